What follows belongs to an exercise in optimizing a design on an open flow for small area, a short achievable clock period and few clock cycles per item; a production flow would make more cautious choices. Only simulation tests tie the RTL to the original design; equivalence was not proved. Order is by start time. A run may have started before the one above it ended, and the first run may already hold edits. Some runs may be left out. An edit can pass the tests and still lose a function that they never use. No activity file was given, so power comes from the tool's default toggle rates.

===== config.mk =====
export PLATFORM = sky130hd
export DESIGN_NAME = ch_topk
export DESIGN_NICKNAME = ch_topk
export VERILOG_FILES = /design/flow/design.v
export SDC_FILE = /design/flow/constraint.sdc
export NUM_CORES = 4
export LEC_CHECK = 0
export CAP_MARGIN = 35
export CORE_MARGIN = 2
export CORE_UTILIZATION = 30
export SLEW_MARGIN = 35

===== constraint.sdc =====
create_clock -name core_clock -period 13.0 [get_ports {clk}]
set_input_delay 2.6000 -clock core_clock [delete_from_list [all_inputs] [get_ports {clk}]]
set_output_delay 2.6000 -clock core_clock [all_outputs]
set_load 0.01 [all_outputs]

===== design.v =====
module ch_rank (
    input  wire [31:0] score,
    input  wire [1:0]  fmt,            
    input  wire        larger_better,  
    output wire        is_nan,
    output wire [32:0] rank
);
    localparam FMT_FP32 = 2'd0, FMT_BF16 = 2'd1, FMT_FP16 = 2'd2, FMT_INT32 = 2'd3;
    reg        nan;
    reg [31:0] v;     
    reg [31:0] key;   
    always @(*) begin
        case (fmt)
            FMT_FP32: begin
                nan = (&score[30:23]) && (|score[22:0]);
                v   = (score[30:0] == 31'd0) ? 32'd0 : score;
            end
            FMT_BF16: begin
                nan = (&score[14:7]) && (|score[6:0]);
                v   = (score[14:0] == 15'd0) ? 32'd0 : {score[15:0], 16'd0};
            end
            FMT_FP16: begin
                nan = (&score[14:10]) && (|score[9:0]);
                v   = (score[14:0] == 15'd0) ? 32'd0 : {score[15:0], 16'd0};
            end
            default: begin
                nan = 1'b0;
                v   = score;
            end
        endcase
        if (fmt == FMT_INT32)
            key = {~v[31], v[30:0]};
        else if (v[31])
            key = ~v;
        else
            key = {1'b1, v[30:0]};
    end
    assign is_nan = nan;
    assign rank   = nan ? {1'b1, 32'd0} : {1'b0, larger_better ? ~key : key};
endmodule
module ch_topk (
    input  wire        clk,
    input  wire        rst,
    input  wire        in_valid,
    output wire        in_ready,
    input  wire [1:0]  in_kind,        
    input  wire [47:0] in_id,
    input  wire [31:0] in_score,
    input  wire [4:0]  cfg_k,          
    input  wire [1:0]  cfg_fmt,        
    input  wire [1:0]  cfg_dist,
    input  wire        cfg_incl_nan,
    input  wire        cfg_dedup,
    output wire        out_valid,
    input  wire        out_ready,
    output wire [47:0] out_id,
    output wire [31:0] out_score,
    output wire        out_last,
    output wire [4:0]  out_count,
    output wire        out_short,
    output wire        out_ties,
    output wire        out_nan_included,
    output wire [15:0] out_tie_excess,
    output wire [15:0] out_dup_removed,
    output wire [15:0] out_dup_conflict,
    output wire [15:0] out_nan_excluded,
    output wire [15:0] out_sentinel_in
);
    localparam K = 16;
    localparam [1:0] KIND_ENTRY = 2'd0, KIND_OPEN = 2'd1, KIND_CLOSE = 2'd2;
    localparam [1:0] ST_IDLE = 2'd0, ST_COLLECT = 2'd1, ST_OUTPUT = 2'd2;
    localparam [47:0] SENTINEL = 48'hFFFF_FFFF_FFFF;
    localparam [1:0] FMT_FP32 = 2'd0, FMT_BF16 = 2'd1, FMT_FP16 = 2'd2, FMT_INT32 = 2'd3;
    reg [1:0]  state;
    reg [4:0]  k_q;
    reg [1:0]  fmt_q;
    reg [1:0]  dist_q;
    reg        incl_nan_q;
    reg        dedup_q;
    reg [K*48-1:0] s_id;
    reg [K*32-1:0] s_sc;
    reg [K-1:0]    s_v;
    reg [4:0]      n_held;
    reg [15:0] tie_q, dup_rm_q, dup_cf_q, nan_ex_q, sent_q;
    reg        nan_incl_q;
    reg [4:0]  beat;
    wire larger_better = ~dist_q[1];
    wire        e_nan;
    wire [32:0] e_rank;
    ch_rank u_rank_e (.score(in_score), .fmt(fmt_q), .larger_better(larger_better),
                      .is_nan(e_nan), .rank(e_rank));
    wire [K*33-1:0] s_rank;
    wire [K-1:0]    s_nan;
    genvar g;
    generate
        for (g = 0; g < K; g = g + 1) begin : g_rank
            ch_rank u_rank (.score(s_sc[g*32 +: 32]), .fmt(fmt_q), .larger_better(larger_better),
                            .is_nan(s_nan[g]), .rank(s_rank[g*33 +: 33]));
        end
    endgenerate
    reg [K-1:0] ahead;     
    reg [K-1:0] same_rank;  
    reg [K-1:0] twin;      
    reg [K-1:0] wsel;       
    reg [K-1:0] first_free;
    integer j;
    wire [K-1:0]    v_prev      = {s_v[K-2:0], 1'b1};
    wire [K-1:0]    sv_prev     = {s_v[K-2:0], 1'b0};
    wire [K-1:0]    ahead_prev = {ahead[K-2:0], 1'b1};
    wire [K-1:0]    at          = ~ahead & ahead_prev;   
    wire [K*48-1:0] id_prev     = {s_id[K*48-49:0], 48'd0};
    wire [K*32-1:0] sc_prev     = {s_sc[K*32-33:0], 32'd0};
    always @(*) begin
        for (j = 0; j < K; j = j + 1) begin
            ahead[j]     = s_v[j] && ({s_rank[j*33 +: 33], s_id[j*48 +: 48]} <= {e_rank, in_id});
            same_rank[j]  = s_v[j] && (s_rank[j*33 +: 33] == e_rank);
            twin[j]      = s_v[j] && dedup_q && (s_id[j*48 +: 48] == in_id);
            wsel[j]       = (j == k_q - 5'd1);
            first_free[j] = !s_v[j] && v_prev[j];
        end
    end
    wire full      = |(s_v & wsel);
    wire any_match = |twin;
    wire dup_equal = |(twin & same_rank);
    wire dup_wins  = |(twin & ~ahead);    
    wire w_le_e    = |(wsel & ahead);      
    wire w_tie     = |(wsel & same_rank);
    wire [K-1:0] wsel_next = {1'b0, wsel[K-1:1]};
    reg [32:0] rank_w, rank_w1;
    always @(*) begin
        rank_w  = 33'd0;
        rank_w1 = 33'd0;
        for (j = 0; j < K; j = j + 1) begin
            if (wsel[j])
                rank_w = s_rank[j*33 +: 33];
            if (wsel_next[j])
                rank_w1 = s_rank[j*33 +: 33];
        end
    end
    wire take       = in_valid && in_ready && state == ST_COLLECT && in_kind == KIND_ENTRY;
    wire is_sent    = in_id == SENTINEL;
    wire nan_drop   = !is_sent && e_nan && !incl_nan_q;
    wire dup        = !is_sent && !nan_drop && any_match;
    wire plain      = !is_sent && !nan_drop && !any_match;
    wire discard    = plain && full && w_le_e;
    wire do_replace = dup && !dup_equal && dup_wins;
    wire do_insert  = plain && !discard;
    wire evict      = do_insert && full;
    wire [K-1:0] rmv = do_replace ? twin : (full ? wsel : first_free);
    reg  [K-1:0] upto;   
    always @(*) begin
        upto[K-1] = rmv[K-1];
        for (j = K - 2; j >= 0; j = j - 1)
            upto[j] = upto[j+1] | rmv[j];
    end
    wire        e_at_w    = |(wsel & at);
    wire [32:0] rank_nw   = e_at_w ? e_rank : rank_w1;
    wire out_fire = out_valid && out_ready;
    wire last_beat = beat == k_q - 5'd1;
    reg [31:0] worst_score;
    always @(*) begin
        case (fmt_q)
            FMT_FP32:  worst_score = larger_better ? 32'hFF80_0000 : 32'h7F80_0000;
            FMT_BF16:  worst_score = larger_better ? 32'h0000_FF80 : 32'h0000_7F80;
            FMT_FP16:  worst_score = larger_better ? 32'h0000_FC00 : 32'h0000_7C00;
            default:   worst_score = larger_better ? 32'h8000_0000 : 32'h7FFF_FFFF;
        endcase
    end
    always @(posedge clk) begin
        if (rst) begin
            state  <= ST_IDLE;
            s_v    <= {K{1'b0}};
            n_held <= 5'd0;
            beat   <= 5'd0;
        end else begin
            case (state)
                ST_IDLE: begin
                    if (in_valid && in_kind == KIND_OPEN)
                        state <= ST_COLLECT;
                end
                ST_COLLECT: begin
                    if (in_valid && in_kind == KIND_CLOSE) begin
                        state <= ST_OUTPUT;
                        beat  <= 5'd0;
                    end
                end
                default: begin
                    if (out_fire) begin
                        beat <= beat + 5'd1;
                        if (last_beat)
                            state <= ST_IDLE;
                    end
                end
            endcase
            if (in_valid && in_ready && in_kind == KIND_OPEN) begin
                s_v    <= {K{1'b0}};
                n_held <= 5'd0;
            end else if (take && (do_insert || do_replace)) begin
                for (j = 0; j < K; j = j + 1) begin
                    if (ahead[j]) begin
                    end else if (at[j]) begin
                        s_v[j] <= 1'b1;
                    end else if (upto[j]) begin
                        s_v[j] <= sv_prev[j];
                    end
                end
                if (do_insert && !full)
                    n_held <= n_held + 5'd1;
            end else if (out_fire) begin
                s_v <= {1'b0, s_v[K-1:1]};
            end
        end
    end
    always @(posedge clk) begin
        if (in_valid && in_ready && in_kind == KIND_OPEN) begin
            k_q        <= cfg_k;
            fmt_q      <= cfg_fmt;
            dist_q     <= cfg_dist;
            incl_nan_q <= cfg_incl_nan;
            dedup_q    <= cfg_dedup;
            tie_q      <= 16'd0;
            dup_rm_q   <= 16'd0;
            dup_cf_q   <= 16'd0;
            nan_ex_q   <= 16'd0;
            sent_q     <= 16'd0;
        end else if (take) begin
            if (is_sent)
                sent_q <= sent_q + 16'd1;
            if (nan_drop)
                nan_ex_q <= nan_ex_q + 16'd1;
            if (dup)
                dup_rm_q <= dup_rm_q + 16'd1;
            if (dup && !dup_equal)
                dup_cf_q <= dup_cf_q + 16'd1;
            if (discard && w_tie)
                tie_q <= tie_q + 16'd1;
            if (evict)
                tie_q <= (rank_w == rank_nw) ? tie_q + 16'd1 : 16'd0;
        end
        if (take && (do_insert || do_replace)) begin
            for (j = 0; j < K; j = j + 1) begin
                if (ahead[j]) begin
                end else if (at[j]) begin
                    s_id[j*48 +: 48] <= in_id;
                    s_sc[j*32 +: 32] <= in_score;
                end else if (upto[j]) begin
                    s_id[j*48 +: 48] <= id_prev[j*48 +: 48];
                    s_sc[j*32 +: 32] <= sc_prev[j*32 +: 32];
                end
            end
        end else if (state == ST_OUTPUT && out_fire) begin
            s_id <= {48'd0, s_id[K*48-1:48]};
            s_sc <= {32'd0, s_sc[K*32-1:32]};
        end
        if (state == ST_COLLECT && in_valid && in_kind == KIND_CLOSE)
            nan_incl_q <= |(s_v & s_nan);
    end
    assign in_ready         = state != ST_OUTPUT;
    assign out_valid        = state == ST_OUTPUT;
    assign out_id           = s_v[0] ? s_id[47:0] : SENTINEL;
    assign out_score        = s_v[0] ? s_sc[31:0] : worst_score;
    assign out_last         = last_beat;
    assign out_count        = n_held;
    assign out_short        = n_held < k_q;
    assign out_ties         = tie_q != 16'd0;
    assign out_nan_included = nan_incl_q;
    assign out_tie_excess   = tie_q;
    assign out_dup_removed  = dup_rm_q;
    assign out_dup_conflict = dup_cf_q;
    assign out_nan_excluded = nan_ex_q;
    assign out_sentinel_in  = sent_q;
endmodule

===== run.sh =====
#!/bin/bash
# synth_recipe.tcl (not shown) runs the flow's synth.tcl, then flattens the netlist and writes it again
# the make line also repeats each setting of config.mk as NAME=value (left out here)
make -C /OpenROAD-flow-scripts/flow DESIGN_CONFIG=/design/flow/config.mk WORK_HOME=/design/flow/orfs CLKGATE_MAP_FILE= SYNTH_SCRIPT=/design/flow/synth_recipe.tcl finish

==> flow_summary_export.csv, run 1 <==
group,metric,value,unit
worst_setup_path,crit_top_cell,"buf_4",
drt,via_per_inst,6.396,
placement,port_buffers,266,
global_route,grt_usage,0.3836,
sta,tightestPinTransition,1274,ps
die,die_area,426000,µm²
yosys,synthesis.nets,16110,
die,row_count,238,
finish,fin_nets,16690,
die,io-pin-count,268,
clocking,hold_buffers,0,
sta,rsz0062_at_grt,"no",
worst_setup_path,critPathMaxStageDelay,530,ps
run,drv_cap,0,
power,sequentialPowerShare,0.336,
yosys,postSynthAreaPerCell,8.576,µm²
global_route,grt_max_degree,88,
clocking,clockBufferDepth,4,
clocking,htree_levels,4,
global_route,grt_pass1_wl,1120000,µm
sta,max_freq,87.16,MHz
power,pwr-share-clk,0.342,
finish,area_growth,18.45,%
drt,top_layer,"met5",
drt,vias,134600,
global_route,antenna_found_initial,84,
placement,preCtsSetupSlack,885.2,ps
drt,drtIter0Drc,21810,
die,start_util,0.3009,
power,p_sw,5.619,mW
sta,tns,0,ps
yosys,ys_seq_area_frac,0.3242,
power,power.total,14.78,mW
drt,ant_nets,0,
sta,period_share,0.8825,
clocking,clock-root-buffer,"clkbuf_16",
clocking,clkTransAtPathRegs,60,ps
placement,gp_congestion,1.143,
run_status,outcome,"timing/DRC/antenna clean",
die,die_w,652.7,µm
clocking,post_cts_resized,0,
clocking,post_cts_buffers,0,
yosys,synth_cell_types,109,
yosys,synth_edf_count,1291,
worst_setup_path,cp-end-kind,"register",
drt,first_pass_iters,11,
placement,post-dp-hpwl,672800,µm
clocking,tritoncts,"done",
finish,layout-drive-gt1-share,0.1121,
global_route,overflow,0,
worst_setup_path,crit_family,"simple AND/OR/NAND/NOR gates",
die,core,419600,µm²
power,p_comb_frac,0.322,
clocking,clkSinkCount,1399,
yosys,synth_cells,14720,
sta,finalClockSkew,94.45,ps
sta,min_period,11470,ps
power,p_int,9.160,mW
worst_setup_path,worstPathRequired,13800,ps
sta,finalHoldViolations,0,
drt,dr_wl_met3,98620,µm
sta,setup_viol,0,
power,leakagePower,59.21,nW
worst_setup_path,path_class,"input pin to register",
drt,drt_wl_total,852400,µm
worst_setup_path,crit_arrival,12270,ps
clocking,numCtsBuffers,173,
drt,post_drt_wl_per_cell,40.51,µm
sta,holdWs,504.0,ps
yosys,synth_ff_type,"edfxtp_1",
power,max-vdd-ir-drop,0.09894,mV
global_route,grt_pass1_vias,122500,
drt,m1WireLength,324500,µm
finish,fin_area,149500,µm²
placement,placed_area,143500,µm²
worst_setup_path,cp.buffers_inverters,15,
worst_setup_path,crit_path_top_delay_cell,"or4_1",
worst_setup_path,cp_max_fo,12,
sta,relSlewSlack,0.1509,
power,power.density,98.83,nW/µm²
die,die_y,652.7,µm
worst_setup_path,start_kind,"input pin",
hold_path,hp-class,"register to register",
sta,worst_slack,1527,ps
sta,slew_viol_final,0,
yosys,async_flop_share,0,
power,swShare,0.3802,
yosys,synth_warnings,2,
yosys,syn_area,126200,µm²
yosys,ys_seq_elements,1399,
drt,drc,0,
clocking,clkLatencyLatePin,950,ps
drt,met2_wirelength,350700,µm
==> worst reg2reg max path: cells and delay by family (launching register included) <==
family	cells	cell delay, ps
AO/OA/AOI/OAI	12	2900
XOR/XNOR	1	180
AND/OR/NAND/NOR	11	3790
adder cells (fa/ha/maj)	2	890
flip-flops	1	420
buffers and inverters	10	2480
==> cell usage after synthesis (all sizes together) (161+ instances only) <==
cell       n  area share
edfxtp  1291        0.31
nor2    1288       0.038
mux2i    951       0.075
xnor2    350       0.024
a21oi    872       0.035
nand2   2037       0.061
a22oi    281       0.017
inv      161      0.0048
a21o     283       0.017
nor3     262       0.011
xor2     211       0.015
buf      253      0.0095
clkbuf   742       0.022
o21ai   1653       0.066
nand3    273       0.011
ha      1289        0.13
nand4    394       0.020
==> path summary, 6_finish.rpt <==
kind,from,endpoint,cells after the start,slack (ps)
max reg2reg,fmt_q[0],tie_q[15],36,2320
min reg2reg,state[0],state[0],2,500
max,in_score[2],tie_q[0],40,1530
min,state[0],state[0],2,500
==> layout make-up <==
cell class                      count  area (µm²)
Fill cell                       43400      270000
Inverter                          212       795.8
Timing Repair Buffer             1405       13220
Clock inverter                    107        1086
Multi-Input combinational cell  12110       81850
Clock buffer                      210        4562
Tap cell                         5520        6907
Sequential cell                  1399       40930
Antenna cell                       73       182.7
==> power groups by stage <==
stage | clock [mW] | combinational (mW) | sequential (mW)
3_5_place_dp | 0 | 4.48 | 5.05
6_report | 5.05 | 4.77 | 4.96
4_1_cts | 5.08 | 4.50 | 4.96
2_1_floorplan | 0 | 2.18 | 5.02
5_1_grt | 5.23 | 4.86 | 4.96
3_3_place_gp | 0 | 4.50 | 5.05
==> flip-flops by register name, summed over array words and instances (netlist names) <==
name and flops:
state 2, tie_q 16, dedup_q 1, s_v 16, fmt_q 2, nan_incl_q 1
s_id 768, s_sc 512, dist_q 1, dup_rm_q 16, incl_nan_q 1, sent_q 16
dup_cf_q 16, nan_ex_q 16, beat 5, k_q 5, n_held 5
==> per-stage QoR <==
step | utilization | instances
global placement | 0.3409 | 20640
detailed placement | 0.3419 | 20650
global route | 0.3560 | 20980
CTS | 0.3554 | 20960
floorplan | - | 14720
finish | 0.3564 | 21040
==> routing by layer <==
metal / global-route usage / vias up
met1: 0.4739 / 66490
met3: 0.1209 / 2318
met2: 0.5573 / 9236
li1: - / 56490
met4: 0.2854 / 35
met5: 0 / -
==> placed cells by master (no fill, tap or decap), types with 228 or more instances in the layout <==
| cell type | count |
|---|---|
| nand2_1 | 2020 |
| o21ai_0 | 1630 |
| edfxtp_1 | 1291 |
| ha_1 | 1288 |
| nor2_1 | 1231 |
| buf_4 | 971 |
| mux2i_1 | 949 |
| a21oi_1 | 863 |
| nand4_1 | 394 |
| xnor2_1 | 326 |
| a21o_1 | 282 |
| a22oi_1 | 279 |
| clkdlybuf4s50_1 | 265 |
| nand3_1 | 258 |
| nor3_1 | 228 |
==> cells by family (layout without fill, tap and decap cells) <==
| group | count (synthesis) | count (layout) | share of synthesized area |
|---|---|---|---|
| flip-flops | 1399 | 1399 | 0.3242 |
| XOR/XNOR | 583 | 583 | 0.04291 |
| other | 0 | 73 | 0 |
| AO/OA/AOI/OAI | 4226 | 4226 | 0.2069 |
| AND/OR/NAND/NOR | 5044 | 5044 | 0.1831 |
| multiplexers | 965 | 965 | 0.07665 |
| buffers and inverters | 1207 | 1934 | 0.03784 |
| adder cells (fa/ha/maj) | 1296 | 1296 | 0.1283 |
Testbench counts, summed over its fixed seeds: cycles 17,233, items 14,404.
==> run 2, diff against run 1 <==
==> design.v (replaced) <==
module ch_rank (
    input  wire [31:0] score,
    input  wire [1:0]  fmt,            
    input  wire        larger_better,  
    output wire        is_nan,
    output wire        negz,
    output wire [32:0] rank
);
    localparam FMT_FP32 = 2'd0, FMT_BF16 = 2'd1, FMT_FP16 = 2'd2, FMT_INT32 = 2'd3;
    reg        nan, nz;
    reg [31:0] v;     
    reg [31:0] key;   
    always @(*) begin
        case (fmt)
            FMT_FP32: begin
                nan = (&score[30:23]) && (|score[22:0]);
                nz  = score[30:0] == 31'd0;
                v   = nz ? 32'd0 : score;
                nz  = nz & score[31];
            end
            FMT_BF16: begin
                nan = (&score[14:7]) && (|score[6:0]);
                nz  = score[14:0] == 15'd0;
                v   = nz ? 32'd0 : {score[15:0], 16'd0};
                nz  = nz & score[15];
            end
            FMT_FP16: begin
                nan = (&score[14:10]) && (|score[9:0]);
                nz  = score[14:0] == 15'd0;
                v   = nz ? 32'd0 : {score[15:0], 16'd0};
                nz  = nz & score[15];
            end
            default: begin
                nan = 1'b0;
                nz  = 1'b0;
                v   = score;
            end
        endcase
        if (fmt == FMT_INT32)
            key = {~v[31], v[30:0]};
        else if (v[31])
            key = ~v;
        else
            key = {1'b1, v[30:0]};
    end
    assign is_nan = nan;
    assign negz   = nz;
    assign rank   = nan ? {1'b1, score} : {1'b0, larger_better ? ~key : key};
endmodule
module ch_unrank (
    input  wire [32:0] rank,
    input  wire        negz,
    input  wire [1:0]  fmt,
    input  wire        larger_better,
    output reg  [31:0] score
);
    reg [31:0] key, v;
    always @(*) begin
        key = larger_better ? ~rank[31:0] : rank[31:0];
        if (fmt == 2'd3)
            v = {~key[31], key[30:0]};
        else if (negz)
            v = 32'h8000_0000;
        else if (key[31])
            v = {1'b0, key[30:0]};
        else
            v = ~key;
        if (rank[32])
            score = rank[31:0];
        else if (fmt == 2'd1 || fmt == 2'd2)
            score = {16'd0, v[31:16]};
        else
            score = v;
    end
endmodule
module ch_topk (
    input  wire        clk,
    input  wire        rst,
    input  wire        in_valid,
    output wire        in_ready,
    input  wire [1:0]  in_kind,        
    input  wire [47:0] in_id,
    input  wire [31:0] in_score,
    input  wire [4:0]  cfg_k,          
    input  wire [1:0]  cfg_fmt,        
    input  wire [1:0]  cfg_dist,
    input  wire        cfg_incl_nan,
    input  wire        cfg_dedup,
    output wire        out_valid,
    input  wire        out_ready,
    output wire [47:0] out_id,
    output wire [31:0] out_score,
    output wire        out_last,
    output wire [4:0]  out_count,
    output wire        out_short,
    output wire        out_ties,
    output wire        out_nan_included,
    output wire [15:0] out_tie_excess,
    output wire [15:0] out_dup_removed,
    output wire [15:0] out_dup_conflict,
    output wire [15:0] out_nan_excluded,
    output wire [15:0] out_sentinel_in
);
    localparam K = 16;
    localparam [1:0] KIND_ENTRY = 2'd0, KIND_OPEN = 2'd1, KIND_CLOSE = 2'd2;
    localparam [47:0] SENTINEL = 48'hFFFF_FFFF_FFFF;
    integer j;
    genvar g;
    reg [3:0] km1_q;       
    reg [1:0] fmt_q;
    reg       lb_q;        
    reg       incl_q;
    reg       dedup_q;
    reg       open_q;
    reg        s1_v;
    reg [1:0]  s1_kind;
    reg [47:0] s1_id;
    reg [32:0] s1_rank;
    reg        s1_negz;
    reg        s1_sent;    
    reg        s1_nd;      
    wire        in_nan, in_negz;
    wire [32:0] in_rank;
    ch_rank u_rank_in (.score(in_score), .fmt(fmt_q), .larger_better(lb_q),
                       .is_nan(in_nan), .negz(in_negz), .rank(in_rank));
    reg [47:0] s_id   [0:K-1];
    reg [32:0] s_rank [0:K-1];
    reg [K-1:0] s_negz;
    reg [3:0]  s_pos  [0:K-1];
    reg [K-1:0] vc;        
    reg [K-1:0] vo;        
    reg [K-1:0] eqp;       
    reg [4:0]  n_cur;
    reg [15:0] tie_q, drm_q, dcf_q, nex_q, sent_q;
    reg        busy_o;     
    reg [4:0]  beat;       
    reg [3:0]  km1_o;
    reg [1:0]  fmt_o;
    reg        lb_o;
    reg [4:0]  n_o;
    reg        short_o, ties_o, nani_o;
    reg [15:0] tie_o, drm_o, dcf_o, nex_o, sent_o;
    reg        ovalid;
    reg [47:0] oid;
    reg [31:0] osc;
    reg        olast;
    wire [K-1:0] free = ~(vc | vo);
    wire         free_any = |free;
    wire [4:0]   k_q = {1'b0, km1_q} + 5'd1;
    wire         full = n_cur == k_q;
    wire         stall_e = !full && !free_any;
    reg s1_go;
    always @(*) begin
        case (s1_kind)
            KIND_ENTRY: s1_go = !(open_q && stall_e);
            KIND_CLOSE: s1_go = !(open_q && busy_o);
            default:    s1_go = 1'b1;
        endcase
    end
    wire go      = s1_v && s1_go;
    wire p_open  = go && s1_kind == KIND_OPEN;
    wire p_close = go && s1_kind == KIND_CLOSE && open_q;
    wire p_entry = go && s1_kind == KIND_ENTRY && open_q;
    assign in_ready = !s1_v || s1_go;
    wire take = in_valid && in_ready;
    reg [K-1:0] ahead, same, twin, wsel;
    reg [K-1:0] ffree;
    reg         seen;
    always @(*) begin
        seen = 1'b0;
        for (j = 0; j < K; j = j + 1) begin
            ahead[j] = vc[j] && ((s_rank[j][32] && s1_rank[32])
                                 ? (s_id[j] <= s1_id)
                                 : ({s_rank[j], s_id[j]} <= {s1_rank, s1_id}));
            same[j]  = vc[j] && ((s_rank[j][32] && s1_rank[32]) || s_rank[j] == s1_rank);
            twin[j]  = vc[j] && dedup_q && s_id[j] == s1_id;
            wsel[j]  = vc[j] && s_pos[j] == km1_q;
            ffree[j] = free[j] && !seen;
            seen     = seen || free[j];
        end
    end
    wire live     = !s1_sent && !s1_nd;
    wire any_twin = |twin;
    wire dup      = live && any_twin;
    wire plain    = live && !any_twin;
    wire dup_eq   = |(twin & same);
    wire dup_wins = |(twin & ~ahead);
    wire discard  = plain && full && |(wsel & ahead);
    wire w_tie    = |(wsel & same);
    wire w_eqp    = |(wsel & eqp);
    wire e_at_w   = &(ahead | ~vc | wsel);
    wire ins      = plain && !discard;
    wire evict    = ins && full;
    wire repl     = dup && dup_wins;
    wire wr       = p_entry && (ins || repl);
    wire [K-1:0] target = repl ? twin : (full ? wsel : ffree);
    reg [4:0] p;
    reg [3:0] h;       
    reg       tw_eqp;
    always @(*) begin
        p = 5'd0;
        h = 4'd0;
        for (j = 0; j < K; j = j + 1) begin
            p = p + {4'd0, ahead[j]};
            h = h | (twin[j] ? s_pos[j] : 4'd0);
        end
    end
    wire tw_eqp_w = |(twin & eqp);
    wire e_eqp    = |(ahead & same);
    wire h_at_p   = {1'b0, h} == p;
    wire [4:0] nb_pos = p + {4'd0, repl && h_at_p};    
    wire [4:0] h_nxt  = {1'b0, h} + 5'd1;
    wire [K-1:0] s_nan;
    generate
        for (g = 0; g < K; g = g + 1) begin : g_nan
            assign s_nan[g] = s_rank[g][32];
        end
    endgenerate
    reg [K-1:0] sel;
    always @(*)
        for (j = 0; j < K; j = j + 1)
            sel[j] = vo[j] && s_pos[j] == beat[3:0];
    reg [47:0] sel_id;
    reg [32:0] sel_rank;
    reg        sel_negz;
    always @(*) begin
        sel_id   = 48'd0;
        sel_rank = 33'd0;
        sel_negz = 1'b0;
        for (j = 0; j < K; j = j + 1) begin
            sel_id   = sel_id   | ({48{sel[j]}} & s_id[j]);
            sel_rank = sel_rank | ({33{sel[j]}} & s_rank[j]);
            sel_negz = sel_negz | (sel[j] & s_negz[j]);
        end
    end
    wire [31:0] sel_score;
    ch_unrank u_unrank (.rank(sel_rank), .negz(sel_negz), .fmt(fmt_o), .larger_better(lb_o),
                        .score(sel_score));
    reg [31:0] worst_score;
    always @(*) begin
        case (fmt_o)
            2'd0:    worst_score = lb_o ? 32'hFF80_0000 : 32'h7F80_0000;
            2'd1:    worst_score = lb_o ? 32'h0000_FF80 : 32'h0000_7F80;
            2'd2:    worst_score = lb_o ? 32'h0000_FC00 : 32'h0000_7C00;
            default: worst_score = lb_o ? 32'h8000_0000 : 32'h7FFF_FFFF;
        endcase
    end
    wire ld      = busy_o && !beat[4] && beat[3:0] <= km1_o && (!ovalid || out_ready);
    wire real_b  = beat < n_o;
    wire sent_last = ovalid && out_ready && olast;
    always @(posedge clk) begin
        if (rst) begin
            s1_v   <= 1'b0;
            open_q <= 1'b0;
            vc     <= {K{1'b0}};
            vo     <= {K{1'b0}};
            n_cur  <= 5'd0;
            busy_o <= 1'b0;
            ovalid <= 1'b0;
        end else begin
            if (in_ready)
                s1_v <= in_valid;
            if (p_open) begin
                open_q <= 1'b1;
                vc     <= {K{1'b0}};
                n_cur  <= 5'd0;
            end else if (p_close) begin
                open_q <= 1'b0;
                vc     <= {K{1'b0}};
                n_cur  <= 5'd0;
            end else if (wr) begin
                vc <= vc | target;
                if (ins && !full)
                    n_cur <= n_cur + 5'd1;
            end
            if (p_close)
                vo <= vc;
            else if (ld)
                vo <= vo & ~sel;
            if (p_close)
                busy_o <= 1'b1;
            else if (sent_last)
                busy_o <= 1'b0;
            if (ld)
                ovalid <= 1'b1;
            else if (out_ready)
                ovalid <= 1'b0;
        end
    end
    always @(posedge clk) begin
        if (take) begin
            s1_kind <= in_kind;
            s1_id   <= in_id;
            s1_rank <= in_rank;
            s1_negz <= in_negz;
            s1_sent <= &in_id;
            s1_nd   <= in_nan && !incl_q;
        end
        if (take && in_kind == KIND_OPEN) begin
            km1_q   <= cfg_k[3:0] - 4'd1;
            fmt_q   <= cfg_fmt;
            lb_q    <= ~cfg_dist[1];
            incl_q  <= cfg_incl_nan;
            dedup_q <= cfg_dedup;
        end
        for (j = 0; j < K; j = j + 1) begin
            if (wr && target[j]) begin
                s_id[j]   <= s1_id;
                s_rank[j] <= s1_rank;
                s_negz[j] <= s1_negz;
                s_pos[j]  <= p[3:0];
                eqp[j]    <= e_eqp;
            end else if (wr && vc[j]) begin
                if (!ahead[j] && (!repl || s_pos[j] < h))
                    s_pos[j] <= s_pos[j] + 4'd1;
                if ({1'b0, s_pos[j]} == nb_pos)
                    eqp[j] <= same[j];
                else if (repl && !h_at_p && {1'b0, s_pos[j]} == h_nxt)
                    eqp[j] <= eqp[j] & tw_eqp_w;
            end
        end
        if (p_open) begin
            tie_q  <= 16'd0;
            drm_q  <= 16'd0;
            dcf_q  <= 16'd0;
            nex_q  <= 16'd0;
            sent_q <= 16'd0;
        end else if (p_entry) begin
            if (s1_sent)
                sent_q <= sent_q + 16'd1;
            if (!s1_sent && s1_nd)
                nex_q <= nex_q + 16'd1;
            if (dup)
                drm_q <= drm_q + 16'd1;
            if (dup && !dup_eq)
                dcf_q <= dcf_q + 16'd1;
            if (discard && w_tie)
                tie_q <= tie_q + 16'd1;
            if (evict)
                tie_q <= (e_at_w ? w_tie : w_eqp) ? tie_q + 16'd1 : 16'd0;
        end
        if (p_close) begin
            km1_o   <= km1_q;
            fmt_o   <= fmt_q;
            lb_o    <= lb_q;
            n_o     <= n_cur;
            short_o <= !full;
            ties_o  <= tie_q != 16'd0;
            nani_o  <= |(vc & s_nan);
            tie_o   <= tie_q;
            drm_o   <= drm_q;
            dcf_o   <= dcf_q;
            nex_o   <= nex_q;
            sent_o  <= sent_q;
            beat    <= 5'd0;
        end else if (ld) begin
            beat  <= beat + 5'd1;
            oid   <= real_b ? sel_id : SENTINEL;
            osc   <= real_b ? sel_score : worst_score;
            olast <= beat[3:0] == km1_o;
        end
    end
    assign out_valid        = ovalid;
    assign out_id           = oid;
    assign out_score        = osc;
    assign out_last         = olast;
    assign out_count        = n_o;
    assign out_short        = short_o;
    assign out_ties         = ties_o;
    assign out_nan_included = nani_o;
    assign out_tie_excess   = tie_o;
    assign out_dup_removed  = drm_o;
    assign out_dup_conflict = dcf_o;
    assign out_nan_excluded = nex_o;
    assign out_sentinel_in  = sent_o;
endmodule
==> flow_summary_export.csv, run 2 <==
group,metric,value,unit
run_status,outcome,"timing/DRC/antenna clean",
global_route,grt_pass1_wl,706700,µm
drt,ant_nets,0,
hold_path,hp-class,"register to register",
clocking,clkLatencyLatePin,970,ps
yosys,postSynthAreaPerCell,11.50,µm²
finish,final_common_cell,"edfxtp_1",
clocking,clockBufferDepth,4,
drt,drt_wl_total,527800,µm
clocking,hold_buffers,0,
clocking,post_cts_buffers,0,
power,max-vdd-ir-drop,0.1074,mV
worst_setup_path,reg2reg_depth,32,
yosys,synth_ff_type,"edfxtp_1",
yosys,async_flop_share,0,
sta,holdWs,458.6,ps
drt,post_drt_wl_per_cell,35.72,µm
worst_setup_path,cp-end-kind,"register",
yosys,syn_area,108100,µm²
die,die_area,365000,µm²
placement,placed_area,118000,µm²
finish,area_growth,15.69,%
global_route,antenna_found_initial,57,
power,p_int,10.15,mW
clocking,clkTransAtPathRegs,60,ps
sta,finalClockSkew,57.80,ps
global_route,overflow,0,
clocking,post_cts_resized,0,
yosys,synth_edf_count,1663,
yosys,synth_warnings,6,
die,start_util,0.3011,
finish,layout_common_cells,"1663 x edfxtp_1, 1425 x ha_1, 648 x a21oi_1",
yosys,ys_seq_area_frac,0.4855,
finish,top_regs,"s_id x768, s_rank x528, s_pos x64",
finish,layout-drive-gt1-share,0.07795,
run,drv_cap,0,
clocking,numCtsBuffers,207,
worst_setup_path,r2r_slack,1360,ps
clocking,clkSinkCount,1789,
finish,largest_register_ffs,768,
worst_setup_path,crit_top_cell,"fa_1",
yosys,synth_area_leaders,"edfxtp_1 46%, ha_1 17%, a21oi_1 3.0%",
global_route,grt_usage,0.2775,
yosys,synth.most_common_cell,"edfxtp_1",
sta,tightestPinTransition,1157,ps
finish,regMostFlops,"s_id",
sta,setup_viol,0,
worst_setup_path,r2r-end,"eqp[8]",
yosys,synth_cell_types,94,
finish,fin_area,125000,µm²
sta,relSlewSlack,0.2289,
sta,rsz0062_at_grt,"no",
worst_setup_path,cp_max_fo,17,
die,core,358900,µm²
sta,tns,0,ps
worst_setup_path,crit_path_start,"s1_id[46]",
clocking,clock-root-buffer,"clkbuf_16",
power,pwr-share-clk,0.443,
power,swShare,0.2606,
worst_setup_path,reg2reg_from,"s1_id[46]",
placement,preCtsSetupSlack,1796,ps
worst_setup_path,path_class,"register to register",
placement,port_buffers,265,
worst_setup_path,crit_end,"eqp[8]",
worst_setup_path,crit_arrival,12310,ps
worst_setup_path,cp.buffers_inverters,6,
sta,slew_viol_final,0,
finish,fin_nets,11330,
die,row_count,220,
global_route,grt_max_degree,71,
placement,gp_congestion,1.060,
sta,period_share,0.8955,
die,die_y,604.2,µm
die,die_w,604.2,µm
die,io-pin-count,268,
power,sequentialPowerShare,0.466,
yosys,synthesis.nets,10930,
worst_setup_path,crit_family,"adder cells",
clocking,tritoncts,"done",
sta,min_period,11640,ps
power,p_sw,3.578,mW
yosys,synth_top_area_frac,0.4621,
worst_setup_path,path_depth,32,
drt,drtIter0Drc,15270,
power,power.total,13.73,mW
worst_setup_path,crit_path_top_delay_cell,"a2111oi_0",
clocking,htree_levels,4,
yosys,synthTopCellsByCount,"1663 x edfxtp_1, 1426 x ha_1, 654 x a21oi_1",
drt,vias,92240,
sta,worst_slack,1358,ps
global_route,grt_pass1_vias,84010,
yosys,ys_seq_elements,1789,
drt,first_pass_iters,8,
sta,finalHoldViolations,0,
power,leakagePower,45.71,nW
power,p_comb_frac,0.091,
drt,via_per_inst,6.243,
power,power.density,109.8,nW/µm²
worst_setup_path,worstPathRequired,13660,ps
yosys,synth_cells,9399,
worst_setup_path,start_kind,"register",
yosys,yosysTopAreaCell,"edfxtp_1",
placement,post-dp-hpwl,392300,µm
drt,drc,0,
worst_setup_path,critPathMaxStageDelay,830,ps
sta,max_freq,85.90,MHz
[run 2: changes by cell type in the layout (fill, tap and decap cells not counted), sizes merged, moves of 129 or more]
cell    before   now
a21oi      872   654
edfxtp    1291  1663
a221oi      78   253
nand3      273   424
buf       1140   258
xnor2      350   108
a22o        18   220
nand2     2037   500
mux2i      951    90
nor2      1288   398
ha        1289  1426
o21ai     1653   391
a21o       283   134
inv        173   302
[run 2: routing by layer]
metal / wire length, µm / vias to the layer above / part of all wire / global-route usage
met1: 201300 / 45730 / 0.38 / 0.3554
met5: 308 / - / 0.00058 / 0
met3: 61510 / 1465 / 0.12 / 0.06849
met2: 222500 / 6618 / 0.42 / 0.4129
met4: 42190 / 46 / 0.080 / 0.1865
li1: - / 38380 / - / -
[run 2: final cells by class]
type / instances / area, µm²
fillers: 35610 / 233900
multi-input cells: 6981 / 53740
flip-flops and latches: 1789 / 52460
well taps: 4773 / 5972
clock buffers: 247 / 5463
repair buffers: 524 / 4757
clock inverters: 136 / 1388
inverters: 291 / 1160
diodes: 34 / 85.08
[run 2: worst register-to-register path: cells and delay by family (launching register included)]
kind / cells / cell delay, ps
xor gates and xnor gates: 3 / 610
AOI/OAI and AO/OA: 4 / 1730
DFF: 1 / 740
adders and majority gates: 8 / 3510
buffers and inverters: 6 / 1310
and+or+nand+nor: 10 / 3180
muxes: 1 / 280
[run 2: cells by family after synthesis]
| kind of cell | share of synthesized area |
|---|---|
| compound gates | 0.1603 |
| simple gates | 0.1203 |
| flops | 0.4855 |
| fa+ha+maj | 0.1670 |
| buf+inv | 0.02227 |
| xor+xnor | 0.03166 |
| mux | 0.01303 |
[run 2: worst min path at each step]
stage / startpoint / to / slack (ps) / cells after the start
2_1_floorplan: tie_q[10] / tie_o[10] / 410 / 0
3_3_place_gp: nex_q[15] / nex_o[15] / 430 / 0
3_5_place_dp: nex_q[15] / nex_o[15] / 440 / 0
4_1_cts: nex_q[15] / nex_o[15] / 450 / 0
5_1_grt: dcf_q[15] / dcf_o[15] / 470 / 0
6_report: nex_q[15] / nex_o[15] / 460 / 0
[run 2: per-stage QoR]
stage / util / std cells
after floorplan: - / 9399
after global placement: 0.3276 / 14350
after detailed placement: 0.3288 / 14360
after CTS: 0.3479 / 14740
after global routing: 0.3482 / 14760
final: 0.3483 / 14780
[run 2: power groups by stage]
| stage | logic [mW] | registers [mW] | clock network, mW |
|---|---|---|---|
| 6_report | 1.25 | 6.40 | 6.08 |
| 2_1_floorplan | 0.664 | 6.50 | 0 |
| 3_5_place_dp | 1.19 | 6.52 | 0 |
| 4_1_cts | 1.20 | 6.40 | 6.11 |
| 3_3_place_gp | 1.17 | 6.52 | 0 |
| 5_1_grt | 1.32 | 6.41 | 6.31 |
Testbench counts for the RTL of run 2, summed over its fixed seeds: cycles 14,862, items 14,404.
==> run 3, diff against run 2 <==
--- a/design.v
+++ b/design.v
@@ -75,2 +75,27 @@
 endmodule
+module ch_cmp #(parameter W = 32) (
+    input  wire [W-1:0] a,
+    input  wire [W-1:0] b,
+    output wire         lt,
+    output wire         eq
+);
+    localparam N = (W > 32) ? 64 : (W > 16) ? 32 : (W > 8) ? 16 : 8;
+    reg [N-1:0] l, e;
+    integer i, s;
+    always @(*) begin
+        l = {N{1'b0}};
+        e = {N{1'b1}};
+        for (i = 0; i < W; i = i + 1) begin
+            l[i] = ~a[i] & b[i];
+            e[i] = ~(a[i] ^ b[i]);
+        end
+        for (s = 1; s < N; s = s * 2)
+            for (i = 0; i + s < N; i = i + 2 * s) begin
+                l[i] = l[i+s] | (e[i+s] & l[i]);
+                e[i] = e[i+s] & e[i];
+            end
+    end
+    assign lt = l[0];
+    assign eq = e[0];
+endmodule
 module ch_topk (
@@ -108,6 +133,10 @@
     genvar g;
-    reg [3:0] km1_q;       
+    reg [3:0] km1_i;       
+    reg [1:0] fmt_i;
+    reg       lb_i;        
+    reg       incl_i;
+    reg       dedup_i;
+    reg [3:0] km1_q;
     reg [1:0] fmt_q;
-    reg       lb_q;        
-    reg       incl_q;
+    reg       lb_q;
     reg       dedup_q;
@@ -123,4 +152,16 @@
     wire [32:0] in_rank;
-    ch_rank u_rank_in (.score(in_score), .fmt(fmt_q), .larger_better(lb_q),
+    ch_rank u_rank_in (.score(in_score), .fmt(fmt_i), .larger_better(lb_i),
                        .is_nan(in_nan), .negz(in_negz), .rank(in_rank));
+    reg        s2_v;
+    reg [1:0]  s2_kind;
+    reg [47:0] s2_id;
+    reg [32:0] s2_rank;
+    reg        s2_negz;
+    reg        s2_sent;
+    reg        s2_nd;
+    reg [K-1:0] c_ahead;   
+    reg [K-1:0] c_same;    
+    reg [K-1:0] c_ideq;    
+    reg [K-1:0] c_fwd;     
+    reg         f_ahead, f_same, f_ideq;    
     reg [47:0] s_id   [0:K-1];
@@ -150,17 +191,37 @@
     wire         full = n_cur == k_q;
-    wire         stall_e = !full && !free_any;
-    reg s1_go;
+    reg stall;
     always @(*) begin
-        case (s1_kind)
-            KIND_ENTRY: s1_go = !(open_q && stall_e);
-            KIND_CLOSE: s1_go = !(open_q && busy_o);
-            default:    s1_go = 1'b1;
+        case (s2_kind)
+            KIND_ENTRY: stall = s2_v && open_q && !full && !free_any;
+            KIND_CLOSE: stall = s2_v && open_q && busy_o;
+            default:    stall = 1'b0;
         endcase
     end
-    wire go      = s1_v && s1_go;
-    wire p_open  = go && s1_kind == KIND_OPEN;
-    wire p_close = go && s1_kind == KIND_CLOSE && open_q;
-    wire p_entry = go && s1_kind == KIND_ENTRY && open_q;
-    assign in_ready = !s1_v || s1_go;
+    wire go      = s2_v && !stall;
+    wire p_open  = go && s2_kind == KIND_OPEN;
+    wire p_close = go && s2_kind == KIND_CLOSE && open_q;
+    wire p_entry = go && s2_kind == KIND_ENTRY && open_q;
+    assign in_ready = !(s1_v && stall);
     wire take = in_valid && in_ready;
+    wire adv  = !stall;    
+    wire [K-1:0] r_lt, r_eq, i_lt, i_eq;
+    generate
+        for (g = 0; g < K; g = g + 1) begin : g_cmp
+            ch_cmp #(.W(33)) u_cr (.a(s1_rank), .b(s_rank[g]), .lt(r_lt[g]), .eq(r_eq[g]));
+            ch_cmp #(.W(48)) u_ci (.a(s1_id),   .b(s_id[g]),   .lt(i_lt[g]), .eq(i_eq[g]));
+        end
+    endgenerate
+    wire fr_lt, fr_eq, fi_lt, fi_eq;
+    ch_cmp #(.W(33)) u_fr (.a(s1_rank), .b(s2_rank), .lt(fr_lt), .eq(fr_eq));
+    ch_cmp #(.W(48)) u_fi (.a(s1_id),   .b(s2_id),   .lt(fi_lt), .eq(fi_eq));
+    reg [K-1:0] n_ahead, n_same;
+    always @(*) begin
+        for (j = 0; j < K; j = j + 1) begin
+            n_ahead[j] = (s_rank[j][32] && s1_rank[32]) ? !i_lt[j]
+                                                        : !(r_lt[j] || (r_eq[j] && i_lt[j]));
+            n_same[j]  = (s_rank[j][32] && s1_rank[32]) || r_eq[j];
+        end
+    end
+    wire nf_ahead = (s2_rank[32] && s1_rank[32]) ? !fi_lt : !(fr_lt || (fr_eq && fi_lt));
+    wire nf_same  = (s2_rank[32] && s1_rank[32]) || fr_eq;
     reg [K-1:0] ahead, same, twin, wsel;
@@ -171,7 +232,5 @@
         for (j = 0; j < K; j = j + 1) begin
-            ahead[j] = vc[j] && ((s_rank[j][32] && s1_rank[32])
-                                 ? (s_id[j] <= s1_id)
-                                 : ({s_rank[j], s_id[j]} <= {s1_rank, s1_id}));
-            same[j]  = vc[j] && ((s_rank[j][32] && s1_rank[32]) || s_rank[j] == s1_rank);
-            twin[j]  = vc[j] && dedup_q && s_id[j] == s1_id;
+            ahead[j] = vc[j] && (c_fwd[j] ? f_ahead : c_ahead[j]);
+            same[j]  = vc[j] && (c_fwd[j] ? f_same  : c_same[j]);
+            twin[j]  = vc[j] && dedup_q && (c_fwd[j] ? f_ideq : c_ideq[j]);
             wsel[j]  = vc[j] && s_pos[j] == km1_q;
@@ -181,3 +240,3 @@
     end
-    wire live     = !s1_sent && !s1_nd;
+    wire live     = !s2_sent && !s2_nd;
     wire any_twin = |twin;
@@ -198,3 +257,2 @@
     reg [3:0] h;       
-    reg       tw_eqp;
     always @(*) begin
@@ -209,11 +267,3 @@
     wire e_eqp    = |(ahead & same);
-    wire h_at_p   = {1'b0, h} == p;
-    wire [4:0] nb_pos = p + {4'd0, repl && h_at_p};    
-    wire [4:0] h_nxt  = {1'b0, h} + 5'd1;
-    wire [K-1:0] s_nan;
-    generate
-        for (g = 0; g < K; g = g + 1) begin : g_nan
-            assign s_nan[g] = s_rank[g][32];
-        end
-    endgenerate
+    wire [4:0] h_nxt = {1'b0, h} + 5'd1;
     reg [K-1:0] sel;
@@ -247,4 +297,10 @@
     end
-    wire ld      = busy_o && !beat[4] && beat[3:0] <= km1_o && (!ovalid || out_ready);
-    wire real_b  = beat < n_o;
+    wire [K-1:0] s_nan;
+    generate
+        for (g = 0; g < K; g = g + 1) begin : g_nan
+            assign s_nan[g] = s_rank[g][32];
+        end
+    endgenerate
+    wire ld        = busy_o && !beat[4] && beat[3:0] <= km1_o && (!ovalid || out_ready);
+    wire real_b    = beat < n_o;
     wire sent_last = ovalid && out_ready && olast;
@@ -253,2 +309,3 @@
             s1_v   <= 1'b0;
+            s2_v   <= 1'b0;
             open_q <= 1'b0;
@@ -262,2 +319,4 @@
                 s1_v <= in_valid;
+            if (adv)
+                s2_v <= s1_v;
             if (p_open) begin
@@ -296,10 +355,31 @@
             s1_sent <= &in_id;
-            s1_nd   <= in_nan && !incl_q;
+            s1_nd   <= in_nan && !incl_i;
         end
         if (take && in_kind == KIND_OPEN) begin
-            km1_q   <= cfg_k[3:0] - 4'd1;
-            fmt_q   <= cfg_fmt;
-            lb_q    <= ~cfg_dist[1];
-            incl_q  <= cfg_incl_nan;
-            dedup_q <= cfg_dedup;
+            km1_i   <= cfg_k[3:0] - 4'd1;
+            fmt_i   <= cfg_fmt;
+            lb_i    <= ~cfg_dist[1];
+            incl_i  <= cfg_incl_nan;
+            dedup_i <= cfg_dedup;
+        end
+        if (adv) begin
+            s2_kind <= s1_kind;
+            s2_id   <= s1_id;
+            s2_rank <= s1_rank;
+            s2_negz <= s1_negz;
+            s2_sent <= s1_sent;
+            s2_nd   <= s1_nd;
+            c_ahead <= n_ahead;
+            c_same  <= n_same;
+            c_ideq  <= i_eq;
+            c_fwd   <= wr ? target : {K{1'b0}};
+            f_ahead <= nf_ahead;
+            f_same  <= nf_same;
+            f_ideq  <= fi_eq;
+            if (s1_v && s1_kind == KIND_OPEN) begin
+                km1_q   <= km1_i;
+                fmt_q   <= fmt_i;
+                lb_q    <= lb_i;
+                dedup_q <= dedup_i;
+            end
         end
@@ -307,14 +387,12 @@
             if (wr && target[j]) begin
-                s_id[j]   <= s1_id;
-                s_rank[j] <= s1_rank;
-                s_negz[j] <= s1_negz;
+                s_id[j]   <= s2_id;
+                s_rank[j] <= s2_rank;
+                s_negz[j] <= s2_negz;
                 s_pos[j]  <= p[3:0];
                 eqp[j]    <= e_eqp;
-            end else if (wr && vc[j]) begin
-                if (!ahead[j] && (!repl || s_pos[j] < h))
+            end else if (wr && vc[j] && !ahead[j]) begin
+                if (!repl || s_pos[j] < h)
                     s_pos[j] <= s_pos[j] + 4'd1;
-                if ({1'b0, s_pos[j]} == nb_pos)
-                    eqp[j] <= same[j];
-                else if (repl && !h_at_p && {1'b0, s_pos[j]} == h_nxt)
-                    eqp[j] <= eqp[j] & tw_eqp_w;
+                eqp[j] <= (eqp[j] | same[j]) &
+                          !(repl && !tw_eqp_w && {1'b0, s_pos[j]} == h_nxt);
             end
@@ -328,5 +406,5 @@
         end else if (p_entry) begin
-            if (s1_sent)
+            if (s2_sent)
                 sent_q <= sent_q + 16'd1;
-            if (!s1_sent && s1_nd)
+            if (!s2_sent && s2_nd)
                 nex_q <= nex_q + 16'd1;
--- a/config.mk
+++ b/config.mk
@@ -7,5 +7,7 @@
 export LEC_CHECK = 0
+export ABC_CLOCK_PERIOD_IN_PS = 4000
 export CAP_MARGIN = 35
 export CORE_MARGIN = 2
-export CORE_UTILIZATION = 30
+export CORE_UTILIZATION = 45
+export SETUP_SLACK_MARGIN = 5
 export SLEW_MARGIN = 35
==> flow_summary_export.csv, run 3 <==
group,metric,value,unit
placement,port_buffers,265,
yosys,synth_area_leaders,"edfxtp_1 50%, ha_1 17%, a22oi_1 4.2%",
sta,period_share,0.5829,
sta,finalHoldViolations,0,
yosys,synth.most_common_cell,"edfxtp_1",
finish,top_regs,"s_id x768, s_rank x528, s_pos x64",
drt,ant_nets,0,
sta,slew_viol_final,0,
die,die_area,248300,µm²
drt,drtIter0Drc,11140,
power,max-vdd-ir-drop,0.1312,mV
clocking,tritoncts,"done",
yosys,synth_edf_count,1824,
finish,fin_nets,11170,
clocking,clockBufferDepth,3,
sta,worst_slack,5423,ps
worst_setup_path,path_class,"register to output pin",
yosys,synth_ff_type,"edfxtp_1",
sta,min_period,7577,ps
global_route,grt_max_degree,83,
placement,post-dp-hpwl,326800,µm
run,drv_cap,0,
yosys,postSynthAreaPerCell,12.00,µm²
drt,drt_wl_total,455000,µm
power,power.density,118.4,nW/µm²
finish,instances_no_fill,12960,
die,core,243000,µm²
die,start_util,0.4525,
finish,layout-drive-gt1-share,0.07806,
sta,setup_viol,0,
yosys,synthTopCellsByCount,"1824 x edfxtp_1, 1490 x ha_1, 737 x nand2_1",
finish,area_growth,13.79,%
yosys,ys_seq_elements,1951,
clocking,hold_buffers,0,
yosys,ys_seq_area_frac,0.5213,
sta,relSlewSlack,0.2949,
sta,rsz0062_at_grt,"no",
yosys,synth_top_area_frac,0.4982,
worst_setup_path,cp-end-kind,"output pin",
global_route,overflow,0,
die,die_w,498.3,µm
clocking,numCtsBuffers,215,
drt,via_per_inst,6.568,
global_route,grt_usage,0.3570,
run_status,outcome,"timing/DRC/antenna clean",
worst_setup_path,worstPathRequired,10400,ps
global_route,grt_pass1_wl,630700,µm
die,die_y,498.3,µm
clocking,post_cts_buffers,0,
drt,vias,85130,
sta,tns,0,ps
global_route,grt_pass1_vias,82830,
placement,preCtsSetupSlack,6495,ps
drt,post_drt_wl_per_cell,35.10,µm
clocking,clkLatencyLatePin,900,ps
worst_setup_path,cp_max_fo,8,
die,io-pin-count,268,
clocking,htree_levels,4,
worst_setup_path,start_kind,"register",
yosys,synth_warnings,11,
sta,finalClockSkew,44.05,ps
yosys,yosysTopAreaCell,"edfxtp_1",
sta,holdWs,417.5,ps
sta,max_freq,132.0,MHz
drt,first_pass_iters,8,
worst_setup_path,crit_arrival,4980,ps
sta,tightestPinTransition,1047,ps
hold_path,hp-class,"register to register",
finish,regMostFlops,"s_id",
yosys,synth_cell_types,89,
clocking,clkTransAtPathRegs,70,ps
finish,largest_register_ffs,768,
clocking,post_cts_resized,0,
finish,layout.core_utilization,0.5149,
finish,final_common_cell,"edfxtp_1",
yosys,async_flop_share,0,
clocking,clock-root-buffer,"clkbuf_16",
finish,layout_common_cells,"1824 x edfxtp_1, 1488 x ha_1, 737 x nand2_1",
placement,place_inst,12550,
drt,drc,0,
worst_setup_path,r2r_slack,6290,ps
placement,gp_congestion,1.028,
yosys,synth_cells,9159,
yosys,syn_area,109900,µm²
yosys,synthesis.nets,10760,
global_route,antenna_found_initial,28,
clocking,clkSinkCount,1951,
power,leakagePower,49.04,nW
die,row_count,181,
==> run 3: cell types whose count changed after synthesis, sizes merged, moves of 64 or more <==
cell	change
a22oi	+339
a21o	+322
nand2	+237
nand3	-230
a221oi	-187
a22o	-184
edfxtp	+161
xor2	-152
a21oi	-147
xnor2	+94
and3	-86
a211oi	-77
inv	-69
ha	+64
==> run 3: logic make-up (layout without fill, tap and decap cells) <==
kind of cell / count (synthesis) / count (layout) / synth area share
other: 0 / 10 / 0
muxes: 99 / 99 / 0.009445
adders and majority gates: 1509 / 1509 / 0.1722
and+or+nand+nor: 2326 / 2326 / 0.1050
AOI/OAI and AO/OA: 2382 / 2382 / 0.1454
DFF: 1951 / 1951 / 0.5213
buffers and inverters: 562 / 1152 / 0.02028
xor gates and xnor gates: 330 / 330 / 0.02642
==> run 3: critical path: stages (launching register included) <==
cell             delay, ps
dfxtp_1                680
nor2_1                 180
nor4_1                 770
nand4_1                370
a2111oi_2              410
buf_4                  280
mux2i_1                100
nor2_1                 570
nand2_1                210
clkdlybuf4s50_1        520
==> run 3: layout make-up <==
class                   instances  area [µm²]
clock buffers                 260        5643
diodes                         10       25.02
inverters                     224       880.8
repair buffers                530        4818
clock inverters               138        1398
flip-flops and latches       1951       57320
fillers                     20920      117900
multi-input cells            6646       51030
well taps                    3202        4006
==> run 3: report_power, final <==
group          internal [mW]  switching, mW  total [mW]
logic                  0.528          0.933        1.46
registers               6.97          0.155        7.13
clock network           3.48           2.75        6.23
==> run 3: layer usage <==
metal  vias up  global-route usage  part of all wire
li1      36740                   -                 -
met1     42460              0.4668              0.40
met2      4786              0.5431              0.44
met3      1128             0.07338             0.091
met4        20              0.2226             0.073
met5         -                   0           0.00032
==> run 3: path summary, 6_finish.rpt <==
| check | from | to | cells after the start |
|---|---|---|---|
| setup reg to reg | f_ideq | s_id[2][9] | 12 |
| hold / removal | km1_i[1] | km1_q[1] | 0 |
| setup / recovery | vo[7] | in_ready | 9 |
| hold reg to reg | km1_i[1] | km1_q[1] | 0 |
==> run 3: per-stage QoR <==
step | area, µm² | power [mW]
after floorplan | 109900 | 8.011
after global placement | 117500 | 8.621
after detailed placement | 117900 | 8.673
after CTS | 125000 | 14.81
after global routing | 125100 | 15.21
final | 125100 | 14.81
Testbench counts for the RTL of run 3, summed over its fixed seeds: cycles 14,870, items 14,404.
==> run 4, diff against run 3 <==
==> flow/run.sh (new file) <==
#!/bin/bash
set -euo pipefail
export SETUP_SLACK_MARGIN=8
bash standard.sh > standard.log 2>&1
==> standard.sh (new file) <==
#!/bin/bash
# synth_recipe.tcl (not shown) runs the flow's synth.tcl, then flattens the netlist and writes it again
# the make line also repeats each setting of config.mk as NAME=value (left out here)
make -C /OpenROAD-flow-scripts/flow DESIGN_CONFIG=/design/flow/config.mk WORK_HOME=/design/flow/orfs CLKGATE_MAP_FILE= SYNTH_SCRIPT=/design/flow/synth_recipe.tcl "${@:-finish}"
--- a/config.mk
+++ b/config.mk
@@ -7,3 +7,2 @@
 export LEC_CHECK = 0
-export ABC_CLOCK_PERIOD_IN_PS = 4000
 export CAP_MARGIN = 35
@@ -11,3 +10,2 @@
 export CORE_UTILIZATION = 45
-export SETUP_SLACK_MARGIN = 5
 export SLEW_MARGIN = 35
removed: run.sh
==> flow_summary_export.csv, run 4 <==
group,metric,value,unit
clocking,clkSinkCount,1951,
finish,final_common_cell,"edfxtp_1",
yosys,synthesis.nets,10760,
worst_setup_path,cp_max_fo,8,
worst_setup_path,path_class,"register to output pin",
clocking,numCtsBuffers,217,
worst_setup_path,r2r-end,"osc[15]",
placement,post-dp-hpwl,331000,µm
run,drv_cap,0,
drt,ant_nets,0,
die,core,243000,µm²
hold_path,holdPathEnd,"fmt_o[1]",
yosys,postSynthAreaPerCell,12.00,µm²
yosys,yosysTopAreaCell,"edfxtp_1",
yosys,ys_seq_elements,1951,
die,die_area,248300,µm²
sta,setup_viol,0,
global_route,grt_usage,0.3624,
global_route,grt_pass1_vias,83560,
finish,fin_nets,11200,
worst_setup_path,worstPathRequired,10400,ps
sta,period_share,0.4424,
worst_setup_path,crit_arrival,3150,ps
clocking,htree_levels,4,
sta,finalHoldViolations,0,
yosys,synth_edf_count,1824,
finish,layout_common_cells,"1824 x edfxtp_1, 1486 x ha_1, 736 x nand2_1",
sta,max_freq,173.9,MHz
sta,tns,0,ps
global_route,antenna_found_initial,24,
power,max-vdd-ir-drop,0.1044,mV
sta,slew_viol_final,0,
clocking,clkTransAtPathRegs,60,ps
die,start_util,0.4525,
drt,drtIter0Drc,10740,
power,power.total,15.02,mW
sta,rsz0062_at_grt,"yes",
die,row_count,181,
placement,gp_congestion,1.005,
hold_path,hold_start,"fmt_q[1]",
finish,regMostFlops,"s_id",
yosys,synth_top_area_frac,0.4982,
finish,largest_register_ffs,768,
finish,area_growth,14.74,%
worst_setup_path,reg2reg_depth,12,
die,io-pin-count,268,
die,die_y,498.3,µm
drt,post_drt_wl_per_cell,35.66,µm
sta,relSlewSlack,0.2118,
yosys,synthTopCellsByCount,"1824 x edfxtp_1, 1490 x ha_1, 737 x nand2_1",
worst_setup_path,r2r_slack,8000,ps
hold_path,worstHoldPathCells,0,
sta,tightestPinTransition,1152,ps
run_status,outcome,"timing/DRC/antenna clean",
clocking,clkLatencyLatePin,920,ps
finish,layout-drive-gt1-share,0.08654,
sta,finalClockSkew,61.97,ps
placement,port_buffers,265,
clocking,tritoncts,"done",
global_route,overflow,0,
sta,min_period,5752,ps
yosys,synth_area_leaders,"edfxtp_1 50%, ha_1 17%, a22oi_1 4.2%",
power,power.density,119.1,nW/µm²
power,leakagePower,49.50,nW
drt,via_per_inst,6.580,
clocking,clock-root-buffer,"clkbuf_16",
global_route,grt_max_degree,124,
yosys,syn_area,109900,µm²
yosys,synth_cell_types,89,
worst_setup_path,reg2reg_from,"beat[1]",
hold_path,hp-class,"register to register",
drt,first_pass_iters,7,
drt,drc,0,
yosys,synth_cells,9159,
worst_setup_path,cp-end-kind,"output pin",
clocking,clockBufferDepth,3,
drt,drt_wl_total,463600,µm
die,die_w,498.3,µm
yosys,synth.most_common_cell,"edfxtp_1",
worst_setup_path,start_kind,"register",
drt,vias,85530,
finish,top_regs,"s_id x768, s_rank x528, s_pos x64",
global_route,grt_pass1_wl,638700,µm
yosys,async_flop_share,0,
yosys,synth_ff_type,"edfxtp_1",
yosys,ys_seq_area_frac,0.5213,
yosys,synth_warnings,11,
clocking,hold_buffers,0,
-- run 4: how the worst max path moves through the flow --
stage / startpoint / endpoint / slack, ps / depth (start not counted)
6_report: vo[7] / in_ready / 7250 / 9
5_1_grt: vo[7] / in_ready / 7150 / 9
4_1_cts: km1_q[0] / in_ready / 7190 / 11
3_5_place_dp: f_ideq / s_id[1][9] / 6350 / 12
3_3_place_gp: f_ideq / s_id[8][16] / 6100 / 10
2_1_floorplan: km1_q[0] / in_ready / 8000 / 8
-- run 4: logic make-up (layout without fill, tap and decap cells) --
family | Yosys count | count (layout) | synth area share
compound gates | 2382 | 2383 | 0.1454
xor+xnor | 330 | 330 | 0.02642
fa+ha+maj | 1509 | 1509 | 0.1722
buf+inv | 562 | 1188 | 0.02028
flops | 1951 | 1951 | 0.5213
mux | 99 | 99 | 0.009445
other cells | 0 | 10 | 0
simple gates | 2326 | 2327 | 0.1050
-- run 4: repair_timing --
action                     in CTS  in global routing
setup endpoints to repair    1303                640
cloned                          3                  1
pin swaps                      13                  5
resized for setup             103                 38
setup buffers                  19                  6
-- run 4: layout make-up --
class | instances | area [µm²]
repair buffers | 560 | 5400
well taps | 3202 | 4006
fillers | 20900 | 116800
clock buffers | 273 | 5888
flip-flops and latches | 1951 | 57330
multi-input cells | 6648 | 51270
diodes | 10 | 25.02
inverters | 224 | 897.1
clock inverters | 131 | 1330
-- run 4: layer usage --
| metal | vias to the layer above | wire [µm] | global-route usage |
|---|---|---|---|
| met1 | 42580 | 175000 | 0.4528 |
| li1 | 36830 | - | - |
| met5 | - | 118 | 0 |
| met3 | 1191 | 42820 | 0.07070 |
| met4 | 16 | 37470 | 0.2506 |
| met2 | 4913 | 208200 | 0.5673 |
-- run 4: stage by stage --
step | hold slack, ps | instance area (µm²) | utilization | std cells | worst slack [ps]
after floorplan | 400.3 | 110000 | - | 9159 | 7997
after global placement | 406.3 | 117600 | 0.4840 | 12550 | 6102
after detailed placement | 404.5 | 118000 | 0.4857 | 12550 | 6350
after CTS | 425.6 | 125800 | 0.5177 | 12980 | 7191
after global routing | 434.9 | 126100 | 0.5191 | 12990 | 7153
final | 419.7 | 126200 | 0.5192 | 13000 | 7248
-- run 4: critical path, stage by stage, from the launching register on --
cell and delay, ps:
dfxtp_2 520, nor2_1 140, nor4_2 400, nand4_1 180
a2111oi_2 350, buf_4 220, mux2i_4 80, nor2_4 130
nand2_2 100, buf_6 140
-- run 4: where the power goes --
part,total [mW],internal [mW],leakage (nW),switching [mW]
registers,7.14,6.97,17.7,0.169
clock network,6.38,3.67,3.53,2.71
logic,1.50,0.541,28.3,0.958
total,15.0,11.2,49.5,3.84
==> run 5, diff against run 4 <==
--- a/design.v
+++ b/design.v
@@ -203,5 +203,29 @@
     wire p_entry = go && s2_kind == KIND_ENTRY && open_q;
-    assign in_ready = !(s1_v && stall);
-    wire take = in_valid && in_ready;
     wire adv  = !stall;    
+    reg  in_rdy_q;
+    assign in_ready = in_rdy_q;
+    wire take = in_valid && in_rdy_q;
+    reg [3:0] g_one, g_two;
+    always @(*)
+        for (j = 0; j < 4; j = j + 1) begin
+            g_one[j] = |free[4*j +: 4];
+            g_two[j] = (free[4*j] & (free[4*j+1] | free[4*j+2] | free[4*j+3])) |
+                       (free[4*j+1] & (free[4*j+2] | free[4*j+3])) |
+                       (free[4*j+2] & free[4*j+3]);
+        end
+    wire free1 = |g_one;
+    wire free2 = (|g_two) || (g_one[0] & (g_one[1] | g_one[2] | g_one[3])) ||
+                 (g_one[1] & (g_one[2] | g_one[3])) || (g_one[2] & g_one[3]);
+    wire       s1_v_n    = in_rdy_q ? in_valid : (s1_v && !adv);
+    wire       s2_v_n    = adv ? s1_v : s2_v;
+    wire [1:0] s2_kind_n = adv ? s1_kind : s2_kind;
+    wire       s2_entry  = s2_v && s2_kind == KIND_ENTRY;
+    wire       s2_clr    = s2_v && (s2_kind == KIND_OPEN || s2_kind == KIND_CLOSE);
+    wire       almost    = {1'b0, n_cur} + 6'd1 == {1'b0, k_q};
+    wire       freed     = ld && real_b;
+    wire       free_ok_n = free2 || freed || (free1 && (!s2_entry || almost));
+    wire       full_ok_n = full && !s2_clr;
+    wire       busy_n    = busy_o || s2_clr;
+    wire       blk_n     = s2_v_n && ((s2_kind_n == KIND_CLOSE && busy_n) ||
+                                      (s2_kind_n == KIND_ENTRY && !full_ok_n && !free_ok_n));
     wire [K-1:0] r_lt, r_eq, i_lt, i_eq;
@@ -255,2 +279,5 @@
     wire [K-1:0] target = repl ? twin : (full ? wsel : ffree);
+    wire [K-1:0] wen = {K{p_entry && live}} &
+                       ((twin & ~ahead) | ({K{!any_twin}} & (full ? (wsel & ~ahead) : ffree)));
+    reg [2:0] p4 [0:3];
     reg [4:0] p;
@@ -258,8 +285,9 @@
     always @(*) begin
-        p = 5'd0;
+        for (j = 0; j < 4; j = j + 1)
+            p4[j] = ({2'd0, ahead[4*j]} + {2'd0, ahead[4*j+1]}) +
+                    ({2'd0, ahead[4*j+2]} + {2'd0, ahead[4*j+3]});
+        p = ({2'd0, p4[0]} + {2'd0, p4[1]}) + ({2'd0, p4[2]} + {2'd0, p4[3]});
         h = 4'd0;
-        for (j = 0; j < K; j = j + 1) begin
-            p = p + {4'd0, ahead[j]};
+        for (j = 0; j < K; j = j + 1)
             h = h | (twin[j] ? s_pos[j] : 4'd0);
-        end
     end
@@ -308,2 +336,3 @@
         if (rst) begin
+            in_rdy_q <= 1'b1;
             s1_v   <= 1'b0;
@@ -317,4 +346,4 @@
         end else begin
-            if (in_ready)
-                s1_v <= in_valid;
+            in_rdy_q <= !(s1_v_n && blk_n);
+            s1_v <= s1_v_n;
             if (adv)
@@ -349,3 +378,3 @@
     always @(posedge clk) begin
-        if (take) begin
+        if (in_rdy_q) begin
             s1_kind <= in_kind;
@@ -386,3 +415,3 @@
         for (j = 0; j < K; j = j + 1) begin
-            if (wr && target[j]) begin
+            if (wen[j]) begin
                 s_id[j]   <= s2_id;
@@ -390,2 +419,4 @@
                 s_negz[j] <= s2_negz;
+            end
+            if (wr && target[j]) begin
                 s_pos[j]  <= p[3:0];
==> flow/run.sh (replaced) <==
#!/bin/bash
set -euo pipefail
export SETUP_SLACK_MARGIN=8.7
export MAX_REPAIR_ANTENNAS_ITER_DRT=12
bash standard.sh > standard.log 2>&1
--- a/config.mk
+++ b/config.mk
@@ -9,3 +9,3 @@
 export CORE_MARGIN = 2
-export CORE_UTILIZATION = 45
+export CORE_UTILIZATION = 50
 export SLEW_MARGIN = 35
==> flow_summary_export.csv, run 5 <==
group,metric,value,unit
run_status,outcome,"complete, but fails checks",
run_status,so_faults,"antenna rules",
yosys,synth_ff_type,"edfxtp_1",
drt,post_drt_wl_per_cell,37.67,µm
die,die_area,225700,µm²
drt,vias,89670,
placement,post-dp-hpwl,344200,µm
global_route,antenna_found_initial,42,
clocking,tritoncts,"done",
finish,top_regs,"s_id x768, s_rank x528, s_pos x64",
yosys,synthTopCellsByCount,"1822 x edfxtp_1, 1493 x ha_1, 607 x nand2_1",
global_route,grt_max_degree,73,
finish,fin_area,128900,µm²
drt,top_layer,"met5",
die,die_y,475.1,µm
clocking,clock-root-buffer,"clkbuf_16",
drt,drc,0,
worst_setup_path,cp_max_fo,7,
drt,ant_nets,1,
finish,largest_register_ffs,768,
yosys,synth_comb_area_leader,"adder cells",
global_route,grt_pass1_wl,664800,µm
yosys,synth-xor-area-share,0.02650,
finish,area_growth,16.15,%
clocking,numCtsBuffers,211,
worst_setup_path,crit_arrival,5100,ps
yosys,synth_warnings,13,
hold_path,hp-class,"register to register",
clocking,hold_buffers,0,
sta,finalClockSkew,34.48,ps
power,power.density,114.3,nW/µm²
run,drv_cap,0,
die,start_util,0.5041,
power,max-vdd-ir-drop,0.1434,mV
sta,setup_viol,0,
placement,gp_congestion,1.039,
clocking,htree_levels,4,
yosys,synth_cells,9246,
finish,layout-drive-gt1-share,0.1127,
yosys,ys_seq_area_frac,0.5165,
clocking,clkSinkCount,1952,
sta,max_freq,222.5,MHz
worst_setup_path,start_kind,"register",
finish,final_common_cell,"edfxtp_1",
sta,finalHoldViolations,0,
worst_setup_path,crit_path_start,"f_ahead",
yosys,yosysTopAreaCell,"edfxtp_1",
finish,fin_nets,11400,
sta,holdWs,418.9,ps
yosys,synthesis.nets,10850,
die,row_count,172,
drt,dr_wl_met3,67260,µm
worst_setup_path,reg2reg_depth,16,
yosys,synth_edf_count,1822,
finish,layout_common_cells,"1822 x edfxtp_1, 1491 x ha_1, 601 x nand2_1",
worst_setup_path,cp-end-kind,"register",
yosys,synth_area_leaders,"edfxtp_1 49%, ha_1 17%, a22oi_1 3.8%",
drt,met2_wirelength,203800,µm
drt,via_per_inst,6.914,
placement,placed_area,118700,µm²
worst_setup_path,r2r-end,"s_pos[11][3]",
yosys,synth_cell_types,104,
yosys,synthMuxAreaShare,0.01191,
drt,drtIter0Drc,13540,
clocking,clkTransAtPathRegs,60,ps
worst_setup_path,r2r_slack,8510,ps
worst_setup_path,reg2reg_from,"f_ahead",
yosys,synthAdderAreaFrac,0.1711,
yosys,ys_seq_elements,1952,
yosys,postSynthAreaPerCell,12.00,µm²
power,leakagePower,50.81,nW
worst_setup_path,crit_end,"s_pos[11][3]",
clocking,clockBufferDepth,3,
die,die_w,475.1,µm
sta,rsz0062_at_grt,"yes",
global_route,grt_usage,0.4226,
sta,relSlewSlack,0.2917,
sta,tns,0,ps
yosys,synth_compound_area_frac,0.1428,
sta,tightestPinTransition,1053,ps
worst_setup_path,worstPathRequired,13600,ps
drt,m1WireLength,185300,µm
clocking,clkLatencyLatePin,890,ps
global_route,grt_pass1_vias,85160,
die,core,220200,µm²
yosys,synth.most_common_cell,"edfxtp_1",
worst_setup_path,path_class,"register to register",
sta,slew_viol_final,0,
global_route,overflow,0,
die,io-pin-count,268,
yosys,synth_simple_gate_area_frac,0.1103,
sta,period_share,0.3457,
finish,regMostFlops,"s_id",
yosys,syn_area,111000,µm²
yosys,synth_top_area_frac,0.4930,
drt,first_pass_iters,7,
drt,drt_wl_total,488500,µm
sta,min_period,4494,ps
placement,port_buffers,265,
yosys,async_flop_share,0,
==> run 5: cell families (layout without fill, tap and decap cells) <==
family	count (synthesis)	after routing
mux	128	128
fa+ha+maj	1514	1514
compound gates	2348	2351
flops	1952	1952
buf+inv	560	1275
simple gates	2410	2423
xor+xnor	334	334
other cells	0	33
==> run 5: final cells by class <==
type                            instances  area [µm²]
Fill cell                           18120       91260
Sequential cell                      1952       57320
Multi-Input combinational cell       6750       53470
Timing Repair Buffer                  679        6426
Clock buffer                          270        5728
Tap cell                             2958        3701
Clock inverter                        118        1306
Inverter                              208       865.8
Antenna cell                           33       82.58
==> run 5: report_power, final <==
group          switching (mW)  internal (mW)
Sequential              0.123           6.94
Combinational           0.912          0.495
Clock                    2.71           3.55
Total                    3.75           11.0
==> run 5: worst max-delay path, stage by stage (launching register included) <==
cell and delay, ps:
edfxtp_1 420, buf_6 160, buf_6 120, mux2_2 300, nand2_2 120, fa_1 440
fa_1 550, fa_1 440, fa_2 550, inv_2 40, ha_4 150, a21o_1 200
a21oi_4 170, xor2_4 180, buf_12 160, buf_12 170, a21oi_2 60
==> run 5: repair_timing <==
| action | in CTS | in global routing |
|---|---|---|
| setup buffers | 92 | 48 |
| resized for setup | 430 | 164 |
| cloned | 16 | 4 |
| pin swaps | 79 | 42 |
| setup endpoints to repair | 1457 | 826 |
==> run 5: worst min path at each step <==
stage                     depth (start not counted)  slack [ps]       end     start
final                                             0         420  fmt_o[0]  fmt_q[0]
after global routing                              0         420  fmt_o[0]  fmt_q[0]
after CTS                                         0         420  fmt_o[0]  fmt_q[0]
after detailed placement                          0         410  km1_q[0]  km1_i[0]
after global placement                            0         400      lb_o      lb_q
after floorplan                                   0         400   dedup_q   dedup_i
==> run 5: metrics by stage <==
step	utilization	std cells	setup WS [ps]	total power, mW
6_report	0.5855	12970	8506	14.73
5_1_grt	0.5851	12940	8383	15.07
4_1_cts	0.5794	12880	8458	14.66
3_5_place_dp	0.5392	12390	6663	8.456
3_3_place_gp	0.5373	12380	6601	8.416
2_1_floorplan	-	9246	8235	7.852
==> run 5: per-layer routing <==
metal / global-route usage / vias to the layer above
li1: - / 37560
met1: 0.5624 / 44470
met2: 0.6112 / 6294
met3: 0.1398 / 1314
met4: 0.2209 / 36
met5: 0.002132 / -
Testbench counts for the RTL of run 5, summed over its fixed seeds: cycles 14,870, items 14,404.
==> run 6, diff against run 5 <==
--- a/design.v
+++ b/design.v
@@ -281,10 +281,18 @@
                        ((twin & ~ahead) | ({K{!any_twin}} & (full ? (wsel & ~ahead) : ffree)));
-    reg [2:0] p4 [0:3];
-    reg [4:0] p;
-    reg [3:0] h;       
+    reg [15:0] th;     
+    reg [4:0]  p;
+    reg [3:0]  h;      
+    integer v;
     always @(*) begin
-        for (j = 0; j < 4; j = j + 1)
-            p4[j] = ({2'd0, ahead[4*j]} + {2'd0, ahead[4*j+1]}) +
-                    ({2'd0, ahead[4*j+2]} + {2'd0, ahead[4*j+3]});
-        p = ({2'd0, p4[0]} + {2'd0, p4[1]}) + ({2'd0, p4[2]} + {2'd0, p4[3]});
+        for (v = 0; v < 16; v = v + 1) begin
+            th[v] = 1'b0;
+            for (j = 0; j < K; j = j + 1)
+                th[v] = th[v] | (ahead[j] && s_pos[j] == v);
+        end
+        p[4] = th[15];
+        p[3] = th[7] & ~th[15];
+        p[2] = (th[3] & ~th[7]) | (th[11] & ~th[15]);
+        p[1] = (th[1] & ~th[3]) | (th[5] & ~th[7]) | (th[9] & ~th[11]) | (th[13] & ~th[15]);
+        p[0] = (th[0] & ~th[1]) | (th[2] & ~th[3]) | (th[4] & ~th[5]) | (th[6] & ~th[7]) |
+               (th[8] & ~th[9]) | (th[10] & ~th[11]) | (th[12] & ~th[13]) | (th[14] & ~th[15]);
         h = 4'd0;
--- a/config.mk
+++ b/config.mk
@@ -9,3 +9,3 @@
 export CORE_MARGIN = 2
-export CORE_UTILIZATION = 50
+export CORE_UTILIZATION = 55
 export SLEW_MARGIN = 35
==> flow_summary_export.csv, run 6 <==
group,metric,value,unit
finish,instances_no_fill,12900,
worst_setup_path,r2r-end,"c_ahead[3]",
clocking,clkTransAtPathRegs,60,ps
global_route,overflow,0,
finish,multi_input_area,55600,µm²
yosys,synth_cell_types,103,
sta,min_period,4480,ps
finish,largest_register_ffs,768,
sta,max_freq,223.2,MHz
drt,first_pass_iters,13,
finish,area_growth,15.27,%
hold_path,worstHoldPathCells,0,
placement,gp_congestion,1.058,
sta,rsz0062_at_grt,"yes",
sta,finalClockSkew,88.16,ps
worst_setup_path,crit_chain,"clkinv_1 -> buf_8 -> ha_1 -> nand3_1 -> nor3_1 -> and3_1 -> a31o_2 -> nand4_1 -> a31oi_4 -> a211oi_1",
placement,preCtsSetupSlack,6732,ps
finish,final_common_cell,"edfxtp_1",
yosys,synth_compound_area_frac,0.1545,
clocking,htree_levels,4,
yosys,synth_edf_count,1822,
sta,slew_viol_final,0,
global_route,grt_pass1_vias,89540,
worst_setup_path,cp-end-kind,"register",
hold_path,holdPathEnd,"lb_o",
clocking,tritoncts,"done",
run_status,outcome,"timing/DRC/antenna clean",
yosys,yosysTopAreaCell,"edfxtp_1",
worst_setup_path,start_kind,"register",
sta,setup_viol,0,
yosys,async_flop_share,0,
global_route,grt_max_degree,83,
finish,regArea,57330,µm²
drt,via_per_inst,7.292,
yosys,synth_simple_gate_area_frac,0.1087,
clocking,clkSinkCount,1952,
die,row_count,166,
die,core,204800,µm²
global_route,grt_pass1_wl,683800,µm
yosys,ys_seq_area_frac,0.5056,
yosys,postSynthAreaPerCell,12.03,µm²
run,drv_cap,0,
power,leakagePower,52.79,nW
clocking,hold_buffers,0,
clocking,clkLatencyLatePin,940,ps
worst_setup_path,critPathMaxStageDelay,530,ps
yosys,synth_comb_area_leader,"adder cells",
clocking,clock-root-buffer,"clkbuf_16",
yosys,synthMuxAreaShare,0.01748,
worst_setup_path,cp_max_fo,9,
worst_setup_path,worstPathRequired,13640,ps
yosys,syn_area,113400,µm²
worst_setup_path,r2r_slack,8520,ps
worst_setup_path,crit_family,"simple AND/OR/NAND/NOR gates",
finish,fin_area,130700,µm²
finish,layout-drive-gt1-share,0.1122,
power,max-vdd-ir-drop,0.1633,mV
finish,fin_nets,11630,
drt,drtIter0Drc,15340,
worst_setup_path,reg2reg_from,"s1_rank[28]",
finish,num-fill-cells,15490,
worst_setup_path,reg2reg_depth,10,
placement,placed_area,121300,µm²
sta,finalHoldViolations,0,
placement,port_buffers,265,
worst_setup_path,cp.buffers_inverters,2,
global_route,antenna_found_initial,29,
yosys,synth-xor-area-share,0.02353,
finish,regMostFlops,"s_id",
clocking,clockBufferDepth,3,
sta,tns,0,ps
yosys,synth_ff_type,"edfxtp_1",
global_route,grt_usage,0.4620,
drt,vias,94060,
sta,tightestPinTransition,1114,ps
yosys,synthesis.nets,11060,
worst_setup_path,crit_arrival,5120,ps
yosys,ys_seq_elements,1952,
placement,post-dp-hpwl,349600,µm
drt,post_drt_wl_per_cell,38.74,µm
yosys,synth.most_common_cell,"edfxtp_1",
yosys,synth_top_area_frac,0.4826,
hold_path,hold_start,"lb_q",
drt,ant_nets,0,
drt,drt_wl_total,499700,µm
sta,period_share,0.3446,
drt,drc,0,
sta,worst_slack,8520,ps
die,start_util,0.5536,
die,die_y,458.0,µm
yosys,synthAdderAreaFrac,0.1707,
sta,relSlewSlack,0.2505,
worst_setup_path,crit_path_top_delay_cell,"clkinv_1",
placement,place_inst,12320,
clocking,numCtsBuffers,210,
worst_setup_path,path_class,"register to register",
yosys,synth_cells,9423,
power,power.density,112.8,nW/µm²
finish,layout_common_cells,"1822 x edfxtp_1, 1534 x ha_1, 736 x nand2_1",
die,die_w,458.0,µm
yosys,synth_area_leaders,"edfxtp_1 48%, ha_1 17%, a22oi_1 4.3%",
finish,top_regs,"s_id x768, s_rank x528, s_pos x64",
hold_path,hp-class,"register to register",
die,die_area,209800,µm²
yosys,synthTopCellsByCount,"1822 x edfxtp_1, 1536 x ha_1, 741 x nand2_1",
yosys,synth_warnings,11,
die,io-pin-count,268,
[run 6: layout make-up]
cell class,instances,share of cell area
Timing Repair Buffer,680,0.04866
Inverter,209,0.006692
Antenna cell,29,0.0005553
Clock inverter,151,0.01260
Multi-Input combinational cell,6942,0.4254
Clock buffer,248,0.04163
Tap cell,2688,0.02574
Sequential cell,1952,0.4387
[run 6: worst max path at each step]
stage | from | to | slack (ps) | cells past startpoint
after floorplan | in_score[2] | s1_rank[10] | 8270 | 10
after global placement | in_score[1] | s1_rank[20] | 6780 | 11
after detailed placement | in_score[1] | s1_rank[29] | 6730 | 11
after CTS | km1_q[2] | s_pos[10][1] | 8690 | 11
after global routing | s_pos[5][2] | osc[1] | 8640 | 13
final | s1_rank[28] | c_ahead[3] | 8520 | 10
[run 6: through the flow]
| step | utilization | total power, mW | hold slack, ps |
|---|---|---|---|
| 4_1_cts | 0.6318 | 14.63 | 419.4 |
| 3_3_place_gp | 0.5901 | 8.410 | 402.6 |
| 3_5_place_dp | 0.5921 | 8.460 | 404.5 |
| 6_report | 0.6381 | 14.74 | 418.4 |
| 5_1_grt | 0.6378 | 15.03 | 425.4 |
| 2_1_floorplan | - | 7.886 | 400.3 |
[run 6: kinds of logic (layout without fill, tap and decap cells)]
| kind of cell | after synthesis | count (layout) |
|---|---|---|
| buf+inv | 538 | 1288 |
| flops | 1952 | 1952 |
| xor+xnor | 302 | 302 |
| fa+ha+maj | 1549 | 1549 |
| simple gates | 2381 | 2390 |
| compound gates | 2511 | 2511 |
| other cells | 0 | 29 |
| mux | 190 | 190 |
[run 6: what timing repair did]
item	in CTS	in global routing
setup endpoints to repair	1541	959
resized for setup	321	100
pin swaps	29	20
setup buffers	65	67
gates cloned	7	5
endpoints found under the hold margin	0	0
[run 6: where the power goes]
group | total (mW) | leakage, nW | switching [mW] | internal (mW)
Combinational | 1.38 | 31.4 | 0.874 | 0.509
Sequential | 7.07 | 17.9 | 0.135 | 6.94
Clock | 6.29 | 3.42 | 2.76 | 3.53
Total | 14.7 | 52.8 | 3.77 | 11.0
[run 6: layer usage]
| metal | wire length [µm] | part of all wire | vias to the layer above | GRT usage |
|---|---|---|---|---|
| li1 | - | - | 38570 | - |
| met1 | 177000 | 0.35 | 45740 | 0.5810 |
| met2 | 209700 | 0.42 | 7764 | 0.6742 |
| met3 | 67220 | 0.13 | 1958 | 0.1446 |
| met4 | 45540 | 0.091 | 20 | 0.3307 |
| met5 | 145 | 0.00029 | - | 0 |
Testbench counts for the RTL of run 6, summed over its fixed seeds: cycles 14,870, items 14,404.
==> run 7, diff against run 6 <==
==> flow/run.sh (replaced) <==
#!/bin/bash
set -euo pipefail
export SETUP_SLACK_MARGIN=9.2
export MAX_REPAIR_ANTENNAS_ITER_DRT=12
bash standard.sh > standard.log 2>&1
==> flow_summary_export.csv, run 7 <==
group,metric,value,unit
drt,drc,0,
die,die_y,458.0,µm
sta,max_freq,230.8,MHz
yosys,synth_ff_type,"edfxtp_1",
finish,layout_common_cells,"1822 x edfxtp_1, 1533 x ha_1, 725 x nand2_1",
worst_setup_path,crit_arrival,1730,ps
drt,via_per_inst,7.295,
sta,rsz0062_at_grt,"yes",
die,die_w,458.0,µm
power,leakagePower,54.78,nW
clocking,numCtsBuffers,209,
drt,ant_nets,0,
yosys,synth_cells,9423,
power,power.density,110.7,nW/µm²
finish,num-fill-cells,15190,
yosys,synthesis.nets,11060,
worst_setup_path,critPathMaxStageDelay,620,ps
global_route,overflow,0,
finish,top_regs,"s_id x768, s_rank x528, s_pos x64",
finish,regMostFlops,"s_id",
sta,relSlewSlack,0.3136,
die,row_count,166,
global_route,use_met2,0.6876,
hold_path,hp-class,"register to register",
yosys,async_flop_share,0,
yosys,ys_seq_area_frac,0.5056,
yosys,synth.most_common_cell,"edfxtp_1",
clocking,clkTransAtPathRegs,60,ps
worst_setup_path,start_kind,"register",
die,io-pin-count,268,
drt,vias,96170,
yosys,synth_top_area_frac,0.4826,
global_route,grt_busiest_layer,"met2",
power,power.total,15.01,mW
worst_setup_path,crit_chain,"buf_2",
drt,drtIter0Drc,15690,
sta,worst_slack,8668,ps
yosys,synth_cell_types,103,
clocking,clkSinkCount,1952,
finish,layout-drive-gt1-share,0.1821,
yosys,synth_edf_count,1822,
sta,finalHoldViolations,0,
sta,tns,0,ps
clocking,clkLatencyLatePin,920,ps
global_route,grt_pass1_wl,702300,µm
yosys,ys_seq_elements,1952,
worst_setup_path,worstPathRequired,10400,ps
worst_setup_path,cp-end-kind,"output pin",
worst_setup_path,crit_path_top_delay_cell,"edfxtp_1",
sta,finalClockSkew,70.87,ps
yosys,syn_area,113400,µm²
power,max-vdd-ir-drop,0.1606,mV
global_route,grt_usage,0.4763,
clocking,clockBufferDepth,3,
die,core,204800,µm²
placement,preCtsSetupSlack,6825,ps
worst_setup_path,cp.buffers_inverters,1,
global_route,grt_max_degree,68,
worst_setup_path,crit_family,"flip-flops",
yosys,synth_area_leaders,"edfxtp_1 48%, ha_1 17%, a22oi_1 4.3%",
sta,setup_viol,0,
worst_setup_path,cp_max_fo,1,
yosys,synth_warnings,11,
placement,post-dp-hpwl,354100,µm
global_route,antenna_found_initial,35,
placement,gp_congestion,1.035,
yosys,yosysTopAreaCell,"edfxtp_1",
yosys,postSynthAreaPerCell,12.03,µm²
sta,period_share,0.3333,
worst_setup_path,path_class,"register to output pin",
drt,drt_wl_total,515200,µm
finish,fin_nets,11920,
run,drv_cap,0,
drt,first_pass_iters,7,
clocking,tritoncts,"done",
finish,final_common_cell,"edfxtp_1",
sta,holdWs,418.6,ps
global_route,met1_usage,0.5921,
die,start_util,0.5536,
sta,slew_viol_final,0,
run_status,outcome,"timing/DRC/antenna clean",
placement,port_buffers,265,
sta,min_period,4332,ps
drt,post_drt_wl_per_cell,39.08,µm
yosys,synthTopCellsByCount,"1822 x edfxtp_1, 1536 x ha_1, 741 x nand2_1",
die,die_area,209800,µm²
clocking,htree_levels,4,
global_route,met3_usage,0.1544,
clocking,clock-root-buffer,"clkbuf_16",
finish,largest_register_ffs,768,
global_route,grt_pass1_vias,91440,
finish,area_growth,19.62,%
sta,tightestPinTransition,1020,ps
[run 7: worst paths after layout]
path | startpoint | to | slack, ps | depth (start not counted)
setup / recovery | osc[9] | out_score[9] | 8670 | 1
hold / removal | fmt_q[0] | fmt_o[0] | 420 | 0
setup reg to reg | s1_rank[31] | c_ahead[0] | 8980 | 8
hold reg to reg | fmt_q[0] | fmt_o[0] | 420 | 0
[run 7: cell families (layout without fill, tap and decap cells)]
kind of cell             count (synthesis)  after routing  share of synthesized area
XOR/XNOR                               302            302                    0.02353
adder cells (fa/ha/maj)               1549           1549                     0.1707
other                                    0             27                          0
buffers and inverters                  538           1570                    0.01951
AO/OA/AOI/OAI                         2511           2512                     0.1545
flip-flops                            1952           1952                     0.5056
multiplexers                           190            190                    0.01748
AND/OR/NAND/NOR                       2381           2394                     0.1087
[run 7: timing repair]
action,CTS,global route
setup endpoints to repair,2074,1399
cloned,24,15
setup buffers,229,168
hold buffers,0,0
gates resized for setup,1242,283
pin swaps,101,125
[run 7: cell type report]
| class | count | area (µm²) | share of cell area |
|---|---|---|---|
| clock inverter | 134 | 1752 | 0.01292 |
| inverter | 209 | 923.4 | 0.006809 |
| timing repair buffer | 971 | 9010 | 0.06644 |
| tap | 2688 | 3363 | 0.02480 |
| timing repair inverter | 1 | 5.005 | 0.00003690 |
| antenna | 27 | 67.56 | 0.0004982 |
| multi-input combinational | 6947 | 57570 | 0.4245 |
| sequential | 1952 | 57350 | 0.4228 |
| clock buffer | 255 | 5578 | 0.04113 |
[run 7: where the power goes]
part / switching [mW] / leakage, nW / total, mW / internal, mW
clock network: 2.75 / 3.57 / 6.48 / 3.73
registers: 0.141 / 17.9 / 7.08 / 6.94
logic: 0.905 / 33.3 / 1.45 / 0.546
[run 7: stage by stage]
step,cell area [µm²],instances,util
3_5_place_dp,121500,12330,0.5931
3_3_place_gp,120900,12320,0.5903
4_1_cts,132500,12970,0.6471
6_report,135600,13180,0.6622
2_1_floorplan,114100,9423,-
5_1_grt,135600,13160,0.6619
[run 7: worst register-to-register path, delay by kind of cell (launching register included)]
family,cells,cell delay [ps]
buf+inv,2,450
compound gates,2,1010
simple gates,3,1550
fa+ha+maj,1,290
flops,1,430
[run 7: layer usage]
| metal | part of all wire | up-vias |
|---|---|---|
| li1 | - | 39150 |
| met3 | 0.14 | 2093 |
| met5 | 0.00071 | - |
| met1 | 0.35 | 46800 |
| met2 | 0.42 | 8097 |
| met4 | 0.099 | 30 |
==> run 8, diff against run 7 <==
==> flow/run.sh (replaced) <==
#!/bin/bash
set -euo pipefail
export SETUP_SLACK_MARGIN=8.7
export MAX_REPAIR_ANTENNAS_ITER_DRT=12
bash standard.sh > standard.log 2>&1
--- a/config.mk
+++ b/config.mk
@@ -9,3 +9,3 @@
 export CORE_MARGIN = 2
-export CORE_UTILIZATION = 55
+export CORE_UTILIZATION = 62
 export SLEW_MARGIN = 35
==> flow_summary_export.csv, run 8 <==
group,metric,value,unit
clocking,tritoncts,"done",
placement,port_buffers,265,
placement,placed_area,120700,µm²
power,sequentialPowerShare,0.492,
global_route,grt_usage,0.5255,
power,power.total,14.39,mW
yosys,synth_cells,9423,
finish,fin_area,129800,µm²
worst_setup_path,path_class,"register to register",
yosys,ys_seq_area_frac,0.5056,
worst_setup_path,r2r-end,"c_ahead[10]",
worst_setup_path,crit_chain,"clkinvlp_4 -> ha_1 -> nand3_1 -> nor2_2 -> nand2_1 -> or2_2 -> or3_1 -> or3_1 -> a211o_1 -> nand3_1 -> a211oi_1",
drt,first_pass_iters,14,
power,pwr-share-clk,0.411,
yosys,synthTopCellsByCount,"1822 x edfxtp_1, 1536 x ha_1, 741 x nand2_1",
drt,drt_wl_total,506200,µm
power,leakagePower,52.69,nW
sta,finalHoldViolations,0,
die,die_w,431.6,µm
finish,largest_register_ffs,768,
die,die_area,186300,µm²
global_route,antenna_found_initial,54,
clocking,clock-root-buffer,"clkbuf_16",
drt,ant_nets,0,
finish,top_regs,"s_id x768, s_rank x528, s_pos x64",
die,row_count,156,
yosys,synth_top_area_frac,0.4826,
die,die_y,431.6,µm
drt,post_drt_wl_per_cell,40.34,µm
power,p_int,10.68,mW
clocking,numCtsBuffers,201,
global_route,grt_pass1_vias,92830,
yosys,synth_edf_count,1822,
sta,setup_viol,0,
power,power.density,110.8,nW/µm²
yosys,syn_area,113400,µm²
yosys,postSynthAreaPerCell,12.03,µm²
yosys,synth.most_common_cell,"edfxtp_1",
yosys,async_flop_share,0,
worst_setup_path,worstPathRequired,13610,ps
finish,layout_common_cells,"1822 x edfxtp_1, 1533 x ha_1, 737 x nand2_1",
sta,slew_viol_final,0,
power,p_comb_frac,0.097,
worst_setup_path,r2r_slack,8240,ps
sta,period_share,0.3659,
die,core,181100,µm²
drt,drtIter0Drc,18220,
run_status,outcome,"timing/DRC/antenna clean",
hold_path,hold_start,"lb_q",
power,p_sw,3.707,mW
worst_setup_path,cp-end-kind,"register",
clocking,htree_levels,4,
worst_setup_path,reg2reg_from,"s1_id[36]",
global_route,overflow,0,
power,max-vdd-ir-drop,0.1708,mV
finish,final_common_cell,"edfxtp_1",
hold_path,worstHoldPathCells,0,
sta,max_freq,210.2,MHz
worst_setup_path,crit_path_top_delay_cell,"edfxtp_1",
drt,vias,97350,
drt,via_per_inst,7.758,
clocking,clockBufferDepth,3,
clocking,hold_buffers,0,
worst_setup_path,cp.buffers_inverters,1,
hold_path,hp-class,"register to register",
yosys,ys_seq_elements,1952,
yosys,yosysTopAreaCell,"edfxtp_1",
placement,gp_congestion,1.060,
placement,post-dp-hpwl,343900,µm
global_route,grt_max_degree,74,
die,io-pin-count,268,
finish,regMostFlops,"s_id",
finish,num-fill-cells,12100,
yosys,synth_cell_types,103,
sta,tightestPinTransition,1444,ps
run,drv_cap,0,
worst_setup_path,crit_family,"simple AND/OR/NAND/NOR gates",
sta,rsz0062_at_grt,"yes",
die,start_util,0.6259,
sta,finalClockSkew,67.24,ps
worst_setup_path,critPathMaxStageDelay,610,ps
yosys,synth_area_leaders,"edfxtp_1 48%, ha_1 17%, a22oi_1 4.3%",
drt,drc,0,
yosys,synth_ff_type,"edfxtp_1",
clocking,clkSinkCount,1952,
clocking,clkLatencyLatePin,940,ps
worst_setup_path,cp_max_fo,2,
finish,area_growth,14.52,%
worst_setup_path,crit_arrival,5370,ps
sta,min_period,4757,ps
finish,layout-drive-gt1-share,0.1118,
sta,relSlewSlack,0.02704,
yosys,synthesis.nets,11060,
yosys,synth_warnings,11,
worst_setup_path,reg2reg_depth,11,
power,swShare,0.2576,
clocking,clkTransAtPathRegs,60,ps
worst_setup_path,start_kind,"register",
sta,tns,0,ps
finish,fin_nets,11610,
global_route,grt_pass1_wl,689700,µm
hold_path,holdPathEnd,"lb_o",
==> run 8: power by group through the flow <==
stage	Combinational, mW	Sequential (mW)	Clock [mW]
finish	1.39	7.08	5.91
global route	1.47	7.07	6.07
CTS	1.29	7.07	5.84
detailed placement	1.25	7.20	0
global placement	1.19	7.20	0
floorplan	0.753	7.13	0
==> run 8: per-layer routing <==
metal / share of wire / routed length (µm) / track usage / up-vias
met3: 0.16 / 83420 / 0.2136 / 2898
met4: 0.11 / 57640 / 0.4387 / 44
li1: - / - / - / 38530
met2: 0.40 / 203200 / 0.7390 / 9776
met5: 0.0018 / 888 / 0.03018 / -
met1: 0.32 / 161000 / 0.6265 / 46110
==> run 8: how the worst max path moves through the flow <==
stage                            from  cells after the start           to
after global routing        s1_id[36]                     11  c_ahead[10]
after detailed placement  in_score[5]                     11  s1_rank[17]
after global placement    in_score[5]                     11  s1_rank[17]
after CTS                     beat[0]                     11      osc[28]
after floorplan           in_score[2]                     10  s1_rank[10]
final                       s1_id[36]                     11  c_ahead[10]
==> run 8: cell type report <==
class,instances,area [µm²],share of cell area
Antenna cell,30,75.07,0.0005783
Clock buffer,257,5393,0.04154
Clock inverter,115,1121,0.008635
Inverter,209,874.6,0.006737
Multi-Input combinational cell,6950,55780,0.4297
Sequential cell,1952,57340,0.4416
Tap cell,2370,2965,0.02284
Timing Repair Buffer,666,6279,0.04836
==> run 8: cells by family (layout without fill, tap and decap cells) <==
logic type / after synthesis / in the layout / share of synthesized area
AO/OA/AOI/OAI: 2511 / 2511 / 0.1545
other: 0 / 30 / 0
flip-flops: 1952 / 1952 / 0.5056
AND/OR/NAND/NOR: 2381 / 2398 / 0.1087
multiplexers: 190 / 190 / 0.01748
XOR/XNOR: 302 / 302 / 0.02353
adder cells (fa/ha/maj): 1549 / 1549 / 0.1707
buffers and inverters: 538 / 1247 / 0.01951
==> run 8: per-stage QoR <==
stage / setup slack [ps] / util / cells / hold slack, ps
5_1_grt: 8403 / 0.7164 / 12520 / 436.1
2_1_floorplan: 8272 / - / 9423 / 400.3
4_1_cts: 8486 / 0.7067 / 12410 / 420.3
6_report: 8243 / 0.7167 / 12550 / 420.6
3_5_place_dp: 7076 / 0.6661 / 11990 / 406.3
3_3_place_gp: 6704 / 0.6636 / 11980 / 406.7
==> run 8: repair_timing <==
item                                    in CTS  in global routing
cloned                                       7                 15
setup buffers                               46                 85
endpoints found under the setup margin    1487                789
pin swaps                                   13                 37
resized for setup                          358                135

-- what the ideal ports hide --
No port has a modelled driver above. Below, the same layouts with a new extraction and two added sets of constraints. Step 1 assumes that a clkbuf_16 drives the clock port and a buf_2 every other input. Step 2 moves the port delays by t, midway between the first and last clock arrival at a register: inputs arrive t later, outputs are due t later. That takes back most of the time a late clock gives input paths. Slacks: no drivers / after step 1 / after step 2; pairs: no drivers / after step 1.
run | shift t [ns] | setup WS [ns] | cell pins on the clock port's net
run 1 | 1.014 | 1.527 / 1.606 / 0.592 | 1
run 2 | 1.023 | 1.358 / 1.358 / 1.358 | 1
run 3 | 0.966 | 5.423 / 5.330 / 6.294 | 1
run 4 | 0.988 | 7.248 / 7.150 / 7.241 | 1
run 5 | 0.968 | 8.506 / 8.506 / 7.831 | 1
run 6 | 0.984 | 8.520 / 8.520 / 7.863 | 1
run 7 | 0.981 | 8.668 / 8.567 / 8.054 | 1
run 8 | 1.010 | 8.243 / 8.243 / 7.710 | 1
The setup slack of run 1, which loses most, moves by +0.079 ns with the drivers and by -0.935 ns with both steps.
